Source: an optimization exercise on an open RTL-to-GDS flow (aim: small area). Production flows keep margins and buffers that such runs may drop. Where RTL was checked, it was by simulation tests only, not by an equivalence proof against the original. The runs stand in the order in which they began. Some may have run side by side, so a run need not build on the results above it, and the first need not be the original design. Not every run is shown, and edits may drop behaviour that the tests do not exercise. Function not checked in run 2: the RTL went through the layout flow alone.

`flow/run.sh`:
```
#!/bin/bash
# synth_recipe.tcl (not shown) runs the flow's synth.tcl, then flattens the netlist and writes it again
# the make line also repeats each setting of config.mk as NAME=value (left out here)
make -C /OpenROAD-flow-scripts/flow DESIGN_CONFIG=/design/flow/config.mk WORK_HOME=/design/flow/orfs CLKGATE_MAP_FILE= SYNTH_SCRIPT=/design/flow/synth_recipe.tcl finish
```
`flow/config.mk`:
```
export PLATFORM = sky130hd
export DESIGN_NAME = fl_comp
export DESIGN_NICKNAME = fl_comp
export VERILOG_FILES = /design/flow/design.v
export SDC_FILE = /design/flow/constraint.sdc
export NUM_CORES = 4
export LEC_CHECK = 0
export ABC_AREA = 1
export CAP_MARGIN = 20
export CORE_MARGIN = 2
export CORE_UTILIZATION = 40
export SLEW_MARGIN = 20
```
`flow/constraint.sdc`:
```
create_clock -name core_clock -period 45.0 [get_ports {clk}]
set_input_delay 9.0000 -clock core_clock [delete_from_list [all_inputs] [get_ports {clk}]]
set_output_delay 9.0000 -clock core_clock [all_outputs]
set_load 0.01 [all_outputs]
```
`flow/design.v`:
```
module fl_comp (
    input  wire               clk,
    input  wire               rst,
    input  wire               in_valid,
    output wire               in_ready,
    input  wire               in_start,
    input  wire               in_settle,
    input  wire               in_forced,
    input  wire               in_ff_en,
    input  wire signed [23:0] in_p,
    input  wire        [13:0] in_centre,
    input  wire signed [8:0]  in_code,
    input  wire signed [17:0] in_ffd,
    input  wire signed [23:0] cfg_ki,
    input  wire signed [23:0] cfg_b0,
    input  wire signed [23:0] cfg_b1,
    input  wire signed [23:0] cfg_b2,
    input  wire signed [23:0] cfg_a1,
    input  wire signed [23:0] cfg_a2,
    input  wire        [3:0]  cfg_gsh,
    input  wire        [15:0] cfg_imin,
    input  wire        [15:0] cfg_imax,
    input  wire        [15:0] cfg_dmin,
    input  wire        [15:0] cfg_dmax,
    input  wire        [15:0] cfg_ipre,
    input  wire        [15:0] cfg_ffd_max,
    input  wire               cfg_ovr_int,
    output reg                out_valid,
    output reg         [15:0] out_d,
    output reg                out_dsat_hi,
    output reg                out_dsat_lo,
    output reg                out_hold,
    output reg  signed [17:0] out_x,
    output reg  signed [39:0] out_i
);
    localparam signed [39:0] MAX40 = 40'sh7F_FFFF_FFFF;
    localparam signed [39:0] MIN40 = 40'sh80_0000_0000;
    assign in_ready = 1'b1;
    wire accept = in_valid & ~rst;
    reg        [3:0]  ph;                   
    reg signed [23:0] r_ki, r_b0, r_b1, r_b2, r_a1, r_a2;
    reg        [15:0] r_imin, r_imax, r_dmin, r_dmax;
    reg        [3:0]  g;                    
    reg signed [4:0]  dg;                   
    reg signed [17:0] r_ffd;
    reg signed [17:0] xn;                   
    reg signed [17:0] x2;                   
    reg               st;                   
    reg signed [39:0] y1, y2;               
    reg signed [49:0] acc;
    reg               cl_do, cl_max;        
    wire signed [25:0] ref_f = $signed({12'd0, in_centre}) * 26'sd100
                             + ($signed({{17{in_code[8]}}, in_code}) <<< 8);
    wire signed [25:0] xe    = $signed({{2{in_p[23]}}, in_p}) - ref_f;
    wire signed [17:0] xs    = (xe[25:17] == {9{xe[25]}}) ? xe[17:0]
                             : (xe[25] ? 18'sh2_0000 : 18'sh1_FFFF);
    wire signed [17:0] xv0   = in_start ? 18'sd0 : out_x;
    wire signed [17:0] x0    = in_settle ? xv0 : xs;
    wire hi0 = ~in_start & out_dsat_hi;
    wire lo0 = ~in_start & out_dsat_lo;
    wire ovr = (in_code == 9'sh100) || (in_code == 9'sh0FF);
    wire hold0 = (hi0 && (x0 > 18'sd0)) || (lo0 && (x0 < 18'sd0)) || in_forced
               || (ovr && !cfg_ovr_int);
    wire signed [18:0] fmax  = $signed({3'd0, cfg_ffd_max});
    wire signed [18:0] fd    = $signed({in_ffd[17], in_ffd});
    wire signed [18:0] fd_hi = (fd > fmax) ? fmax : fd;
    wire signed [18:0] fd_cl = (fd_hi < -fmax) ? -fmax : fd_hi;
    wire signed [17:0] ffd0  = (in_ff_en && !in_forced) ? fd_cl[17:0] : 18'sd0;
    wire signed [4:0] dg0 = $signed({1'b0, cfg_gsh}) - $signed({1'b0, g});
    reg signed [39:0] sh_in;
    reg        [4:0]  sh_r;
    reg               sh_sat;
    wire signed [39:0] isum_sat;
    wire signed [39:0] u;
    wire        [15:0] cl_v = cl_max ? r_imax : r_imin;
    always @* begin
        sh_in  = 40'sd0;
        sh_r   = 5'd15;
        sh_sat = 1'b0;
        if (ph == 4'd0) begin
            if (in_start) begin
                sh_in = {16'd0, cfg_ipre, 8'd0};
                sh_r  = 5'd15 - {1'b0, cfg_gsh};
            end else begin
                sh_in  = out_i;
                sh_r   = 5'd15 - dg0;
                sh_sat = ~dg0[4] & (dg0 != 5'sd0);
            end
        end else if (ph == 4'd1 || ph == 4'd2) begin
            sh_in  = st ? 40'sd0 : (ph == 4'd1 ? y1 : y2);
            sh_r   = 5'd15 - dg;
            sh_sat = ~dg[4] & (dg != 5'sd0);
        end else if (ph == 4'd3) begin
            sh_in = isum_sat >>> 8;
            sh_r  = 5'd15 + {1'b0, g};
        end else if (ph == 4'd4) begin
            sh_in = {16'd0, cl_v, 8'd0};
            sh_r  = 5'd15 - {1'b0, g};
        end else begin
            sh_in = u >>> 8;
            sh_r  = 5'd15 + {1'b0, g};
        end
    end
    wire signed [54:0] sh_e   = {sh_in, 15'd0};
    wire signed [54:0] sh_s   = sh_e >>> sh_r;
    wire        [3:0]  sh_l   = 4'd15 - sh_r[3:0];           
    reg                sh_ovf;
    integer k;
    always @* begin
        sh_ovf = 1'b0;
        for (k = 24; k < 39; k = k + 1)
            if (k >= 39 - sh_l && sh_in[k] != sh_in[39]) sh_ovf = 1'b1;
    end
    wire signed [39:0] sh_out = (sh_sat & sh_ovf) ? (sh_in[39] ? MIN40 : MAX40) : sh_s[39:0];
    reg signed [23:0] m_c;          
    reg signed [39:0] m_d;          
    reg        [1:0]  m_j;          
    reg               m_neg;        
    reg        [2:0]  b_sel;        
    always @* begin
        m_c = 24'sd0; m_d = 40'sd0; m_j = 2'd0; m_neg = 1'b0; b_sel = 3'd0;
        case (ph)
            4'd1:  begin m_c = r_ki; m_d = xn; m_j = 2'd0; b_sel = 3'd2; end
            4'd2:  begin m_c = r_ki; m_d = xn; m_j = 2'd1; b_sel = 3'd1; end
            4'd3:  begin m_c = r_a1; m_d = y1; m_j = 2'd0; b_sel = 3'd3; m_neg = 1'b1; end
            4'd4:  begin m_c = r_a2; m_d = y2; m_j = 2'd0; b_sel = 3'd0; m_neg = 1'b1; end
            4'd5:  begin m_c = r_a1; m_d = y1; m_j = 2'd1; b_sel = 3'd1; m_neg = 1'b1; end
            4'd6:  begin m_c = r_a2; m_d = y2; m_j = 2'd1; b_sel = 3'd0; m_neg = 1'b1; end
            4'd7:  begin m_c = r_a1; m_d = y1; m_j = 2'd2; b_sel = 3'd1; m_neg = 1'b1; end
            4'd8:  begin m_c = r_a2; m_d = y2; m_j = 2'd2; b_sel = 3'd0; m_neg = 1'b1; end
            4'd9:  begin m_c = r_b0; m_d = xn; m_j = 2'd0; b_sel = 3'd4; end
            4'd10: begin m_c = r_b1; m_d = st ? 40'sd0 : out_x; m_j = 2'd0; b_sel = 3'd0; end
            4'd11: begin m_c = r_b2; m_d = st ? 40'sd0 : x2;    m_j = 2'd0; b_sel = 3'd0; end
            4'd12: begin m_c = r_b0; m_d = xn; m_j = 2'd1; b_sel = 3'd1; end
            4'd13: begin m_c = r_b1; m_d = st ? 40'sd0 : out_x; m_j = 2'd1; b_sel = 3'd0; end
            4'd14: begin m_c = r_b2; m_d = st ? 40'sd0 : x2;    m_j = 2'd1; b_sel = 3'd0; end
            default: ;
        endcase
    end
    wire [41:0] m_dx = {{2{m_d[39]}}, m_d};
    reg  [14:0] w;
    always @* begin
        case (m_j)
            2'd0:    w = {m_dx[13:0], 1'b0};
            2'd1:    w = m_dx[27:13];
            default: w = m_dx[41:27];
        endcase
    end
    wire signed [15:0] wv = $signed({w[14], w[14:1]}) + $signed({15'd0, w[0]});
    wire signed [39:0] prod = m_c * wv;
    wire signed [39:0] prod_s = m_neg ? -prod : prod;
    reg signed [49:0] base;
    always @* begin
        case (b_sel)
            3'd0:    base = acc;
            3'd1:    base = acc >>> 14;
            3'd2:    base = {{4{out_i[39]}}, out_i, 6'd0};
            3'd3:    base = 50'sd4194303;
            default: base = {acc[37:0], out_d[13:8], 6'd0};
        endcase
    end
    wire signed [49:0] acc_n = base + {{10{prod_s[39]}}, prod_s};
    wire signed [40:0] isum = {acc[32:0], out_d[13:6]};
    assign isum_sat = (isum[40] == isum[39]) ? isum[39:0] : (isum[40] ? MIN40 : MAX40);
    wire [4:0]  s5 = 5'd8 + {1'b0, g};
    reg         rnz;
    always @* begin
        rnz = 1'b0;
        for (k = 0; k < 23; k = k + 1)
            if (k < s5 && isum_sat[k]) rnz = 1'b1;
    end
    wire signed [31:0] q = sh_out[31:0];             
    wire q_gt_max = (q > $signed({16'd0, r_imax})) || ((q == $signed({16'd0, r_imax})) && rnz);
    wire q_lt_min = (q < $signed({16'd0, r_imin}));
    wire signed [44:0] ysum = {acc[36:0], out_d[13:6]};
    wire signed [39:0] y = (ysum[44:39] == {6{ysum[44]}}) ? ysum[39:0] : (ysum[44] ? MIN40 : MAX40);
    wire signed [40:0] usum = {out_i[39], out_i} + {y[39], y};
    assign u = (usum[40] == usum[39]) ? usum[39:0] : (usum[40] ? MIN40 : MAX40);
    wire signed [40:0] dsum = {sh_out[39], sh_out} + {{23{r_ffd[17]}}, r_ffd};
    wire        [15:0] dc   = dsum[40] ? 16'd0 : ((dsum[39:16] != 24'd0) ? 16'hFFFF : dsum[15:0]);
    wire        [15:0] d_hi = (dc > r_dmax) ? r_dmax : dc;
    wire        [15:0] d    = (d_hi < r_dmin) ? r_dmin : d_hi;
    always @(posedge clk) begin
        if (rst) begin
            ph        <= 4'd0;
            out_valid <= 1'b0;
        end else begin
            out_valid <= (ph == 4'd15);
            if (ph != 4'd0) ph <= ph + 4'd1;
            else if (accept) ph <= 4'd1;
        end
        if (ph == 4'd0 && accept) begin
            r_ki <= cfg_ki; r_b0 <= cfg_b0; r_b1 <= cfg_b1; r_b2 <= cfg_b2;
            r_a1 <= cfg_a1; r_a2 <= cfg_a2;
            r_imin <= cfg_imin; r_imax <= cfg_imax;
            r_dmin <= cfg_dmin; r_dmax <= cfg_dmax;
            g   <= cfg_gsh;
            dg  <= dg0;
            r_ffd <= ffd0;
            xn  <= x0;
            st  <= in_start;
            out_hold <= hold0;
            out_i <= sh_out;
        end
        if (ph != 4'd0)
            acc <= acc_n;
        if (ph == 4'd2 || ph == 4'd5 || ph == 4'd7 || ph == 4'd12)
            out_d[13:0] <= acc[13:0];
        if (ph == 4'd1) y1 <= sh_out;
        if (ph == 4'd2) y2 <= sh_out;
        if (ph == 4'd3) begin
            if (!out_hold) out_i <= isum_sat;
            cl_do  <= q_gt_max | q_lt_min;
            cl_max <= q_gt_max & ~(r_imax < r_imin);
        end
        if (ph == 4'd4 && !out_hold && cl_do) out_i <= sh_out;
        if (ph == 4'd15) begin
            y1 <= y;
            y2 <= y1;
            x2 <= st ? 18'sd0 : out_x;
            out_x <= xn;
            out_d <= d;
            out_dsat_hi <= (dc >= r_dmax);
            out_dsat_lo <= (dc <= r_dmin);
        end
    end
endmodule
```
==> impl_metrics.env, run 1 <==
export IMPL_period_share_pct=47.4
export IMPL_fillers=14001
export IMPL_crit_fanout=40
export IMPL_path_clk_slew_ns=0.06
export IMPL_antenna_found_initial=7
export IMPL_synth_area_leaders="edfxtp_1 (24%), fa_1 (13%), nand2_1 (12%)"
export IMPL_rsz0062_at_grt="false"
export IMPL_cts_max_level=2
export IMPL_nets=8903
export IMPL_outcome="finished clean"
export IMPL_first_global_vias=53148
export IMPL_postCtsHoldBufs=0
export IMPL_hold_viol_final=0
export IMPL_dp_hpwl_um=205000
export IMPL_finalSetupTns_ns=0
export IMPL_avgRoutedWirePerCell_um=26.2
export IMPL_syn_area_per_cell_um2=7.41
export IMPL_start_util_pct=40.3
export IMPL_cts_repair_resize_count=0
export IMPL_grt_first_pass_wirelength_um=363000
export IMPL_yosysTopAreaCell="edfxtp_1"
export IMPL_dieArea_um2=142000
export IMPL_post_drt_via_cell_ratio=5.70
export IMPL_cts_tree="built"
export IMPL_dr_total_vias=54811
export IMPL_synth_async_reset_ratio_pct=0
export IMPL_drv_slew=0
export IMPL_route_detailed_drc=0
export IMPL_synth_cells=7486
export IMPL_crit_start="cfg_gsh[2]"
export IMPL_ys_ff_latch=486
export IMPL_yosysWarnings=1
export IMPL_slew_headroom_pct=11.7
export IMPL_fin_crit_ns=21.33
export IMPL_postCtsSetupRepairBufs=0
export IMPL_cts_num_sinks=486
export IMPL_fp_dieH_um=376
export IMPL_worstMarginPinSlew_ns=1.32
export IMPL_cp_slowest_stage_delay_ns=0.99
export IMPL_fmax_mhz=46.9
export IMPL_synthFlopType="edfxtp_1"
export IMPL_port_buffer_count=394
export IMPL_met3_usage_pct=6.17
export IMPL_ys_top_cells_by_count="nand2_1 (1796), inv_1 (1234), nor2_1 (571)"
export IMPL_core_um2=137000
export IMPL_postRouteWirelength_um=252000
export IMPL_drive_gt1_share_pct=3.72
export IMPL_setup_viol=0
export IMPL_cts_root_buf="clkbuf_16"
export IMPL_path_class="in2reg"
export IMPL_ys_types=73
export IMPL_whs_ns=0.470
export IMPL_gr_total_overflow=0
export IMPL_synth_top_area_share_pct=23.9
export IMPL_critPathMostFrequentCell="nand2_1"
export IMPL_synthesis_area_um2=55500
export IMPL_gp_congestion=1.09
export IMPL_firstDrtPassIters=6
export IMPL_min_path_type="reg2reg"
export IMPL_critical_path_arrival_ns=21.88
export IMPL_final_core_util_pct=46.0
export IMPL_busiest_layer="met2"
export IMPL_grtUsageMet1_pct=46.5
export IMPL_clock_path_buffers=3
export IMPL_reg2reg_from="acc[32]"
export IMPL_crit_family="simple AND/OR/NAND/NOR gates"
export IMPL_area_growth_pct=14.1
export IMPL_grtUsageTotal_pct=34.8
export IMPL_crit_buf_inv=8
export IMPL_clock_latency_ns=0.69
export IMPL_endpoint_kind="flip-flop"
export IMPL_synth_edf_count=441
export IMPL_worstSetupStartpointType="input port"
export IMPL_top_level_ports=396
export IMPL_ant_nets=0
export IMPL_drv_cap=0
export IMPL_grtUsageMet2_pct=54.3
export IMPL_drt_iter0_drc=6795
export IMPL_cts_made_buffers=59
export IMPL_min_from="xn[17]"
export IMPL_dieWidth_um=376
export IMPL_crit_required_ns=45.55
export IMPL_fin_skew_ns=0.0444
export IMPL_ys_seq_area_share_pct=25.5
export IMPL_synth_most_common_cell="nand2_1"
export IMPL_fp_row_count=136
export IMPL_cp_slowest_cell="nand2_1"
export IMPL_grt_max_degree=83
## through the flow
stage	instance area [um^2]	worst slack (ns)	std cells
final	63300	23.67	9620
after global routing	63300	22.66	9617
after CTS	63300	24.10	9616
after detailed placement	61400	23.38	9505
after global placement	61400	23.21	9505
after floorplan	55500	27.74	7486
## flip-flops by register name, summed over array words and instances (netlist names), 40 cells and up
| register | count |
|---|---|
| acc | 50 |
| out_i | 40 |
| y1 | 40 |
| y2 | 40 |
## layout by cell type (no fill, tap or decap), types with 135 or more instances in the layout
cell	n
nand2_1	1795
clkdlybuf4s50_1	394
o21ai_0	467
nand3_1	479
xor2_1	135
a21oi_1	520
fa_1	365
ha_1	449
edfxtp_1	441
nor2_1	567
inv_1	1233
## kinds of logic (layout without fill, tap and decap cells)
family	Yosys count	in the layout	synth area share (%)
xor gates and xnor gates	224	224	3.56
other	1	5	0.00676
buffers and inverters	1521	1857	10.5
AOI/OAI and AO/OA	1374	1374	14.3
adders and majority gates	814	814	23.3
and+or+nand+nor	3066	3066	22.9
DFF	486	486	25.5
## cell type report
type,count,area (um^2),area share [%]
clock buffers,73,1560,2.47
well taps,1794,2240,3.55
inverters,1259,4730,7.47
diodes,4,10.0,0.0158
multi-input cells,5479,35600,56.3
flip-flops and latches,486,14100,22.4
clock inverters,38,322,0.508
repair buffers,487,4640,7.34
## layer usage
layer	vias to the layer above	part of all wire, %
li1	25086	-
met5	-	0.016
met1	26242	41
met2	2908	43
met4	6	6.1
met3	569	9.4
## worst paths after layout
path | to | slack (ns) | cells past startpoint
worst min register to register | out_x[17] | 0.47 | 0
worst max register to register | out_d[10] | 29.34 | 70
worst min-delay path | out_x[17] | 0.47 | 0
worst max-delay path | out_d[10] | 23.67 | 56
Power of run 1 is not shown: default switching activity piles up to over one toggle a cycle in this logic, so the estimate is an artifact.
==> run 2, diff against run 1 <==
==> flow/design.v (replaced) <==
module fl_add #(parameter W = 8) (
    input  wire [W-1:0] a,
    input  wire [W-1:0] b,
    input  wire         ci,
    output wire [W-1:0] s,
    output wire         co
);
    wire [W:0] c;
    assign c[0] = ci;
    genvar k;
    generate
        for (k = 0; k < W; k = k + 1) begin : g_b
            assign s[k]   = a[k] ^ b[k] ^ c[k];
            assign c[k+1] = (a[k] & b[k]) | (a[k] & c[k]) | (b[k] & c[k]);
        end
    endgenerate
    assign co = c[W];
endmodule
module fl_lt #(parameter W = 8) (
    input  wire [W-1:0] a,
    input  wire [W-1:0] b,
    output wire         lt
);
    wire [W:0] c;
    assign c[0] = 1'b0;
    genvar k;
    generate
        for (k = 0; k < W; k = k + 1) begin : g_b
            assign c[k+1] = (~a[k] & b[k]) | (~a[k] & c[k]) | (b[k] & c[k]);
        end
    endgenerate
    assign lt = c[W];
endmodule
module fl_comp (
    input  wire               clk,
    input  wire               rst,
    input  wire               in_valid,
    output wire               in_ready,
    input  wire               in_start,
    input  wire               in_settle,
    input  wire               in_forced,
    input  wire               in_ff_en,
    input  wire signed [23:0] in_p,
    input  wire        [13:0] in_centre,
    input  wire signed [8:0]  in_code,
    input  wire signed [17:0] in_ffd,
    input  wire signed [23:0] cfg_ki,
    input  wire signed [23:0] cfg_b0,
    input  wire signed [23:0] cfg_b1,
    input  wire signed [23:0] cfg_b2,
    input  wire signed [23:0] cfg_a1,
    input  wire signed [23:0] cfg_a2,
    input  wire        [3:0]  cfg_gsh,
    input  wire        [15:0] cfg_imin,
    input  wire        [15:0] cfg_imax,
    input  wire        [15:0] cfg_dmin,
    input  wire        [15:0] cfg_dmax,
    input  wire        [15:0] cfg_ipre,
    input  wire        [15:0] cfg_ffd_max,
    input  wire               cfg_ovr_int,
    output reg                out_valid,
    output reg         [15:0] out_d,
    output reg                out_dsat_hi,
    output reg                out_dsat_lo,
    output reg                out_hold,
    output reg  signed [17:0] out_x,
    output reg  signed [39:0] out_i
);
    localparam signed [39:0] MAX40 = 40'sh7F_FFFF_FFFF;
    localparam signed [39:0] MIN40 = 40'sh80_0000_0000;
    assign in_ready = 1'b1;
    wire accept = in_valid & ~rst;
    reg        [3:0]  ph;                   
    reg signed [23:0] r_ki, r_b0, r_b1, r_b2, r_a1, r_a2;
    reg        [15:0] r_imin, r_imax, r_dmin, r_dmax;
    reg        [3:0]  g;                    
    reg signed [4:0]  dg;                   
    reg        [17:0] r_ffd;                
    reg               r_ffc;
    reg signed [17:0] xn;                   
    reg signed [17:0] x2;                   
    reg               st;                   
    reg signed [39:0] y1, y2;               
    reg signed [49:0] acc;
    reg               cl_do, cl_max;        
    wire p0 = (ph == 4'd0);
    reg signed [39:0] sh_in;
    reg        [4:0]  sh_r;
    reg               sh_sat;
        wire signed [39:0] u;
    wire        [15:0] cl_v = cl_max ? r_imax : r_imin;
    wire signed [4:0]  dg0 = $signed({1'b0, cfg_gsh}) - $signed({1'b0, g});
    wire        [15:0] sh_x = p0 ? cfg_ipre : cl_v;
    wire sel_i = (p0 & ~in_start) | (ph == 4'd4 & ~cl_do);
    wire sel_y = (ph == 4'd1) | (ph == 4'd2);
    wire sel_u = (ph == 4'd3) | (ph == 4'd15);
    wire sel_x = (p0 & in_start) | (ph == 4'd4 & cl_do);
    always @* begin
        sh_in = ({40{sel_i}} & out_i) | ({40{sel_y & ~st}} & y1) | ({40{sel_u}} & {{8{u[39]}}, u[39:8]})
              | ({40{sel_x}} & {16'd0, sh_x, 8'd0});
        sh_sat = 1'b0;
        if (p0) begin
            sh_r   = in_start ? 5'd15 - {1'b0, cfg_gsh} : 5'd15 - dg0;
            sh_sat = ~in_start & ~dg0[4] & (dg0 != 5'sd0);
        end else if (sel_y) begin
            sh_r   = 5'd15 - dg;
            sh_sat = ~dg[4] & (dg != 5'sd0);
        end else if (sel_u)
            sh_r   = 5'd15 + {1'b0, g};
        else
            sh_r   = 5'd15 - {1'b0, g};
    end
    wire signed [54:0] sh_e   = {sh_in, 15'd0};
    wire signed [54:0] sh_s   = sh_e >>> sh_r;
    wire        [3:0]  sh_l   = 4'd15 - sh_r[3:0];           
    reg                sh_ovf;
    integer k;
    always @* begin
        sh_ovf = 1'b0;
        for (k = 24; k < 39; k = k + 1)
            if (k >= 39 - sh_l && sh_in[k] != sh_in[39]) sh_ovf = 1'b1;
    end
    wire signed [39:0] sh_out = (sh_sat & sh_ovf) ? (sh_in[39] ? MIN40 : MAX40) : sh_s[39:0];
    reg signed [23:0] m_c;          
    reg signed [39:0] m_d;          
    reg        [1:0]  m_j;          
    reg               m_neg;        
    reg        [2:0]  b_sel;        
    always @* begin
        m_c = 24'sd0; m_d = 40'sd0; m_j = 2'd0; m_neg = 1'b0; b_sel = 3'd0;
        case (ph)
            4'd0:  begin m_c = {10'd0, in_centre}; m_j = 2'd3; b_sel = 3'd5; end
            4'd1:  begin m_c = r_ki; m_d = xn; m_j = 2'd0; b_sel = 3'd2; end
            4'd2:  begin m_c = r_ki; m_d = xn; m_j = 2'd1; b_sel = 3'd1; end
            4'd3:  begin m_c = r_a1; m_d = y1; m_j = 2'd0; b_sel = 3'd3; m_neg = 1'b1; end
            4'd4:  begin m_c = r_a2; m_d = y2; m_j = 2'd0; b_sel = 3'd0; m_neg = 1'b1; end
            4'd5:  begin m_c = r_a1; m_d = y1; m_j = 2'd1; b_sel = 3'd1; m_neg = 1'b1; end
            4'd6:  begin m_c = r_a2; m_d = y2; m_j = 2'd1; b_sel = 3'd0; m_neg = 1'b1; end
            4'd7:  begin m_c = r_a1; m_d = y1; m_j = 2'd2; b_sel = 3'd1; m_neg = 1'b1; end
            4'd8:  begin m_c = r_a2; m_d = y2; m_j = 2'd2; b_sel = 3'd0; m_neg = 1'b1; end
            4'd9:  begin m_c = r_b0; m_d = xn; m_j = 2'd0; b_sel = 3'd4; end
            4'd10: begin m_c = r_b1; m_d = st ? 40'sd0 : out_x; m_j = 2'd0; b_sel = 3'd0; end
            4'd11: begin m_c = r_b2; m_d = st ? 40'sd0 : x2;    m_j = 2'd0; b_sel = 3'd0; end
            4'd12: begin m_c = r_b0; m_d = xn; m_j = 2'd1; b_sel = 3'd1; end
            4'd13: begin m_c = r_b1; m_d = st ? 40'sd0 : out_x; m_j = 2'd1; b_sel = 3'd0; end
            4'd14: begin m_c = r_b2; m_d = st ? 40'sd0 : x2;    m_j = 2'd1; b_sel = 3'd0; end
            default: ;
        endcase
    end
    wire [41:0] m_dx = {{2{m_d[39]}}, m_d};
    reg  [14:0] w;
    always @* begin
        case (m_j)
            2'd0:    w = {m_dx[13:0], 1'b0};
            2'd1:    w = m_dx[27:13];
            2'd2:    w = m_dx[41:27];
            default: w = {14'h3F9C, 1'b0};      
        endcase
    end
    wire [24:0] mc25 = {m_c[23], m_c};
    wire [49:0] rows [0:7];
    wire [6:0]  bneg;
    genvar gk;
    generate
        for (gk = 0; gk < 7; gk = gk + 1) begin : g_row
            wire b2 = w[2*gk+2], b1 = w[2*gk+1], b0 = w[2*gk];
            wire one = b1 ^ b0;
            wire two = (b2 & ~b1 & ~b0) | (~b2 & b1 & b0);
            wire ng  = b2 ^ m_neg;
            wire [25:0] sel = {(one | two) & mc25[24], ({25{one}} & mc25) | ({25{two}} & {mc25[23:0], 1'b0})};
            wire [25:0] v = sel ^ {26{ng}};
            assign bneg[gk] = ng;
            if (gk == 0) begin : g_first
                assign rows[0] = {24'd0, ~v[25], v[24:0]};
            end else begin : g_next
                assign rows[gk] = {{(24-2*gk){1'b0}}, ~v[25], v[24:0], 1'b0, bneg[gk-1], {(2*gk-2){1'b0}}};
            end
        end
    endgenerate
    localparam [49:0] BK = 50'h4_0000_0000_0000 - 50'd183240753152;    
    assign rows[7] = BK | {37'd0, bneg[6], 12'd0};
    wire [17:0] t_hi;
    fl_add #(18) u_t (.a({in_p[23], in_p[23], in_p[23:8]}), .b(~{in_code[8], in_code[8], in_code[8], in_code[8],
                      in_code[8], in_code[8], in_code[8], in_code[8], in_code[8], in_code}),
                      .ci(1'b1), .s(t_hi), .co());
    reg [49:0] base;
    always @* begin
        case (b_sel)
            3'd0:    base = acc;
            3'd1:    base = {{14{acc[49]}}, acc[49:14]};
            3'd2:    base = {{4{out_i[39]}}, out_i, 6'd0};
            3'd3:    base = 50'd4194303;
            3'd4:    base = {acc[37:0], out_d[13:8], 6'd0};
            default: base = {{24{t_hi[17]}}, t_hi, in_p[7:0]};
        endcase
    end
    wire [49:0] s1 = base ^ rows[0] ^ rows[1];
    wire [49:0] c1 = {(base & rows[0] | base & rows[1] | rows[0] & rows[1]), 1'b0};
    wire [49:0] s2 = rows[2] ^ rows[3] ^ rows[4];
    wire [49:0] c2 = {(rows[2] & rows[3] | rows[2] & rows[4] | rows[3] & rows[4]), 1'b0};
    wire [49:0] s3 = rows[5] ^ rows[6] ^ rows[7];
    wire [49:0] c3 = {(rows[5] & rows[6] | rows[5] & rows[7] | rows[6] & rows[7]), 1'b0};
    wire [49:0] s4 = s1 ^ c1 ^ s2;
    wire [49:0] c4 = {(s1 & c1 | s1 & s2 | c1 & s2), 1'b0};
    wire [49:0] s5 = c2 ^ s3 ^ c3;
    wire [49:0] c5 = {(c2 & s3 | c2 & c3 | s3 & c3), 1'b0};
    wire [49:0] s6 = s4 ^ c4 ^ s5;
    wire [49:0] c6 = {(s4 & c4 | s4 & s5 | c4 & s5), 1'b0};
    wire [49:0] s7 = s6 ^ c6 ^ c5;
    wire [49:0] c7 = {(s6 & c6 | s6 & c5 | c6 & c5), 1'b0};
    wire [49:0] acc_n;
    fl_add #(50) u_acc (.a(s7), .b(c7), .ci(1'b0), .s(acc_n), .co());
    wire [25:0] xe = acc_n[25:0];
    wire signed [17:0] xs = (xe[25:17] == {9{xe[25]}}) ? xe[17:0]
                          : (xe[25] ? 18'sh2_0000 : 18'sh1_FFFF);
    wire signed [17:0] xv0 = in_start ? 18'sd0 : out_x;
    wire signed [17:0] x0  = in_settle ? xv0 : xs;
    wire hi0 = ~in_start & out_dsat_hi;
    wire lo0 = ~in_start & out_dsat_lo;
    wire ovr = (in_code == 9'sh100) || (in_code == 9'sh0FF);
    wire hold0 = (hi0 && !x0[17] && (x0 != 18'sd0)) || (lo0 && x0[17]) || in_forced
               || (ovr && !cfg_ovr_int);
    wire [16:0] fmag = in_ffd[17] ? ~in_ffd[16:0] : in_ffd[16:0];
    wire        f_lt;                           
    fl_lt #(17) u_flt (.a(fmag), .b({1'b0, cfg_ffd_max}), .lt(f_lt));
    wire        f_eq = (fmag == {1'b0, cfg_ffd_max});
    wire        f_cl = in_ffd[17] ? ~f_lt : ~(f_lt | f_eq);
    wire        f_en = in_ff_en & ~in_forced;
    wire [17:0] ffd0 = ~f_en ? 18'd0 : ~f_cl ? in_ffd
                     : (in_ffd[17] ? ~{2'b0, cfg_ffd_max} : {2'b0, cfg_ffd_max});
    wire        ffc0 = f_en & f_cl & in_ffd[17];
    wire [4:0]  s5w = 5'd8 + {1'b0, g};
    reg         rnz;
    always @* begin
        rnz = 1'b0;
        for (k = 0; k < 23; k = k + 1)
            if (k < s5w && u[k]) rnz = 1'b1;
    end
    wire [31:0] q = sh_out[31:0];
    wire q_pos_big = ~q[31] & (q[30:16] != 15'd0);
    wire q_lt_max, q_lt_min, mx_lt_mn;
    fl_lt #(16) u_q1 (.a(q[15:0]), .b(r_imax), .lt(q_lt_max));
    fl_lt #(16) u_q2 (.a(q[15:0]), .b(r_imin), .lt(q_lt_min));
    fl_lt #(16) u_q3 (.a(r_imax), .b(r_imin), .lt(mx_lt_mn));
    wire q_eq_max = (q[15:0] == r_imax);
    wire q_small  = ~q[31] & ~q_pos_big;        
    wire c_hi = q_pos_big | (q_small & ~q_lt_max & ~(q_eq_max & ~rnz));
    wire c_lo = q[31] | (q_small & q_lt_min);
    wire signed [44:0] ysum = {acc[36:0], out_d[13:6]};
    wire signed [39:0] y = (ysum[44:39] == {6{ysum[44]}}) ? ysum[39:0] : (ysum[44] ? MIN40 : MAX40);
    wire [39:0] usum;
    wire        uco;
    wire [39:0] ua = (ph == 4'd15) ? out_i : 40'd0;
    fl_add #(40) u_u (.a(ua), .b(y), .ci(1'b0), .s(usum), .co(uco));
    wire uovf = (ua[39] == y[39]) & (usum[39] != ua[39]);
    assign u = uovf ? (ua[39] ? MIN40 : MAX40) : usum;
    wire ush_neg = sh_out[39];
    wire ush_in  = (sh_out[39:17] == {23{sh_out[39]}});       
    wire [18:0] ds;
    wire        dco;
    fl_add #(19) u_ds (.a({sh_out[17], sh_out[17:0]}), .b({r_ffd[17], r_ffd}), .ci(r_ffc), .s(ds), .co(dco));
    wire [15:0] dc = ~ush_in ? (ush_neg ? 16'd0 : 16'hFFFF)
                   : ds[18] ? 16'd0 : (ds[17:16] != 2'd0) ? 16'hFFFF : ds[15:0];
    wire dc_lt_mx, dc_lt_mn;
    fl_lt #(16) u_d1 (.a(dc), .b(r_dmax), .lt(dc_lt_mx));
    fl_lt #(16) u_d2 (.a(dc), .b(r_dmin), .lt(dc_lt_mn));
    wire dc_eq_mx = (dc == r_dmax);
    wire dc_eq_mn = (dc == r_dmin);
    wire dmx_lt_mn;
    fl_lt #(16) u_d3 (.a(r_dmax), .b(r_dmin), .lt(dmx_lt_mn));
    wire dc_gt_mx = ~dc_lt_mx & ~dc_eq_mx;
    wire [15:0] d = dc_gt_mx ? (dmx_lt_mn ? r_dmin : r_dmax) : (dc_lt_mn ? r_dmin : dc);
    always @(posedge clk) begin
        if (rst) begin
            ph        <= 4'd0;
            out_valid <= 1'b0;
        end else begin
            out_valid <= (ph == 4'd15);
            if (!p0) ph <= ph + 4'd1;
            else if (accept) ph <= 4'd1;
        end
        acc <= acc_n;
        if (p0 && accept) begin
            r_ki <= cfg_ki; r_b0 <= cfg_b0; r_b1 <= cfg_b1; r_b2 <= cfg_b2;
            r_a1 <= cfg_a1; r_a2 <= cfg_a2;
            r_imin <= cfg_imin; r_imax <= cfg_imax;
            r_dmin <= cfg_dmin; r_dmax <= cfg_dmax;
            g   <= cfg_gsh;
            dg  <= dg0;
            r_ffd <= ffd0;
            r_ffc <= ffc0;
            xn  <= x0;
            st  <= in_start;
            out_hold <= hold0;
            out_i <= sh_out;
        end
        if (ph == 4'd2 || ph == 4'd5 || ph == 4'd7 || ph == 4'd12)
            out_d[13:0] <= acc[13:0];
        if (ph == 4'd1 || ph == 4'd2) begin
            y1 <= y2;
            y2 <= sh_out;
        end
        if (ph == 4'd3) begin
            if (!out_hold) out_i <= u;
            cl_do  <= c_hi | c_lo;
            cl_max <= c_hi & ~mx_lt_mn;
        end
        if (ph == 4'd4 && !out_hold && cl_do) out_i <= sh_out;
        if (ph == 4'd15) begin
            y1 <= y;
            y2 <= y1;
            x2 <= st ? 18'sd0 : out_x;
            out_x <= xn;
            out_d <= d;
            out_dsat_hi <= ~dc_lt_mx;
            out_dsat_lo <= dc_lt_mn | dc_eq_mn;
        end
    end
endmodule
--- a/flow/config.mk
+++ b/flow/config.mk
@@ -9,4 +9,5 @@
 export CAP_MARGIN = 20
 export CORE_MARGIN = 2
-export CORE_UTILIZATION = 40
+export CORE_UTILIZATION = 60
+export CTS_BUF_LIST = sky130_fd_sc_hd__clkbuf_4 sky130_fd_sc_hd__clkbuf_8
 export SLEW_MARGIN = 20
==> run 2 against run 1 <==
  * Still clean
  * Clock skew rose by 0.013 ns
  * Cell area is 25% lower
  * Global-route usage up 11 points
  * Worst hold slack lost 0.019 ns
  * Critical path type is now reg2reg
  * Largest cell class unchanged
==> impl_metrics.env, run 2 <==
export IMPL_regMostFlops="acc"
export IMPL_cts_root_buf="clkbuf_8"
export IMPL_period_share_pct=64.9
export IMPL_wl_met3_um=23500
export IMPL_yosysTopAreaCell="edfxtp_1"
export IMPL_endpoint_kind="flip-flop"
export IMPL_worstSetupStartpointType="flip-flop"
export IMPL_slew_headroom_pct=25.3
export IMPL_hold_viol_final=0
export IMPL_crit_required_ns=45.48
export IMPL_critPathMostFrequentCell="fa_1"
export IMPL_syn_area_per_cell_um2=8.10
export IMPL_postRouteWirelength_um=164000
export IMPL_synthFlopType="edfxtp_1"
export IMPL_layout_common_cells="nand2_1 (1203), inv_1 (718), nand3_1 (425), clkdlybuf4s50_1 (393), edfxtp_1 (392)"
export IMPL_drv_cap=0
export IMPL_cp_slowest_stage_delay_ns=0.77
export IMPL_synthesis_area_um2=41000
export IMPL_critical_path_arrival_ns=29.68
export IMPL_fillers=5493
export IMPL_area_growth_pct=15.9
export IMPL_synth_async_reset_ratio_pct=0
export IMPL_largest_register_ffs=50
export IMPL_path_clk_slew_ns=0.06
export IMPL_synthMuxAreaShare_pct=0.0518
export IMPL_postCtsSetupRepairBufs=0
export IMPL_dieArea_um2=70500
export IMPL_synth_edf_count=392
export IMPL_synth_adder_area_share_pct=17.7
export IMPL_setup_viol=0
export IMPL_synth_comb_area_leader="simple AND/OR/NAND/NOR gates"
export IMPL_grtUsageTotal_pct=46.0
export IMPL_dp_slack_ns=16.26
export IMPL_synth_xor_xnor_area_share_pct=4.89
export IMPL_gr_total_overflow=0
export IMPL_top_level_ports=396
export IMPL_stdcell_area_um2=47500
export IMPL_ys_seq_area_share_pct=33.3
export IMPL_worstMarginPinSlew_ns=1.12
export IMPL_final_core_util_pct=70.5
export IMPL_cts_num_sinks=487
export IMPL_post_drt_via_cell_ratio=6.35
export IMPL_firstDrtPassIters=7
export IMPL_start_util_pct=60.9
export IMPL_synth_top_area_share_pct=28.7
export IMPL_synth_area_leaders="edfxtp_1 (29%), fa_1 (13%), nand2_1 (11%)"
export IMPL_layout_commonest_cell="nand2_1"
export IMPL_dr_total_vias=40140
export IMPL_synth_most_common_cell="nand2_1"
export IMPL_synth_cells=5065
export IMPL_port_buffer_count=394
export IMPL_wl_met2_um=70500
export IMPL_final_setup_worst_slack_ns=15.80
export IMPL_fin_skew_ns=0.0572
export IMPL_min_path_type="reg2reg"
export IMPL_synth_compound_area_share_pct=13.9
export IMPL_drt_iter0_drc=6598
export IMPL_ant_nets=0
export IMPL_yosysWarnings=2
export IMPL_fmax_mhz=34.2
export IMPL_gp_congestion=1.08
export IMPL_dpl_cell_area_um2=45800
export IMPL_first_global_vias=38166
export IMPL_cts_tree="built"
export IMPL_path_class="reg2reg"
export IMPL_clock_path_buffers=3
export IMPL_nets=6106
export IMPL_grt_max_degree=192
export IMPL_ys_ff_latch=487
export IMPL_ys_top_cells_by_count="nand2_1 (1205), inv_1 (720), nand3_1 (425)"
export IMPL_finalSetupTns_ns=0
export IMPL_grt_first_pass_wirelength_um=240000
export IMPL_wl_met1_um=57900
export IMPL_clock_latency_ns=0.73
export IMPL_dieWidth_um=266
export IMPL_fin_crit_ns=29.20
export IMPL_fp_dieH_um=266
export IMPL_postCtsHoldBufs=0
export IMPL_outcome="finished clean"
export IMPL_core_um2=67400
export IMPL_crit_fanout=38
export IMPL_dp_hpwl_um=126000
export IMPL_cts_max_level=3
export IMPL_cp_slowest_cell="nand2_1"
export IMPL_yosys_area_share_simple_pct=20.3
export IMPL_drv_slew=0
export IMPL_top_layer="met5"
export IMPL_route_detailed_drc=0
export IMPL_drive_gt1_share_pct=5.95
export IMPL_fp_row_count=95
export IMPL_antenna_found_initial=26
export IMPL_avgRoutedWirePerCell_um=25.9
export IMPL_ys_types=67
export IMPL_rsz0062_at_grt="false"
export IMPL_cts_repair_resize_count=0
export IMPL_cts_made_buffers=85
## run 2: cell types whose count changed in the layout (fill, tap and decap cells not counted), sizes merged, moves of 50 or more
| cell | change |
|---|---|
| ha | -302 |
| dfxtp | +50 |
| nand3 | -50 |
| inv | -518 |
| fa | -94 |
| o21ai | -174 |
| nand2 | -592 |
| nor2 | -336 |
| xor2 | +51 |
| o22ai | +191 |
| a21oi | -399 |
## run 2: layout make-up
type | count | area [um^2] | share of cell area (%)
sequential | 487 | 13700 | 28.8
clock inverter | 26 | 229 | 0.482
timing repair buffer | 497 | 4720 | 9.93
antenna | 15 | 37.5 | 0.0789
inverter | 753 | 2830 | 5.95
multi-input combinational | 3547 | 23500 | 49.4
tap | 873 | 1090 | 2.30
clock buffer | 120 | 1460 | 3.08
## run 2: cell families after synthesis
family	Yosys count
AOI/OAI and AO/OA	913
xor gates and xnor gates	229
adders and majority gates	419
buffers and inverters	1031
DFF	487
muxes	2
other	1
and+or+nand+nor	1983
## run 2: critical path, delay by kind of cell (launching register included)
family / cells / cell delay (ns)
adder cells (fa/ha/maj): 58 / 18.51
AND/OR/NAND/NOR: 50 / 5.97
AO/OA/AOI/OAI: 3 / 0.56
buffers and inverters: 27 / 3.29
flip-flops: 1 / 0.56
## run 2: metrics by stage
stage	hold slack, ns	cells
2_1_floorplan	0.427	5065
3_3_place_gp	0.430	6156
3_5_place_dp	0.434	6156
4_1_cts	0.448	6302
5_1_grt	0.454	6311
6_report	0.451	6318
## run 2: path summary, 6_finish.rpt
check                           startpoint        end  slack (ns)  depth (start not counted)
worst max-delay path               acc[36]   out_d[2]       15.80                        138
worst min-delay path                xn[10]  out_x[10]        0.45                          0
worst max register to register     acc[36]   out_d[2]       15.80                        138
worst min register to register      xn[10]  out_x[10]        0.45                          0
## run 2: per-layer routing
metal / track usage [%] / vias up
li1: - / 17566
met1: 57.7 / 18628
met2: 68.5 / 3200
met3: 16.1 / 720
met4: 27.6 / 26
met5: 0 / -
Power of run 2 is left out for the same reason.
==> run 3, diff against run 2 <==
--- a/flow/design.v
+++ b/flow/design.v
@@ -88,6 +88,5 @@
     reg        [4:0]  sh_r;
     reg               sh_sat;
-        wire signed [39:0] u;
-    wire        [15:0] cl_v = cl_max ? r_imax : r_imin;
+        wire        [15:0] cl_v = cl_max ? r_imax : r_imin;
     wire signed [4:0]  dg0 = $signed({1'b0, cfg_gsh}) - $signed({1'b0, g});
     wire        [15:0] sh_x = p0 ? cfg_ipre : cl_v;
@@ -97,5 +96,5 @@
     wire sel_x = (p0 & in_start) | (ph == 4'd4 & cl_do);
     always @* begin
-        sh_in = ({40{sel_i}} & out_i) | ({40{sel_y & ~st}} & y1) | ({40{sel_u}} & {{8{u[39]}}, u[39:8]})
+        sh_in = ({40{sel_i}} & out_i) | ({40{sel_y & ~st}} & y2) | ({40{sel_u}} & {{8{usum[39]}}, usum[39:8]})
               | ({40{sel_x}} & {16'd0, sh_x, 8'd0});
         sh_sat = 1'b0;
@@ -178,5 +177,5 @@
         end
     endgenerate
-    localparam [49:0] BK = 50'h4_0000_0000_0000 - 50'd183240753152;    
+    localparam [49:0] BK = 50'h3_FFD5_5600_0000;    
     assign rows[7] = BK | {37'd0, bneg[6], 12'd0};
     wire [17:0] t_hi;
@@ -235,5 +234,5 @@
         rnz = 1'b0;
         for (k = 0; k < 23; k = k + 1)
-            if (k < s5w && u[k]) rnz = 1'b1;
+            if (k < s5w && usum[k]) rnz = 1'b1;
     end
     wire [31:0] q = sh_out[31:0];
@@ -254,10 +253,11 @@
     fl_add #(40) u_u (.a(ua), .b(y), .ci(1'b0), .s(usum), .co(uco));
     wire uovf = (ua[39] == y[39]) & (usum[39] != ua[39]);
-    assign u = uovf ? (ua[39] ? MIN40 : MAX40) : usum;
-    wire ush_neg = sh_out[39];
-    wire ush_in  = (sh_out[39:17] == {23{sh_out[39]}});       
+    wire [39:0] mxs = 40'h7F_FFFF_FFFF >> s5w;
+    wire [39:0] ush = uovf ? (ua[39] ? ~mxs : mxs) : sh_out;
+    wire ush_neg = ush[39];
+    wire ush_in  = (ush[39:17] == {23{ush[39]}});       
     wire [18:0] ds;
     wire        dco;
-    fl_add #(19) u_ds (.a({sh_out[17], sh_out[17:0]}), .b({r_ffd[17], r_ffd}), .ci(r_ffc), .s(ds), .co(dco));
+    fl_add #(19) u_ds (.a({ush[17], ush[17:0]}), .b({r_ffd[17], r_ffd}), .ci(r_ffc), .s(ds), .co(dco));
     wire [15:0] dc = ~ush_in ? (ush_neg ? 16'd0 : 16'hFFFF)
                    : ds[18] ? 16'd0 : (ds[17:16] != 2'd0) ? 16'hFFFF : ds[15:0];
@@ -298,9 +298,9 @@
             out_d[13:0] <= acc[13:0];
         if (ph == 4'd1 || ph == 4'd2) begin
-            y1 <= y2;
-            y2 <= sh_out;
+            y1 <= sh_out;
+            y2 <= y1;
         end
         if (ph == 4'd3) begin
-            if (!out_hold) out_i <= u;
+            if (!out_hold) out_i <= usum;
             cl_do  <= c_hi | c_lo;
             cl_max <= c_hi & ~mx_lt_mn;
==> run 3 against run 2 <==
  * Synthesized area fell by 1.1%
  * Sequential share of layout area grew 0.26 points
  * Global-route usage down 0.86 points
  * Critical path type unchanged
  * Still clean on timing, DRC and antenna
  * Cell area is 0.89% lower
  * First-iteration DRC count decreased by 6.2%
  * Register-to-register slack gained 1.1 ns
  * Synthesized cell count fell by 2.4%
==> impl_metrics.env, run 3 <==
export IMPL_ys_top_cells_by_count="nand2_1 (1119), inv_1 (658), nand3_1 (394)"
export IMPL_cp_slowest_stage_delay_ns=0.66
export IMPL_min_from="xn[1]"
export IMPL_drt_iter0_drc=6188
export IMPL_first_global_vias=37663
export IMPL_route_detailed_drc=0
export IMPL_fin_crit_ns=28.06
export IMPL_final_setup_worst_slack_ns=16.94
export IMPL_postCtsSetupRepairBufs=0
export IMPL_grt_first_pass_wirelength_um=234000
export IMPL_path_class="reg2reg"
export IMPL_rsz0062_at_grt="false"
export IMPL_start_util_pct=60.5
export IMPL_fp_dieH_um=264
export IMPL_ys_types=65
export IMPL_grtUsageTotal_pct=45.1
export IMPL_period_share_pct=62.3
export IMPL_reg2reg_from="acc[36]"
export IMPL_synth_top_area_share_pct=29.0
export IMPL_drv_slew=0
export IMPL_fillers=5386
export IMPL_crit_required_ns=45.48
export IMPL_register_area_um2=13700
export IMPL_ys_ff_latch=487
export IMPL_outcome="finished clean"
export IMPL_clock_latency_ns=0.75
export IMPL_synth_edf_count=392
export IMPL_syn_area_per_cell_um2=8.21
export IMPL_synth_xor_xnor_area_share_pct=5.01
export IMPL_synth_compound_area_share_pct=14.4
export IMPL_drive_gt1_share_pct=5.84
export IMPL_worstMarginPinSlew_ns=1.27
export IMPL_fp_row_count=95
export IMPL_cts_repair_resize_count=0
export IMPL_finalSetupTns_ns=0
export IMPL_ys_seq_area_share_pct=33.7
export IMPL_multi_input_area_um2=23300
export IMPL_firstDrtPassIters=8
export IMPL_avgRoutedWirePerCell_um=25.9
export IMPL_critPathMostFrequentCell="fa_1"
export IMPL_cts_num_sinks=487
export IMPL_cts_max_level=3
export IMPL_synth_area_leaders="edfxtp_1 (29%), fa_1 (13%), nand2_1 (10%)"
export IMPL_path_clk_slew_ns=0.07
export IMPL_cts_made_buffers=83
export IMPL_yosysWarnings=1
export IMPL_ant_nets=0
export IMPL_area_growth_pct=16.1
export IMPL_crit_start="acc[36]"
export IMPL_worstSetupStartpointType="flip-flop"
export IMPL_synthesis_area_um2=40600
export IMPL_drv_cap=0
export IMPL_synthMuxAreaShare_pct=0.0493
export IMPL_port_buffer_count=394
export IMPL_gr_total_overflow=0
export IMPL_endpoint_kind="flip-flop"
export IMPL_largest_register_ffs=50
export IMPL_synth_async_reset_ratio_pct=0
export IMPL_dp_slack_ns=16.56
export IMPL_top_level_ports=396
export IMPL_antenna_found_initial=12
export IMPL_dieWidth_um=264
export IMPL_postCtsHoldBufs=0
export IMPL_fmax_mhz=35.6
export IMPL_fin_skew_ns=0.0481
export IMPL_cp_slowest_cell="fa_1"
export IMPL_r2r_slack_ns=16.94
export IMPL_core_um2=67000
export IMPL_post_drt_via_cell_ratio=6.38
export IMPL_gp_congestion=1.11
export IMPL_synth_adder_area_share_pct=17.9
export IMPL_cts_tree="built"
export IMPL_min_path_type="reg2reg"
export IMPL_synth_comb_area_leader="simple AND/OR/NAND/NOR gates"
export IMPL_critical_path_arrival_ns=28.53
export IMPL_dr_total_vias=39353
export IMPL_dieArea_um2=69700
export IMPL_setup_viol=0
export IMPL_layout_commonest_cell="nand2_1"
export IMPL_yosys_area_share_simple_pct=19.7
export IMPL_synthFlopType="edfxtp_1"
export IMPL_nets=5963
export IMPL_synth_cells=4942
export IMPL_synth_most_common_cell="nand2_1"
export IMPL_crit_fanout=41
export IMPL_yosysTopAreaCell="edfxtp_1"
export IMPL_layout_common_cells="nand2_1 (1118), inv_1 (658), nand3_1 (394), clkdlybuf4s50_1 (393), edfxtp_1 (392)"
export IMPL_regMostFlops="acc"
export IMPL_cts_root_buf="clkbuf_8"
export IMPL_dp_hpwl_um=120000
export IMPL_slew_headroom_pct=14.2
export IMPL_hold_viol_final=0
export IMPL_postRouteWirelength_um=160000
export IMPL_grt_max_degree=172
export IMPL_clock_path_buffers=3
-- run 3: cell types whose count changed after synthesis, moves of 16 or more --
cell      previous run  this run
o21ai_0            306       352
inv_1              720       658
nand3_1            425       394
nand2_1           1205      1119
or2_2                5        23
nor2_1             241       218
o211ai_1            42        26
-- run 3: critical path, delay by kind of cell, from the launching register on --
family / cells / cell delay (ns)
adders and majority gates: 56 / 18.22
and+or+nand+nor: 50 / 5.37
buffers and inverters: 20 / 2.47
AOI/OAI and AO/OA: 4 / 1.00
DFF: 1 / 0.63
-- run 3: per-stage QoR --
stage | instances | hold WS [ns] | cell area [um^2] | utilization (%)
detailed placement | 6013 | 0.434 | 45200 | 67.5
CTS | 6164 | 0.449 | 47100 | 70.2
global placement | 6013 | 0.429 | 45200 | 67.5
floorplan | 4942 | 0.426 | 40600 | -
global route | 6167 | 0.456 | 47100 | 70.3
finish | 6171 | 0.451 | 47100 | 70.3
-- run 3: layout make-up --
| cell class | count | share of cell area (%) |
|---|---|---|
| multi-input cells | 3487 | 49.4 |
| flip-flops and latches | 487 | 29.0 |
| repair buffers | 478 | 9.77 |
| inverters | 689 | 5.49 |
| clock buffers | 116 | 3.10 |
| well taps | 873 | 2.32 |
| clock inverters | 35 | 0.847 |
| diodes | 6 | 0.0319 |
-- run 3: kinds of logic (layout without fill, tap and decap cells) --
group / after synthesis / in the layout
simple gates: 1879 / 1879
buf+inv: 968 / 1318
compound gates: 953 / 953
flops: 487 / 487
fa+ha+maj: 420 / 420
xor+xnor: 232 / 232
mux: 2 / 2
other cells: 1 / 7
-- run 3: layer usage --
layer	global-route usage, %	routed length, um	vias to the layer above	part of all wire (%)
met5	0	70	-	0.044
li1	-	-	17193	-
met3	14.0	22600	690	14
met2	66.5	67800	3146	42
met4	28.3	11700	10	7.4
met1	58.0	57300	18314	36
-- run 3: final timing paths --
check,to,cells after the start
max,out_d[4],130
min,out_x[1],0
max reg2reg,out_d[4],130
min reg2reg,out_x[1],0
Power of run 3 is left out for the same reason.
==> run 4, diff against run 3 <==
==> flow/flow/run.sh (new file) <==
#!/bin/bash
# The standard layout, with every input and output port buffered by the
# smallest buffer cell (buffer_ports -buffer_cell) instead of the default pick.
set -euo pipefail
export BUFFER_PORTS_ARGS="-buffer_cell sky130_fd_sc_hd__buf_1"
bash standard.sh > standard.log 2>&1
==> flow/standard.sh (new file) <==
#!/bin/bash
# synth_recipe.tcl (not shown) runs the flow's synth.tcl, then flattens the netlist and writes it again
# the make line also repeats each setting of config.mk as NAME=value (left out here)
make -C /OpenROAD-flow-scripts/flow DESIGN_CONFIG=/design/flow/config.mk WORK_HOME=/design/flow/orfs CLKGATE_MAP_FILE= SYNTH_SCRIPT=/design/flow/synth_recipe.tcl "${@:-finish}"
removed: flow/run.sh
==> run 4 against run 3 <==
  * Setup slack worse by 0.26 ns
  * Largest cell class unchanged
  * Via count is 1.9% lower
  * Critical endpoint unchanged
  * Non-clock buffer count is 1 lower
  * Highest routed layer unchanged
  * Critical path depth stayed put
  * Still clean
==> impl_metrics.env, run 4 <==
export IMPL_cts_num_sinks=487
export IMPL_antenna_found_initial=12
export IMPL_grtUsageTotal_pct=44.2
export IMPL_yosysTopAreaCell="edfxtp_1"
export IMPL_ys_ff_latch=487
export IMPL_area_growth_pct=9.61
export IMPL_synthMuxAreaShare_pct=0.0493
export IMPL_crit_start="acc[36]"
export IMPL_slew_headroom_pct=19.5
export IMPL_cts_made_buffers=83
export IMPL_fp_dieH_um=264
export IMPL_postCtsSetupRepairBufs=0
export IMPL_synth_async_reset_ratio_pct=0
export IMPL_synth_cells=4942
export IMPL_cts_repair_resize_count=0
export IMPL_top_level_ports=396
export IMPL_drv_slew=0
export IMPL_min_from="y1[28]"
export IMPL_path_class="reg2reg"
export IMPL_grt_first_pass_wirelength_um=230000
export IMPL_synth_adder_area_share_pct=17.9
export IMPL_ys_types=65
export IMPL_gp_congestion=1.10
export IMPL_clock_latency_ns=0.72
export IMPL_fin_skew_ns=0.0301
export IMPL_start_util_pct=60.5
export IMPL_avgRoutedWirePerCell_um=25.2
export IMPL_drv_cap=0
export IMPL_synthesis_area_um2=40600
export IMPL_final_setup_worst_slack_ns=16.68
export IMPL_synth_top_area_share_pct=29.0
export IMPL_finalSetupTns_ns=0
export IMPL_synthFlopType="edfxtp_1"
export IMPL_whs_ns=0.431
export IMPL_dieWidth_um=264
export IMPL_gr_total_overflow=0
export IMPL_postCtsHoldBufs=0
export IMPL_layout_commonest_cell="nand2_1"
export IMPL_post_drt_via_cell_ratio=6.27
export IMPL_dp_hpwl_um=119000
export IMPL_yosys_area_share_simple_pct=19.7
export IMPL_fp_row_count=95
export IMPL_synth_comb_area_leader="simple AND/OR/NAND/NOR gates"
export IMPL_outcome="finished clean"
export IMPL_syn_area_per_cell_um2=8.21
export IMPL_ant_nets=0
export IMPL_crit_required_ns=45.45
export IMPL_fillers=5805
export IMPL_min_path_type="reg2reg"
export IMPL_worstMarginPinSlew_ns=1.21
export IMPL_cp_slowest_cell="fa_1"
export IMPL_synth_compound_area_share_pct=14.4
export IMPL_synth_most_common_cell="nand2_1"
export IMPL_reg2reg_from="acc[36]"
export IMPL_setup_viol=0
export IMPL_rsz0062_at_grt="false"
export IMPL_firstDrtPassIters=10
export IMPL_yosysWarnings=1
export IMPL_r2r_slack_ns=16.68
export IMPL_cts_tree="built"
export IMPL_synth_xor_xnor_area_share_pct=5.01
export IMPL_route_detailed_drc=0
export IMPL_critical_path_arrival_ns=28.77
export IMPL_port_buffer_count=394
export IMPL_synth_edf_count=392
export IMPL_regMostFlops="acc"
export IMPL_clock_path_buffers=3
export IMPL_path_clk_slew_ns=0.06
export IMPL_critPathMostFrequentCell="fa_1"
export IMPL_period_share_pct=62.9
export IMPL_postRouteWirelength_um=155000
export IMPL_crit_fanout=59
export IMPL_nets=5962
export IMPL_stdcell_area_um2=44500
export IMPL_worstSetupStartpointType="flip-flop"
export IMPL_ys_top_cells_by_count="nand2_1 (1119), inv_1 (658), nand3_1 (394)"
export IMPL_drt_iter0_drc=6104
export IMPL_synth_area_leaders="edfxtp_1 (29%), fa_1 (13%), nand2_1 (10%)"
export IMPL_cp_slowest_stage_delay_ns=0.67
export IMPL_cts_root_buf="clkbuf_8"
export IMPL_core_um2=67000
export IMPL_cts_max_level=3
export IMPL_fmax_mhz=35.3
export IMPL_drive_gt1_share_pct=5.90
export IMPL_ys_seq_area_share_pct=33.7
export IMPL_largest_register_ffs=50
export IMPL_dp_slack_ns=16.91
export IMPL_fin_crit_ns=28.32
export IMPL_first_global_vias=36615
export IMPL_endpoint_kind="flip-flop"
export IMPL_layout_common_cells="nand2_1 (1117), inv_1 (658), nand3_1 (394), buf_1 (393), edfxtp_1 (392)"
export IMPL_hold_viol_final=0
export IMPL_dpl_cell_area_um2=42800
export IMPL_dr_total_vias=38622
export IMPL_dieArea_um2=69700
export IMPL_grt_max_degree=93
==> run 4: path summary, 6_finish.rpt <==
kind,to,depth (start not counted)
worst max-delay path,out_d[4],130
worst min-delay path,y2[28],0
worst max register to register,out_d[4],130
worst min register to register,y2[28],0
==> run 4: worst max-delay path: cells and delay by family (launching register included) <==
| family | cells | cell delay [ns] |
|---|---|---|
| compound gates | 3 | 0.74 |
| buf+inv | 19 | 2.28 |
| simple gates | 50 | 5.70 |
| flops | 1 | 0.63 |
| fa+ha+maj | 58 | 18.64 |
==> run 4: logic make-up after synthesis <==
family | Yosys count
mux | 2
simple gates | 1879
compound gates | 953
other cells | 1
buf+inv | 968
xor+xnor | 232
flops | 487
fa+ha+maj | 420
==> run 4: metrics by stage <==
step,instances,utilization [%]
CTS,6157,66.3
detailed placement,6012,63.8
global route,6159,66.3
global placement,6012,63.8
finish,6163,66.3
floorplan,4942,-
==> run 4: metal layers <==
| layer | up-vias | track usage, % | wire [um] |
|---|---|---|---|
| met1 | 18006 | 58.4 | 57500 |
| met2 | 2786 | 64.3 | 65500 |
| met3 | 629 | 13.6 | 21100 |
| met4 | 18 | 26.0 | 11000 |
| li1 | 17183 | - | - |
| met5 | - | 0 | 111 |
==> run 4: cell type report <==
| type | count | area (um^2) | share of cell area [%] |
|---|---|---|---|
| multi-input combinational | 3487 | 23300 | 52.4 |
| sequential | 487 | 13700 | 30.7 |
| inverter | 689 | 2590 | 5.82 |
| timing repair buffer | 477 | 2130 | 4.78 |
| clock buffer | 124 | 1480 | 3.32 |
| tap | 873 | 1090 | 2.46 |
| clock inverter | 21 | 185 | 0.416 |
| antenna | 5 | 12.5 | 0.0281 |
Power of run 4 is left out for the same reason.
==> run 5, diff against run 4 <==
--- a/flow/design.v
+++ b/flow/design.v
@@ -32,4 +32,69 @@
     assign lt = c[W];
 endmodule
+module fl_mac (
+    input  wire [23:0] m_c,
+    input  wire [14:0] w,
+    input  wire        m_neg,
+    input  wire [49:0] base,
+    output wire [49:0] acc_n
+);
+    wire [24:0] mc25 = {m_c[23], m_c};
+    wire [49:0] rows [0:7];
+    wire [6:0]  bneg;
+    genvar gk;
+    generate
+        for (gk = 0; gk < 7; gk = gk + 1) begin : g_row
+            wire b2 = w[2*gk+2], b1 = w[2*gk+1], b0 = w[2*gk];
+            wire one = b1 ^ b0;
+            wire two = (b2 & ~b1 & ~b0) | (~b2 & b1 & b0);
+            wire ng  = b2 ^ m_neg;
+            wire [25:0] sel = {(one | two) & mc25[24], ({25{one}} & mc25) | ({25{two}} & {mc25[23:0], 1'b0})};
+            wire [25:0] v = sel ^ {26{ng}};
+            assign bneg[gk] = ng;
+            if (gk == 0) begin : g_first
+                assign rows[0] = {24'd0, ~v[25], v[24:0]};
+            end else begin : g_next
+                assign rows[gk] = {{(24-2*gk){1'b0}}, ~v[25], v[24:0], 1'b0, bneg[gk-1], {(2*gk-2){1'b0}}};
+            end
+        end
+    endgenerate
+    localparam [49:0] BK = 50'h3_FFD5_5600_0000;    
+    assign rows[7] = BK | {37'd0, bneg[6], 12'd0};
+    wire [49:0] s1 = base ^ rows[0] ^ rows[1];
+    wire [49:0] c1 = {(base & rows[0] | base & rows[1] | rows[0] & rows[1]), 1'b0};
+    wire [49:0] s2 = rows[2] ^ rows[3] ^ rows[4];
+    wire [49:0] c2 = {(rows[2] & rows[3] | rows[2] & rows[4] | rows[3] & rows[4]), 1'b0};
+    wire [49:0] s3 = rows[5] ^ rows[6] ^ rows[7];
+    wire [49:0] c3 = {(rows[5] & rows[6] | rows[5] & rows[7] | rows[6] & rows[7]), 1'b0};
+    wire [49:0] s4 = s1 ^ c1 ^ s2;
+    wire [49:0] c4 = {(s1 & c1 | s1 & s2 | c1 & s2), 1'b0};
+    wire [49:0] s5 = c2 ^ s3 ^ c3;
+    wire [49:0] c5 = {(c2 & s3 | c2 & c3 | s3 & c3), 1'b0};
+    wire [49:0] s6 = s4 ^ c4 ^ s5;
+    wire [49:0] c6 = {(s4 & c4 | s4 & s5 | c4 & s5), 1'b0};
+    wire [49:0] s7 = s6 ^ c6 ^ c5;
+    wire [49:0] c7 = {(s6 & c6 | s6 & c5 | c6 & c5), 1'b0};
+    fl_add #(50) u_acc (.a(s7), .b(c7), .ci(1'b0), .s(acc_n), .co());
+endmodule
+module fl_shift (
+    input  wire signed [39:0] sh_in,
+    input  wire        [4:0]  sh_r,
+    input  wire               sh_sat,
+    output wire signed [39:0] sh_out
+);
+    localparam signed [39:0] MAX40 = 40'sh7F_FFFF_FFFF;
+    localparam signed [39:0] MIN40 = 40'sh80_0000_0000;
+    wire signed [54:0] sh_e   = {sh_in, 15'd0};
+    wire signed [54:0] sh_s   = sh_e >>> sh_r;
+    wire        [3:0]  sh_l   = 4'd15 - sh_r[3:0];           
+    reg                sh_ovf;
+    integer k;
+    always @* begin
+        sh_ovf = 1'b0;
+        for (k = 24; k < 39; k = k + 1)
+            if (k >= 39 - sh_l && sh_in[k] != sh_in[39]) sh_ovf = 1'b1;
+    end
+    assign sh_out = (sh_sat & sh_ovf) ? (sh_in[39] ? MIN40 : MAX40) : sh_s[39:0];
+endmodule
 module fl_comp (
     input  wire               clk,
@@ -110,15 +175,7 @@
             sh_r   = 5'd15 - {1'b0, g};
     end
-    wire signed [54:0] sh_e   = {sh_in, 15'd0};
-    wire signed [54:0] sh_s   = sh_e >>> sh_r;
-    wire        [3:0]  sh_l   = 4'd15 - sh_r[3:0];           
-    reg                sh_ovf;
     integer k;
-    always @* begin
-        sh_ovf = 1'b0;
-        for (k = 24; k < 39; k = k + 1)
-            if (k >= 39 - sh_l && sh_in[k] != sh_in[39]) sh_ovf = 1'b1;
-    end
-    wire signed [39:0] sh_out = (sh_sat & sh_ovf) ? (sh_in[39] ? MIN40 : MAX40) : sh_s[39:0];
+    wire signed [39:0] sh_out;
+    fl_shift u_sh (.sh_in(sh_in), .sh_r(sh_r), .sh_sat(sh_sat), .sh_out(sh_out));
     reg signed [23:0] m_c;          
     reg signed [39:0] m_d;          
@@ -157,26 +214,4 @@
         endcase
     end
-    wire [24:0] mc25 = {m_c[23], m_c};
-    wire [49:0] rows [0:7];
-    wire [6:0]  bneg;
-    genvar gk;
-    generate
-        for (gk = 0; gk < 7; gk = gk + 1) begin : g_row
-            wire b2 = w[2*gk+2], b1 = w[2*gk+1], b0 = w[2*gk];
-            wire one = b1 ^ b0;
-            wire two = (b2 & ~b1 & ~b0) | (~b2 & b1 & b0);
-            wire ng  = b2 ^ m_neg;
-            wire [25:0] sel = {(one | two) & mc25[24], ({25{one}} & mc25) | ({25{two}} & {mc25[23:0], 1'b0})};
-            wire [25:0] v = sel ^ {26{ng}};
-            assign bneg[gk] = ng;
-            if (gk == 0) begin : g_first
-                assign rows[0] = {24'd0, ~v[25], v[24:0]};
-            end else begin : g_next
-                assign rows[gk] = {{(24-2*gk){1'b0}}, ~v[25], v[24:0], 1'b0, bneg[gk-1], {(2*gk-2){1'b0}}};
-            end
-        end
-    endgenerate
-    localparam [49:0] BK = 50'h3_FFD5_5600_0000;    
-    assign rows[7] = BK | {37'd0, bneg[6], 12'd0};
     wire [17:0] t_hi;
     fl_add #(18) u_t (.a({in_p[23], in_p[23], in_p[23:8]}), .b(~{in_code[8], in_code[8], in_code[8], in_code[8],
@@ -194,20 +229,6 @@
         endcase
     end
-    wire [49:0] s1 = base ^ rows[0] ^ rows[1];
-    wire [49:0] c1 = {(base & rows[0] | base & rows[1] | rows[0] & rows[1]), 1'b0};
-    wire [49:0] s2 = rows[2] ^ rows[3] ^ rows[4];
-    wire [49:0] c2 = {(rows[2] & rows[3] | rows[2] & rows[4] | rows[3] & rows[4]), 1'b0};
-    wire [49:0] s3 = rows[5] ^ rows[6] ^ rows[7];
-    wire [49:0] c3 = {(rows[5] & rows[6] | rows[5] & rows[7] | rows[6] & rows[7]), 1'b0};
-    wire [49:0] s4 = s1 ^ c1 ^ s2;
-    wire [49:0] c4 = {(s1 & c1 | s1 & s2 | c1 & s2), 1'b0};
-    wire [49:0] s5 = c2 ^ s3 ^ c3;
-    wire [49:0] c5 = {(c2 & s3 | c2 & c3 | s3 & c3), 1'b0};
-    wire [49:0] s6 = s4 ^ c4 ^ s5;
-    wire [49:0] c6 = {(s4 & c4 | s4 & s5 | c4 & s5), 1'b0};
-    wire [49:0] s7 = s6 ^ c6 ^ c5;
-    wire [49:0] c7 = {(s6 & c6 | s6 & c5 | c6 & c5), 1'b0};
     wire [49:0] acc_n;
-    fl_add #(50) u_acc (.a(s7), .b(c7), .ci(1'b0), .s(acc_n), .co());
+    fl_mac u_mac (.m_c(m_c), .w(w), .m_neg(m_neg), .base(base), .acc_n(acc_n));
     wire [25:0] xe = acc_n[25:0];
     wire signed [17:0] xs = (xe[25:17] == {9{xe[25]}}) ? xe[17:0]
--- a/flow/config.mk
+++ b/flow/config.mk
@@ -6,8 +6,8 @@
 export NUM_CORES = 4
 export LEC_CHECK = 0
-export ABC_AREA = 1
 export CAP_MARGIN = 20
 export CORE_MARGIN = 2
-export CORE_UTILIZATION = 60
+export CORE_UTILIZATION = 50
 export CTS_BUF_LIST = sky130_fd_sc_hd__clkbuf_4 sky130_fd_sc_hd__clkbuf_8
 export SLEW_MARGIN = 20
+export SYNTH_HIERARCHICAL = 1
==> run 5 against run 4 <==
  * Still clean
  * Register-to-register slack got worse by 4.8 ns
  * Sequential share of layout area decreased by 0.48 points
  * Non-clock buffer count is 9 higher
  * Global-route usage shrank 8.8 points
  * Core utilization decreased by 10 points
  * Cell area increased by 1.6%
  * Clock skew increased by 0.026 ns
  * Wire length down 3.7%
==> impl_metrics.env, run 5 <==
export IMPL_dieWidth_um=289
export IMPL_core_um2=80500
export IMPL_grt_first_pass_wirelength_um=218000
export IMPL_cts_max_level=3
export IMPL_synthesis_area_um2=40700
export IMPL_cts_root_buf="clkbuf_8"
export IMPL_worstHoldPathCells=0
export IMPL_postRouteWirelength_um=149000
export IMPL_hold_viol_final=0
export IMPL_crit_required_ns=45.56
export IMPL_min_path_type="reg2reg"
export IMPL_antenna_found_initial=3
export IMPL_r2r_end="out_d[13]"
export IMPL_min_from="y1[25]"
export IMPL_outcome="finished clean"
export IMPL_gp_congestion=0.982
export IMPL_fmax_mhz=30.2
export IMPL_largest_register_ffs=50
export IMPL_clock_latency_ns=0.74
export IMPL_start_util_pct=50.5
export IMPL_yosysWarnings=9
export IMPL_postCtsSetupRepairBufs=0
export IMPL_path_clk_slew_ns=0.07
export IMPL_fp_dieH_um=289
export IMPL_layout_common_cells="buf_1 (393), edfxtp_1 (392), inv_1 (388), nand2_1 (320), fa_1 (279)"
export IMPL_fin_skew_ns=0.0557
export IMPL_worstMarginPinSlew_ns=1.10
export IMPL_grtUsageTotal_pct=35.4
export IMPL_critPathMostFrequentCell="fa_1"
export IMPL_hold_end="y2[25]"
export IMPL_cts_tree="built"
export IMPL_ant_nets=0
export IMPL_path_class="reg2reg"
export IMPL_cts_made_buffers=89
export IMPL_worstSetupStartpointType="flip-flop"
export IMPL_route_detailed_drc=0
export IMPL_firstDrtPassIters=9
export IMPL_stdcell_area_um2=45200
export IMPL_clock_path_buffers=3
export IMPL_cp_slowest_cell="a21oi_1"
export IMPL_drive_gt1_share_pct=10.2
export IMPL_whs_ns=0.413
export IMPL_post_drt_via_cell_ratio=6.35
export IMPL_finalSetupTns_ns=0
export IMPL_setup_viol=0
export IMPL_rsz0062_at_grt="false"
export IMPL_dieArea_um2=83600
export IMPL_first_global_vias=32647
export IMPL_cts_num_sinks=487
export IMPL_cp_slowest_stage_delay_ns=0.80
export IMPL_regMostFlops="acc"
export IMPL_port_buffer_count=394
export IMPL_endpoint_kind="flip-flop"
export IMPL_drv_cap=0
export IMPL_slew_headroom_pct=26.7
export IMPL_grt_max_degree=170
export IMPL_syn_area_per_cell_um2=10.2
export IMPL_r2r_slack_ns=11.86
export IMPL_postCtsHoldBufs=0
export IMPL_dpl_cell_area_um2=43200
export IMPL_fin_crit_ns=33.14
export IMPL_area_growth_pct=11.1
export IMPL_critical_path_arrival_ns=33.70
export IMPL_cts_repair_resize_count=0
export IMPL_layout_commonest_cell="buf_1"
export IMPL_top_level_ports=396
export IMPL_drt_iter0_drc=4680
export IMPL_period_share_pct=73.6
export IMPL_gr_total_overflow=0
export IMPL_synth_cells=3981
export IMPL_reg2reg_from="ph[0]"
export IMPL_crit_fanout=65
export IMPL_dp_hpwl_um=112000
export IMPL_dr_total_vias=34376
export IMPL_avgRoutedWirePerCell_um=27.6
export IMPL_drv_slew=0
export IMPL_r2r_cells=92
export IMPL_fp_row_count=104
export IMPL_nets=4953
[run 5: area by class of cell]
| class | count | area [um^2] |
|---|---|---|
| clock buffer | 120 | 1460 |
| tap | 1060 | 1330 |
| antenna | 2 | 5.00 |
| multi-input combinational | 2812 | 24500 |
| inverter | 401 | 1520 |
| fill | 7213 | 35400 |
| sequential | 487 | 13700 |
| timing repair buffer | 486 | 2190 |
| clock inverter | 43 | 464 |
[run 5: metal layers]
metal | GRT usage, % | part of all wire (%)
met1 | 50.2 | 40
met2 | 53.0 | 45
met4 | 14.0 | 4.3
met3 | 7.35 | 11
met5 | 0 | 0
[run 5: critical path, delay by kind of cell, from the launching register on]
| kind | cells | cell delay [ns] |
|---|---|---|
| multiplexers | 2 | 0.58 |
| AND/OR/NAND/NOR | 5 | 1.66 |
| XOR/XNOR | 1 | 0.24 |
| AO/OA/AOI/OAI | 11 | 3.68 |
| flip-flops | 1 | 0.37 |
| adder cells (fa/ha/maj) | 61 | 23.72 |
| buffers and inverters | 12 | 2.67 |
[run 5: through the flow]
stage	std cells	worst slack, ns	utilization (%)
6_report	5411	11.86	56.1
5_1_grt	5411	10.51	56.1
4_1_cts	5408	12.30	56.0
3_5_place_dp	5245	12.45	53.7
3_3_place_gp	5244	12.73	53.7
2_1_floorplan	3988	15.05	-
[run 5: how the worst max path moves through the flow]
| stage | from | to | slack [ns] |
|---|---|---|---|
| floorplan | rst | out_i[0] | 15.05 |
| global placement | ph[0] | out_d[5] | 12.73 |
| detailed placement | ph[0] | out_d[13] | 12.45 |
| CTS | ph[0] | out_d[13] | 12.30 |
| global route | ph[0] | out_d[12] | 10.51 |
| finish | ph[0] | out_d[13] | 11.86 |
Power of run 5 is left out for the same reason.
==> run 6, diff against run 5 <==
--- a/flow/design.v
+++ b/flow/design.v
@@ -20,8 +20,9 @@
     input  wire [W-1:0] a,
     input  wire [W-1:0] b,
+    input  wire         ci,
     output wire         lt
 );
     wire [W:0] c;
-    assign c[0] = 1'b0;
+    assign c[0] = ci;
     genvar k;
     generate
@@ -85,6 +86,11 @@
     localparam signed [39:0] MAX40 = 40'sh7F_FFFF_FFFF;
     localparam signed [39:0] MIN40 = 40'sh80_0000_0000;
-    wire signed [54:0] sh_e   = {sh_in, 15'd0};
-    wire signed [54:0] sh_s   = sh_e >>> sh_r;
+    wire        sg  = sh_in[39];
+    wire [54:0] e0  = {sh_in, 15'd0};
+    wire [54:0] t16 = sh_r[4] ? {{16{sg}}, e0[54:16]} : e0;
+    wire [46:0] t8  = sh_r[3] ? t16[54:8] : t16[46:0];
+    wire [42:0] t4  = sh_r[2] ? t8[46:4]  : t8[42:0];
+    wire [40:0] t2  = sh_r[1] ? t4[42:2]  : t4[40:0];
+    wire [39:0] t1  = sh_r[0] ? t2[40:1]  : t2[39:0];
     wire        [3:0]  sh_l   = 4'd15 - sh_r[3:0];           
     reg                sh_ovf;
@@ -95,5 +101,5 @@
             if (k >= 39 - sh_l && sh_in[k] != sh_in[39]) sh_ovf = 1'b1;
     end
-    assign sh_out = (sh_sat & sh_ovf) ? (sh_in[39] ? MIN40 : MAX40) : sh_s[39:0];
+    assign sh_out = (sh_sat & sh_ovf) ? (sh_in[39] ? MIN40 : MAX40) : t1;
 endmodule
 module fl_comp (
@@ -243,7 +249,6 @@
     wire [16:0] fmag = in_ffd[17] ? ~in_ffd[16:0] : in_ffd[16:0];
     wire        f_lt;                           
-    fl_lt #(17) u_flt (.a(fmag), .b({1'b0, cfg_ffd_max}), .lt(f_lt));
-    wire        f_eq = (fmag == {1'b0, cfg_ffd_max});
-    wire        f_cl = in_ffd[17] ? ~f_lt : ~(f_lt | f_eq);
+    fl_lt #(17) u_flt (.a(fmag), .b({1'b0, cfg_ffd_max}), .ci(~in_ffd[17]), .lt(f_lt));
+    wire        f_cl = ~f_lt;
     wire        f_en = in_ff_en & ~in_forced;
     wire [17:0] ffd0 = ~f_en ? 18'd0 : ~f_cl ? in_ffd
@@ -259,11 +264,10 @@
     wire [31:0] q = sh_out[31:0];
     wire q_pos_big = ~q[31] & (q[30:16] != 15'd0);
-    wire q_lt_max, q_lt_min, mx_lt_mn;
-    fl_lt #(16) u_q1 (.a(q[15:0]), .b(r_imax), .lt(q_lt_max));
-    fl_lt #(16) u_q2 (.a(q[15:0]), .b(r_imin), .lt(q_lt_min));
-    fl_lt #(16) u_q3 (.a(r_imax), .b(r_imin), .lt(mx_lt_mn));
-    wire q_eq_max = (q[15:0] == r_imax);
+    wire q_le_max, q_lt_min, mx_lt_mn;
+    fl_lt #(16) u_q1 (.a(q[15:0]), .b(r_imax), .ci(~rnz), .lt(q_le_max));
+    fl_lt #(16) u_q2 (.a(q[15:0]), .b(r_imin), .ci(1'b0), .lt(q_lt_min));
+    fl_lt #(16) u_q3 (.a(r_imax), .b(r_imin), .ci(1'b0), .lt(mx_lt_mn));
     wire q_small  = ~q[31] & ~q_pos_big;        
-    wire c_hi = q_pos_big | (q_small & ~q_lt_max & ~(q_eq_max & ~rnz));
+    wire c_hi = q_pos_big | (q_small & ~q_le_max);
     wire c_lo = q[31] | (q_small & q_lt_min);
     wire signed [44:0] ysum = {acc[36:0], out_d[13:6]};
@@ -283,13 +287,10 @@
     wire [15:0] dc = ~ush_in ? (ush_neg ? 16'd0 : 16'hFFFF)
                    : ds[18] ? 16'd0 : (ds[17:16] != 2'd0) ? 16'hFFFF : ds[15:0];
-    wire dc_lt_mx, dc_lt_mn;
-    fl_lt #(16) u_d1 (.a(dc), .b(r_dmax), .lt(dc_lt_mx));
-    fl_lt #(16) u_d2 (.a(dc), .b(r_dmin), .lt(dc_lt_mn));
-    wire dc_eq_mx = (dc == r_dmax);
-    wire dc_eq_mn = (dc == r_dmin);
+    wire dc_lt_mx, dc_le_mn;
+    fl_lt #(16) u_d1 (.a(dc), .b(r_dmax), .ci(1'b0), .lt(dc_lt_mx));
+    fl_lt #(16) u_d2 (.a(dc), .b(r_dmin), .ci(1'b1), .lt(dc_le_mn));
     wire dmx_lt_mn;
-    fl_lt #(16) u_d3 (.a(r_dmax), .b(r_dmin), .lt(dmx_lt_mn));
-    wire dc_gt_mx = ~dc_lt_mx & ~dc_eq_mx;
-    wire [15:0] d = dc_gt_mx ? (dmx_lt_mn ? r_dmin : r_dmax) : (dc_lt_mn ? r_dmin : dc);
+    fl_lt #(16) u_d3 (.a(r_dmax), .b(r_dmin), .ci(1'b0), .lt(dmx_lt_mn));
+    wire [15:0] d = ~dc_lt_mx ? (dmx_lt_mn ? r_dmin : r_dmax) : (dc_le_mn ? r_dmin : dc);
     always @(posedge clk) begin
         if (rst) begin
@@ -335,5 +336,5 @@
             out_d <= d;
             out_dsat_hi <= ~dc_lt_mx;
-            out_dsat_lo <= dc_lt_mn | dc_eq_mn;
+            out_dsat_lo <= dc_le_mn;
         end
     end
--- a/flow/config.mk
+++ b/flow/config.mk
@@ -8,5 +8,5 @@
 export CAP_MARGIN = 20
 export CORE_MARGIN = 2
-export CORE_UTILIZATION = 50
+export CORE_UTILIZATION = 55
 export CTS_BUF_LIST = sky130_fd_sc_hd__clkbuf_4 sky130_fd_sc_hd__clkbuf_8
 export SLEW_MARGIN = 20
==> run 6 against run 5 <==
  * Still clean
  * Clock-buffer cell count shrank 7
  * Cell area down 4.0%
  * Core utilization is 4.9 points higher
  * Synthesized cell count decreased by 4.7%
  * Fmax shrank 2.8%
  * Die area down 12%
  * Worst hold slack better by 0.031 ns
  * Via count fell by 0.91%
  * Wire length decreased by 1.5%
  * Critical path depth is 3 higher
  * Critical path type unchanged
==> impl_metrics.env, run 6 <==
export IMPL_grt_first_pass_wirelength_um=216000
export IMPL_route_detailed_drc=0
export IMPL_critical_path_arrival_ns=34.60
export IMPL_slew_headroom_pct=21.2
export IMPL_fin_crit_ns=34.10
export IMPL_critPathMostFrequentCell="fa_1"
export IMPL_dieWidth_um=271
export IMPL_top_level_ports=396
export IMPL_post_drt_via_cell_ratio=6.68
export IMPL_gp_congestion=1.00
export IMPL_syn_area_per_cell_um2=10.4
export IMPL_area_growth_pct=10.3
export IMPL_grtUsageTotal_pct=39.2
export IMPL_cts_made_buffers=87
export IMPL_dieArea_um2=73600
export IMPL_clock_latency_ns=0.74
export IMPL_layout_common_cells="buf_1 (393), edfxtp_1 (392), inv_1 (387), fa_1 (279), a22oi_1 (270)"
export IMPL_antenna_found_initial=8
export IMPL_cts_max_level=3
export IMPL_stdcell_area_um2=43400
export IMPL_ant_nets=0
export IMPL_endpoint_kind="flip-flop"
export IMPL_drt_iter0_drc=5304
export IMPL_dp_hpwl_um=111000
export IMPL_dpl_cell_area_um2=41500
export IMPL_crit_fanout=63
export IMPL_hold_viol_final=0
export IMPL_drv_cap=0
export IMPL_synth_cells=3794
export IMPL_dp_slack_ns=11.72
export IMPL_cts_root_buf="clkbuf_8"
export IMPL_cp_slowest_stage_delay_ns=0.84
export IMPL_rsz0062_at_grt="false"
export IMPL_cts_num_sinks=487
export IMPL_r2r_slack_ns=10.90
export IMPL_worstMarginPinSlew_ns=1.17
export IMPL_grt_max_degree=186
export IMPL_fillers=6051
export IMPL_fmax_mhz=29.3
export IMPL_crit_required_ns=45.50
export IMPL_clock_path_buffers=3
export IMPL_postCtsSetupRepairBufs=0
export IMPL_cp_slowest_cell="nand2_1"
export IMPL_regMostFlops="acc"
export IMPL_fin_skew_ns=0.0645
export IMPL_final_setup_worst_slack_ns=10.90
export IMPL_postRouteWirelength_um=147000
export IMPL_final_core_util_pct=61.0
export IMPL_fp_row_count=98
export IMPL_cts_tree="built"
export IMPL_finalSetupTns_ns=0
export IMPL_drv_slew=0
export IMPL_nets=4754
export IMPL_dr_total_vias=34063
export IMPL_core_um2=71100
export IMPL_fp_dieH_um=271
export IMPL_drive_gt1_share_pct=10.7
export IMPL_layout_commonest_cell="buf_1"
export IMPL_start_util_pct=55.3
export IMPL_path_class="reg2reg"
export IMPL_worstSetupStartpointType="flip-flop"
export IMPL_path_clk_slew_ns=0.06
export IMPL_yosysWarnings=9
export IMPL_period_share_pct=75.8
export IMPL_setup_viol=0
export IMPL_postCtsHoldBufs=0
export IMPL_cts_repair_resize_count=0
export IMPL_outcome="finished clean"
export IMPL_min_path_type="reg2reg"
export IMPL_avgRoutedWirePerCell_um=28.9
export IMPL_largest_register_ffs=50
export IMPL_gr_total_overflow=0
export IMPL_port_buffer_count=394
export IMPL_first_global_vias=33311
export IMPL_firstDrtPassIters=9
export IMPL_synthesis_area_um2=39300
-- run 6: worst max-delay path, delay by kind of cell, from the launching register on --
| kind | cells | cell delay [ns] |
|---|---|---|
| adders and majority gates | 61 | 23.89 |
| and+or+nand+nor | 10 | 3.94 |
| AOI/OAI and AO/OA | 11 | 3.11 |
| buffers and inverters | 12 | 2.40 |
| DFF | 1 | 0.36 |
| xor gates and xnor gates | 1 | 0.15 |
-- run 6: cell type report --
type	count	area, um^2	area share, %
Timing Repair Buffer	471	2070	4.78
Clock inverter	46	374	0.863
Multi-Input combinational cell	2638	23200	53.4
Tap cell	950	1190	2.74
Clock buffer	113	1400	3.23
Antenna cell	4	10.0	0.0231
Sequential cell	487	13700	31.5
Inverter	393	1480	3.41
-- run 6: per-stage QoR --
stage / hold slack, ns / std cells
after detailed placement: 0.435 / 4939
after floorplan: 0.422 / 3806
after CTS: 0.443 / 5098
after global placement: 0.432 / 4939
after global routing: 0.464 / 5100
final: 0.444 / 5102
-- run 6: final timing paths --
path,to,cells past startpoint,start
min reg2reg,y2[38],0,y1[38]
max reg2reg,out_d[0],95,ph[0]
max,out_d[0],95,ph[0]
min,y2[38],0,y1[38]
-- run 6: metal layers --
metal  global-route usage [%]  up-vias  part of all wire [%]  wire [um]
met1                     54.4    16837                    39      56800
met5                        0        -                 0.054         80
met2                     59.2     2400                    45      66000
met4                     17.0       12                   4.8       7010
met3                     8.96      384                    12      17300
li1                         -    14430                     -          -
Power of run 6 is left out for the same reason.

## port drivers added, routing unchanged
No port has a modelled driver above. Below, the same layouts with a new extraction and two added sets of constraints. Step 1, drivers: a clkbuf_16 drives clk and a buf_2 each remaining input, both assumed. Step 2 adds t to the input delays and takes it off the output delays; t is the mean of the earliest and latest rising clock arrival at the registers after step 1. Input paths then give back, and output paths get back, about the clock's delay inside the block. Three values: no drivers, after step 1, after step 2; two values: the first two.
run	t (ns)	slack for setup (ns)	worst setup path at the end
run 1	0.741	23.672 / 23.708 / 22.967	input to register
run 2	0.769	15.797 / 15.797 / 15.797	register to register
run 3	0.797	16.945 / 16.945 / 16.388	input to register
run 4	0.774	16.682 / 16.682 / 16.682	register to register
run 5	0.783	11.862 / 11.862 / 11.862	register to register
run 6	0.772	10.896 / 10.896 / 10.896	register to register
After both steps setup and hold are still met in every run listed. For run 1, which loses most, drivers alone change the setup slack by +0.036 ns; drivers and shift together by -0.705 ns.
